This design comes from an exercise in tuning for small area, a short achievable clock period and few clock cycles per item on the open sky130 flow, not from production work.
The RTL was checked by simulation tests, not by an equivalence proof against the original design.
The runs stand in the order in which they began. Some may have run side by side, so a run need not build on the results above it, and the first need not be the original design.
Some runs may be left out. An edit can pass the tests and still lose a function that they never use.
Power figures rest on the tool's default switching activity, not on a simulated workload.

## flow/config.mk

```make
export PLATFORM = sky130hd
export DESIGN_NAME = flt_fine
export DESIGN_NICKNAME = flt_fine
export VERILOG_FILES = /design/flow/design.v
export SDC_FILE = /design/flow/constraint.sdc
export NUM_CORES = 4
export LEC_CHECK = 0
export CAP_MARGIN = 20
export CORE_MARGIN = 2
export CORE_UTILIZATION = 40
export PLACE_DENSITY = 0.6
export SLEW_MARGIN = 20
```

## flow/constraint.sdc

```tcl
create_clock -name core_clock -period 16.0 [get_ports {clk}]
set_input_delay 3.2000 -clock core_clock [delete_from_list [all_inputs] [get_ports {clk}]]
set_output_delay 3.2000 -clock core_clock [all_outputs]
set_load 0.01 [all_outputs]
```

## flow/design.v

```verilog
module flt_fine (
    input  wire               clk,
    input  wire               rst,           
    input  wire [4:0]         dc_k,          
    input  wire               dc_freeze,     
    input  wire [2:0]         cic_log2,      
    input  wire [1:0]         hb_n,          
    input  wire [1:0]         fir_taps,      
    input  wire [4:0]         sh_dc,
    input  wire [4:0]         sh_cic,
    input  wire [4:0]         sh_hb1,
    input  wire [4:0]         sh_hb2,
    input  wire [4:0]         sh_fir,
    input  wire [4:0]         sh_loop,
    input  wire [15:0]        kp,
    input  wire [15:0]        ki,
    input  wire [23:0]        m_seed,        
    input  wire               coef_we,
    input  wire [5:0]         coef_addr,
    input  wire [17:0]        coef_data,
    input  wire               start,         
    input  wire               in_valid,
    input  wire signed [23:0] in_e,
    output wire               in_ready,
    output wire               idle,
    output reg                out_valid,
    output reg  signed [23:0] out_f,
    output reg  signed [31:0] out_w,
    output reg  signed [23:0] out_m,
    output reg                out_clamped
);
    integer i;
    function [23:0] sat24;
        input signed [47:0] x;
        begin
            if (x > 48'sd8388607)
                sat24 = 24'h7fffff;
            else if (x < -48'sd8388608)
                sat24 = 24'h800000;
            else
                sat24 = x[23:0];
        end
    endfunction
    reg  [4:0]  p_dck, p_shdc, p_shcic, p_shhb1, p_shhb2, p_shfir, p_shloop;
    reg         p_frz;
    reg  [2:0]  p_cl;
    reg  [1:0]  p_hbn, p_ft;
    reg  [15:0] p_kp, p_ki;
    always @(posedge clk) begin
        p_dck    <= dc_k;
        p_frz    <= dc_freeze;
        p_cl     <= cic_log2;
        p_hbn    <= hb_n;
        p_ft     <= fir_taps;
        p_shdc   <= sh_dc;
        p_shcic  <= sh_cic;
        p_shhb1  <= sh_hb1;
        p_shhb2  <= sh_hb2;
        p_shfir  <= sh_fir;
        p_shloop <= sh_loop;
        p_kp     <= kp;
        p_ki     <= ki;
    end
    wire [5:0] rm1 = (6'd1 << p_cl) - 6'd1;           
    wire       h16 = (p_ft == 2'd0);                   
    wire [4:0] hm1 = h16 ? 5'd15 : 5'd31;              
    reg  [16:0] kpi;           
    reg  [6:0]  u_r;           
    reg         u_zero;        
    wire signed [9:0] sh_sum = $signed({5'd0, p_shdc}) + $signed({5'd0, p_shcic})
                             + ((p_hbn >= 2'd1) ? $signed({5'd0, p_shhb1}) : 10'sd0)
                             + ((p_hbn >= 2'd2) ? $signed({5'd0, p_shhb2}) : 10'sd0)
                             + $signed({5'd0, p_shfir});
    wire signed [9:0] growth = $signed({5'd0, p_cl, 2'b00})
                             + $signed(10'd17) * $signed({8'd0, p_hbn} + 10'd1);
    wire signed [9:0] u_sh   = sh_sum - growth + 10'sd8;
    wire signed [9:0] u_rr   = 10'sd47 - u_sh;
    always @(posedge clk) begin
        kpi    <= {1'b0, p_kp} + {1'b0, p_ki};
        u_zero <= (u_sh >= 10'sd48);
        u_r    <= (u_rr > 10'sd71) ? 7'd71 : u_rr[6:0];
    end
    reg        rdy;
    reg        start_r;
    reg        v0, be0;
    reg signed [23:0] e0;
    reg  [5:0] acnt;             
    reg  [1:0] cred;             
    reg  [2:0] sp;               
    assign in_ready = rdy;
    wire accept = in_valid & rdy;
    wire be_acc = accept && (acnt == rm1);
    wire       q_pop;
    wire [5:0] acnt_n = start ? 6'd0 : accept ? ((acnt == rm1) ? 6'd0 : acnt + 6'd1) : acnt;
    wire [1:0] cred_n = cred + {1'b0, be_acc} - {1'b0, q_pop};
    wire [2:0] sp_n   = be_acc ? 3'd1 : (sp == 3'd7) ? 3'd7 : sp + 3'd1;
    always @(posedge clk) begin
        e0 <= in_e;
        if (rst) begin
            rdy     <= 1'b1;
            start_r <= 1'b0;
            v0      <= 1'b0;
            be0     <= 1'b0;
            acnt    <= 6'd0;
            cred    <= 2'd0;
            sp      <= 3'd7;
        end else begin
            start_r <= start;
            v0      <= accept;
            be0     <= be_acc;
            acnt    <= acnt_n;
            cred    <= cred_n;
            sp      <= sp_n;
            rdy     <= (acnt_n != rm1) || ((cred_n < 2'd2) && (sp_n >= 3'd5));
        end
    end
    reg signed [23:0] m;
    reg signed [23:0] m_snap;      
    reg signed [23:0] x1;
    reg               v1, be1;
    wire signed [24:0] dc_y  = {e0[23], e0} - {m[23], m};
    wire signed [24:0] dc_ys = dc_y >>> p_shdc;
    wire signed [24:0] dc_yk = dc_y >>> p_dck;
    wire signed [23:0] m_nx  = m + dc_yk[23:0];
    wire signed [23:0] m_upd = p_frz ? m : m_nx;
    always @(posedge clk) begin
        if (start_r)
            m <= m_seed;
        else if (v0)
            m <= m_upd;
        if (v0 && be0)
            m_snap <= m_upd;
        x1 <= sat24({{23{dc_ys[24]}}, dc_ys});
        if (rst) begin
            v1 <= 1'b0; be1 <= 1'b0;
        end else begin
            v1 <= v0; be1 <= be0;
        end
    end
    reg signed [47:0] i1, i2, i3, i4;
    reg               v2, v3, v4, be2, be3, be4, cg;
    always @(posedge clk) begin
        if (start_r) begin
            i1 <= 48'sd0; i2 <= 48'sd0; i3 <= 48'sd0; i4 <= 48'sd0;
        end else begin
            if (v1) i1 <= i1 + {{24{x1[23]}}, x1};
            if (v2) i2 <= i2 + i1;
            if (v3) i3 <= i3 + i2;
            if (v4) i4 <= i4 + i3;
        end
        if (rst) begin
            v2 <= 1'b0; v3 <= 1'b0; v4 <= 1'b0; cg <= 1'b0;
            be2 <= 1'b0; be3 <= 1'b0; be4 <= 1'b0;
        end else begin
            v2 <= v1; v3 <= v2; v4 <= v3;
            be2 <= v1 & be1; be3 <= v2 & be2; be4 <= v3 & be3;
            cg <= v4 & be4;
        end
    end
    reg signed [47:0] cc;
    reg signed [47:0] dq0, dq1, dq2, dq3;
    reg signed [23:0] m_c;
    reg        [2:0]  cs;
    wire signed [47:0] cb_a  = cg ? i4 : cc;
    wire signed [47:0] cb_d  = cb_a - dq0;
    wire signed [47:0] cc_sh = cc >>> p_shcic;
    wire signed [23:0] cic_out = sat24(cc_sh);
    wire               q_push = (cs == 3'd5);
    always @(posedge clk) begin
        if (start_r) begin
            dq0 <= 48'sd0; dq1 <= 48'sd0; dq2 <= 48'sd0; dq3 <= 48'sd0;
        end else if (cg || (cs >= 3'd2 && cs <= 3'd4)) begin
            cc  <= cb_d;
            dq0 <= dq1; dq1 <= dq2; dq2 <= dq3; dq3 <= cb_a;
        end
        if (cg)
            m_c <= m_snap;
        if (rst)
            cs <= 3'd0;
        else if (cg)
            cs <= 3'd2;
        else if (cs != 3'd0)
            cs <= (cs == 3'd5) ? 3'd0 : cs + 3'd1;
    end
    reg  [1:0]  qn;
    reg  [23:0] qa_v, qb_v, qa_m, qb_m;
    always @(posedge clk) begin
        if (rst) begin
            qn <= 2'd0;
        end else begin
            qn <= qn + {1'b0, q_push} - {1'b0, q_pop};
        end
        if (q_pop) begin
            if (q_push && qn == 2'd1) begin
                qa_v <= cic_out; qa_m <= m_c;
            end else begin
                qa_v <= qb_v; qa_m <= qb_m;
            end
            if (q_push && qn == 2'd2) begin
                qb_v <= cic_out; qb_m <= m_c;
            end
        end else if (q_push) begin
            if (qn == 2'd0) begin
                qa_v <= cic_out; qa_m <= m_c;
            end else begin
                qb_v <= cic_out; qb_m <= m_c;
            end
        end
    end
    localparam [1:0] H_IDLE = 2'd0, H_RUN = 2'd1, H_W1 = 2'd2, H_OUT = 2'd3;
    reg  [1:0]  hs;
    reg         hstg;             
    reg  [3:0]  hj;
    reg         hph1, hph2;       
    reg  [3:0]  ecnt1, ecnt2;     
    reg  [191:0] e1l, e2l;        
    reg  [95:0]  o1l, o2l;        
    reg  signed [23:0] m_hb;
    reg         fp_v;             
    reg  signed [23:0] fp_val, fp_m;
    reg  signed [41:0] hp;
    reg         hpv, hpf;
    reg  signed [47:0] hacc;
    wire hb_take  = (hs == H_IDLE) && (qn != 2'd0) && (p_hbn != 2'd0);
    wire dir_take = (p_hbn == 2'd0) && (qn != 2'd0) && !fp_v;
    assign q_pop  = hb_take || dir_take;
    wire signed [47:0] hacc_sh = hacc >>> (hstg ? p_shhb2 : p_shhb1);
    wire signed [23:0] hb_res  = sat24(hacc_sh);
    wire hb_to_s2 = (hs == H_OUT) && !hstg && (p_hbn >= 2'd2);
    wire hb_to_fp = (hs == H_OUT) && !(!hstg && (p_hbn >= 2'd2)) && !fp_v;
    wire [3:0]  hcnt   = hstg ? ecnt2 : ecnt1;
    wire [23:0] he7    = hstg ? e2l[191:168] : e1l[191:168];
    wire [23:0] ho3    = hstg ? o2l[95:72]   : o1l[95:72];
    wire        hvalid = (hj == 4'd8) ? (hcnt >= 4'd4) : ({1'b0, 3'd7 - hj[2:0]} < hcnt);
    wire signed [23:0] hd = (hvalid && hs == H_RUN) ? ((hj == 4'd8) ? ho3 : he7) : 24'sd0;
    reg  signed [17:0] hc;
    always @(*) begin
        case (hj)
            4'd0, 4'd7: hc = -18'sd983;
            4'd1, 4'd6: hc =  18'sd2651;
            4'd2, 4'd5: hc = -18'sd5800;
            4'd3, 4'd4: hc =  18'sd36900;
            default:    hc =  18'sd65536;
        endcase
    end
    wire hrot = (hs == H_RUN) && (hj != 4'd8);
    always @(posedge clk) begin
        hp  <= hd * hc;
        if (hpv)
            hacc <= (hpf ? 48'sd0 : hacc) + {{6{hp[41]}}, hp};
        if (rst) begin
            hpv <= 1'b0; hpf <= 1'b0;
        end else begin
            hpv <= (hs == H_RUN);
            hpf <= (hs == H_RUN) && (hj == 4'd0);
        end
        if (hb_take && hph1)
            e1l <= {e1l[167:0], qa_v};
        else if (hrot && !hstg)
            e1l <= {e1l[167:0], e1l[191:168]};
        if (hb_take && !hph1)
            o1l <= {o1l[71:0], qa_v};
        if (hb_to_s2 && hph2)
            e2l <= {e2l[167:0], hb_res};
        else if (hrot && hstg)
            e2l <= {e2l[167:0], e2l[191:168]};
        if (hb_to_s2 && !hph2)
            o2l <= {o2l[71:0], hb_res};
        if (hb_take)
            m_hb <= qa_m;
        if (start_r) begin
            hph1 <= 1'b0; hph2 <= 1'b0; ecnt1 <= 4'd0; ecnt2 <= 4'd0;
        end else begin
            if (hb_take) begin
                hph1 <= ~hph1;
                if (hph1 && ecnt1 != 4'd8) ecnt1 <= ecnt1 + 4'd1;
            end
            if (hb_to_s2) begin
                hph2 <= ~hph2;
                if (hph2 && ecnt2 != 4'd8) ecnt2 <= ecnt2 + 4'd1;
            end
        end
        if (rst) begin
            hs <= H_IDLE; hstg <= 1'b0; hj <= 4'd0;
        end else begin
            case (hs)
                H_IDLE: if (hb_take && hph1) begin
                    hs <= H_RUN; hstg <= 1'b0; hj <= 4'd0;
                end
                H_RUN: begin
                    hj <= hj + 4'd1;
                    if (hj == 4'd8) hs <= H_W1;
                end
                H_W1: hs <= H_OUT;
                H_OUT: begin
                    if (hb_to_s2) begin
                        if (hph2) begin
                            hs <= H_RUN; hstg <= 1'b1; hj <= 4'd0;
                        end else
                            hs <= H_IDLE;
                    end else if (hb_to_fp)
                        hs <= H_IDLE;
                end
            endcase
        end
    end
    wire fir_ins;
    always @(posedge clk) begin
        if (rst)
            fp_v <= 1'b0;
        else if (dir_take || hb_to_fp)
            fp_v <= 1'b1;
        else if (fir_ins)
            fp_v <= 1'b0;
        if (dir_take) begin
            fp_val <= qa_v; fp_m <= qa_m;
        end else if (hb_to_fp) begin
            fp_val <= hb_res; fp_m <= m_hb;
        end
    end
    reg        cw_v;
    reg [5:0]  cw_a;
    reg [17:0] cw_d;
    reg [17:0] cst [0:63];
    always @(posedge clk) begin
        cw_a <= coef_addr;
        cw_d <= coef_data;
        if (rst) cw_v <= 1'b0; else cw_v <= coef_we;
    end
    genvar g;
    generate
        for (g = 0; g < 64; g = g + 1) begin : g_cst
            always @(posedge clk)
                if (cw_v && cw_a == g) cst[g] <= cw_d;
        end
    endgenerate
    reg [23:0] rg [0:63];
    reg [4:0]  fa;             
    reg        fw;             
    reg [5:0]  zf;             
    reg signed [23:0] m_fir;
    assign fir_ins = fp_v && (fa == 5'd0) && !fw && (zf == 6'd0);
    wire [4:0] fa_n  = fir_ins ? 5'd0 : (fa == hm1) ? 5'd0 : fa + 5'd1;
    wire       fw_n  = fir_ins ? 1'b1 : (fw && fa == hm1) ? 1'b0 : fw;
    wire [23:0] d1_end = h16 ? rg[15] : rg[31];
    wire [23:0] d2_end = h16 ? rg[47] : rg[63];
    always @(posedge clk) begin
        for (i = 1; i < 64; i = i + 1)
            if (i != 32) rg[i] <= rg[i-1];
        rg[0]  <= fir_ins ? fp_val : (zf != 6'd0) ? 24'd0 : d1_end;
        rg[32] <= fir_ins ? d1_end : (zf != 6'd0) ? 24'd0 : d2_end;
        if (fir_ins) m_fir <= fp_m;
        if (rst) begin
            fa <= 5'd0; fw <= 1'b0;
        end else if (start_r) begin
            fa <= 5'd0; fw <= 1'b0;
        end else begin
            fa <= fa_n; fw <= fw_n;
        end
        if (rst) zf <= 6'd0;
        else if (start_r) zf <= 6'd33;
        else if (zf != 6'd0) zf <= zf - 6'd1;
    end
    wire [4:0]  ka_n  = hm1 - fa_n;                     
    wire [5:0]  kb_n  = {1'b0, hm1} + 6'd1 + {1'b0, ka_n};   
    wire        va_n  = fw_n;
    wire        vb_n  = fw_n && (p_ft != 2'd1 || !kb_n[4]);
    wire [17:0] ca_rd = cst[ka_n];
    wire [17:0] cb_rd = h16 ? cst[{2'b01, ka_n[3:0]}] : cst[{1'b1, ka_n}];
    reg  signed [17:0] cra, crb;
    reg  signed [41:0] pa, pb;
    reg         fs1, ff1, fl1, fs2, ff2, fl2, fl3;
    reg  signed [47:0] facc;
    always @(posedge clk) begin
        cra <= va_n ? ca_rd : 18'sd0;
        crb <= vb_n ? cb_rd : 18'sd0;
        pa  <= $signed(d1_end) * cra;
        pb  <= $signed(d2_end) * crb;
        if (fs2)
            facc <= (ff2 ? 48'sd0 : facc) + {{6{pa[41]}}, pa} + {{6{pb[41]}}, pb};
        if (rst) begin
            fs1 <= 1'b0; ff1 <= 1'b0; fl1 <= 1'b0;
            fs2 <= 1'b0; ff2 <= 1'b0; fl2 <= 1'b0; fl3 <= 1'b0;
        end else begin
            fs1 <= fw_n;
            ff1 <= fir_ins;
            fl1 <= fw_n && (fa_n == hm1);
            fs2 <= fs1; ff2 <= ff1; fl2 <= fs1 && fl1;
            fl3 <= fl2;
        end
    end
    wire signed [47:0] facc_sh = facc >>> p_shfir;
    wire signed [23:0] fir_f   = sat24(facc_sh);
    reg  [3:0]  lst;           
    reg  signed [23:0] f_l, m_l;
    reg  signed [47:0] phi, integ, v, p1, p2;
    always @(posedge clk)
        if (fl1 && fs1) m_l <= m_fir;
    wire signed [70:0] u_y  = {f_l, 47'd0};
    wire signed [70:0] u_ys = u_y >>> u_r;
    wire signed [47:0] u_v  = u_zero ? 48'sd0 : u_ys[47:0];
    wire [3:0]  dj  = 4'd11 - lst;         
    wire [18:0] kie = {2'b0, p_ki, 1'b0};
    wire [18:0] kpe = {1'b0, kpi, 1'b0};
    wire [2:0]  bi  = kie[2*dj +: 3];
    wire [2:0]  bp  = kpe[2*dj +: 3];
    function signed [47:0] bpart;
        input [2:0] b;
        input signed [47:0] x;
        begin
            case (b)
                3'b001, 3'b010: bpart = x;
                3'b011:         bpart = x <<< 1;
                3'b100:         bpart = -(x <<< 1);
                3'b101, 3'b110: bpart = -x;
                default:        bpart = 48'sd0;
            endcase
        end
    endfunction
    wire signed [63:0] w_full = {{40{m_l[23]}}, m_l} * 64'sd256 + {{16{v[47]}}, v};
    wire               w_hi   = w_full > 64'sd2147483647;
    wire               w_lo   = w_full < -64'sd2147483648;
    always @(posedge clk) begin
        if (fl3)
            f_l <= fir_f;
        if (start_r) begin
            phi <= 48'sd0; integ <= 48'sd0; v <= 48'sd0;
        end else begin
            case (lst)
                4'd2:  phi <= phi + p1 - v;
                4'd12: integ <= integ + p1;
                4'd13: v <= p2 >>> p_shloop;
                default: ;
            endcase
        end
        case (lst)
            4'd1:  p1 <= u_v;
            4'd2:  begin p1 <= 48'sd0; p2 <= 48'sd0; end
            4'd3, 4'd4, 4'd5, 4'd6, 4'd7, 4'd8, 4'd9, 4'd10, 4'd11: begin
                p1 <= (p1 <<< 2) + bpart(bi, phi);
                p2 <= (p2 <<< 2) + bpart(bp, phi);
            end
            4'd12: p2 <= integ + p2;
            default: ;
        endcase
        if (rst) begin
            lst <= 4'd0;
            out_valid <= 1'b0;
        end else begin
            out_valid <= (lst == 4'd14);
            if (fl3)
                lst <= 4'd1;
            else if (lst != 4'd0)
                lst <= (lst == 4'd14) ? 4'd0 : lst + 4'd1;
        end
        if (lst == 4'd14) begin
            out_f       <= f_l;
            out_m       <= m_l;
            out_w       <= w_hi ? 32'h7fffffff : w_lo ? 32'h80000000 : w_full[31:0];
            out_clamped <= w_hi | w_lo;
        end
    end
    reg idle_r;
    assign idle = idle_r;
    wire busy = accept | v0 | v1 | v2 | v3 | v4 | cg | (cs != 3'd0) | (qn != 2'd0)
              | (hs != H_IDLE) | fp_v | fw | fs1 | fs2 | fl3
              | ((lst != 4'd0) && (lst != 4'd14));
    always @(posedge clk) begin
        if (rst)
            idle_r <= 1'b1;
        else
            idle_r <= !busy;
    end
endmodule
```

## flow/run.sh

```bash
#!/bin/bash
# synth_recipe.tcl (not shown) runs the flow's synth.tcl, then flattens the netlist and writes it again
# the make line also repeats each setting of config.mk as NAME=value (left out here)
make -C /OpenROAD-flow-scripts/flow DESIGN_CONFIG=/design/flow/config.mk WORK_HOME=/design/flow/orfs CLKGATE_MAP_FILE= SYNTH_SCRIPT=/design/flow/synth_recipe.tcl finish
```

==> impl_metrics.tcl, run 1 <==
set metrics [dict create \
    setup_viol 0 \
    cts_tree "done" \
    startpoint "hstg" \
    finalHoldViolations 0 \
    yosysUniqueCellTypes 95 \
    power_frac_clock 0.366 \
    maxCapViolCount 0 \
    grt_setup_unrepaired "no" \
    ir_drop_mv 0.140 \
    clk_pin_slew_ns 0.06 \
    internal_power_w 0.0237 \
    drt-total-wl_mm 698 \
    start_util 0.402 \
    cts_setup_buffers 0 \
    cts_buffer_depth 4 \
    gp_congestion 0.919 \
    clock_sinks 4844 \
    drtPass1Iterations 9 \
    core.rowCount 286 \
    overflow 0 \
    max_freq_mhz 95.1 \
    synth_nets 24568 \
    reg2reg_depth 32 \
    synth_edf_count 2361 \
    dp_hpwl_mm 503 \
    rr_endpoint "hp[39]" \
    endpoint_kind "flip-flop" \
    power_frac_comb 0.193 \
    grt_pass1_vias 162259 \
    via_per_inst 5.41 \
    core_area_sq_mm 0.607 \
    antenna_found_initial 52 \
    fp.dieW_um 785 \
    layout_commonest_cell "nand2_1" \
    cts_root_buf "clkbuf_16" \
    fill_cells 56005 \
    hold_ws_ns 0.261 \
    layout.nets 24693 \
    dieArea_sq_mm 0.617 \
    skew_ns 0.0899 \
    io_pins 236 \
    die_h_um 785 \
    worstHoldPathType "reg -> reg" \
    yosys_warnings 3 \
    crit_arrival_ns 11.49 \
    initialDrtViolationCount 15330 \
    cts_made_buffers 523 \
    synthToLayoutAreaGrowth_pct 12.2 \
    crit_end "hp[39]" \
    total_leakage_power_nw 108 \
    setup_ws_ns 5.48 \
    slowest_delay_ns 0.71 \
    pre_cts_ws_ns 5.56 \
    layout_common_cells "2626 x nand2_1, 2436 x dfxtp_1, 2361 x edfxtp_1" \
    cts_htree_levels 6 \
    powerDensity_mw_per_mm2 123 \
    drive_gt1_frac 0.0789 \
    postCtsResizedCells 0 \
    final.setup.tns_ns 0 \
    fin_crit_sh 0.657 \
    crit_slowest_cell "dfxtp_2" \
    syn_area_sq_mm 0.244 \
    wire_per_inst_um 22.8 \
    grt_max_degree 164 \
    syn_inst 21970 \
    clk_latency_ns 1.09 \
    avgSynthCellArea_sq_um 11.1 \
    synthArstFlopShare 0 \
    io_buffers 235 \
    synth_flop_cell "dfxtp_1" \
    finalCriticalPeriod_ns 10.52 \
    cp-start-kind "flip-flop" \
    ys_ff_latch 4844 \
    r2r_slack_ns 5.48 \
    ctsHoldBuffers 0 \
    p_switching_w 0.00993 \
    cp.required_ns 16.97 \
    crit_type "reg -> reg" \
    grt_pass1_wl_mm 1040 \
    swShare 0.296 \
    crit_top_cell "fa_1" \
    drcViolationCount 0 \
    max_slew_margin 0.239 \
    reg2reg_from "hstg" \
    sequentialPowerShare 0.440 \
    ant_nets 0 \
    num_vias 165497 \
    tightest_slew_ns 1.14 \
    slew_violations 0 \
    status "complete, no violations" \
    synth-seq-area-share 0.494 \
    crit_fanout 54 \
    groute.usage.overall 0.222 \
]
[area by class of cell]
cell class	count	area [sq um]	area share
flip-flops and latches	4844	121000	0.441
clock buffers	688	14600	0.0533
multi-input cells	14212	113000	0.414
well taps	8064	10100	0.0368
clock inverters	258	3020	0.0110
repair buffers	546	4720	0.0172
inverters	1968	7390	0.0270
diodes	30	75.1	0.000274
[state kept, by name (all words and copies together), names as in the netlist, 96 cells and up, named ones only]
name and count:
cst 1152, e1l 192, e2l 192, o1l 96, o2l 96, rg 1536
[power groups by stage]
stage	clock network, W	logic [W]	registers, W
after global routing	0.0131	0.00709	0.0149
after global placement	0	0.00632	0.0150
after floorplan	0	0.00441	0.0148
final	0.0123	0.00649	0.0148
after CTS	0.0126	0.00643	0.0148
after detailed placement	0	0.00638	0.0150
[cell usage after synthesis (236+ instances only)]
cell | number | area [sq um]
clkbuf_1 | 834 | 3130
fa_1 | 1381 | 27600
nor2_1 | 1321 | 4960
mux2i_1 | 548 | 5490
nand3_1 | 242 | 1210
a22oi_1 | 238 | 1790
o21ai_0 | 835 | 4180
a21oi_1 | 1271 | 6360
xnor2_1 | 603 | 5280
a21o_1 | 410 | 3080
nor2b_1 | 321 | 2010
ha_1 | 1065 | 13300
inv_1 | 1951 | 7320
nand2_1 | 2630 | 9870
edfxtp_1 | 2361 | 70900
and2_1 | 291 | 1820
nor3_1 | 236 | 1180
dfxtp_1 | 2483 | 49700
a211oi_1 | 252 | 1890
[worst max-delay path: cells and delay by family (launching register included)]
kind / cells / cell delay, ns
multiplexers: 1 / 0.29
XOR/XNOR: 1 / 0.12
AND/OR/NAND/NOR: 6 / 1.53
flip-flops: 1 / 0.71
buffers and inverters: 6 / 1.39
adder cells (fa/ha/maj): 8 / 3.19
AO/OA/AOI/OAI: 10 / 3.18
[through the flow]
step / total power, W / utilization / std cells / instance area (sq um)
2_1_floorplan: 0.0192 / - / 21970 / 244000
3_3_place_gp: 0.0214 / 0.422 / 29631 / 256000
3_5_place_dp: 0.0214 / 0.422 / 29631 / 256000
4_1_cts: 0.0338 / 0.451 / 30577 / 274000
5_1_grt: 0.0350 / 0.451 / 30594 / 274000
6_report: 0.0336 / 0.451 / 30610 / 274000
[how the worst min path moves through the flow]
stage	depth (start not counted)	endpoint	start
2_1_floorplan	0	rg[10][0]	rg[9][0]
3_3_place_gp	0	rg[43][12]	rg[42][12]
3_5_place_dp	0	rg[50][17]	rg[49][17]
4_1_cts	0	rg[27][19]	rg[26][19]
5_1_grt	0	rg[30][19]	rg[29][19]
6_report	0	rg[30][19]	rg[29][19]
[logic make-up (layout without fill, tap and decap cells)]
logic type	after synthesis	count (layout)	share of synthesized area
buffers and inverters	2914	3460	0.0450
muxes	905	905	0.0447
other	0	30	0
AOI/OAI and AO/OA	4307	4307	0.114
adders and majority gates	2447	2447	0.168
and+or+nand+nor	5727	5727	0.105
xor gates and xnor gates	826	826	0.0296
DFF	4844	4844	0.494
[routing by layer]
layer | share of wire | GRT usage | vias up
met1 | 0.44 | 0.312 | 82120
met5 | 0.00010 | 0 | -
met3 | 0.073 | 0.0318 | 1040
met4 | 0.037 | 0.0762 | 12
li1 | - | - | 76490
met2 | 0.45 | 0.351 | 5835
Testbench counts, summed over its fixed seeds: cycles 68,112, items 65,536.
==> run 2: changes to the inputs <==
==> flow/design.v (replaced) <==
module flt_fine (
    input  wire               clk,
    input  wire               rst,           
    input  wire [4:0]         dc_k,          
    input  wire               dc_freeze,     
    input  wire [2:0]         cic_log2,      
    input  wire [1:0]         hb_n,          
    input  wire [1:0]         fir_taps,      
    input  wire [4:0]         sh_dc,
    input  wire [4:0]         sh_cic,
    input  wire [4:0]         sh_hb1,
    input  wire [4:0]         sh_hb2,
    input  wire [4:0]         sh_fir,
    input  wire [4:0]         sh_loop,
    input  wire [15:0]        kp,
    input  wire [15:0]        ki,
    input  wire [23:0]        m_seed,        
    input  wire               coef_we,
    input  wire [5:0]         coef_addr,
    input  wire [17:0]        coef_data,
    input  wire               start,         
    input  wire               in_valid,
    input  wire signed [23:0] in_e,
    output wire               in_ready,
    output wire               idle,
    output reg                out_valid,
    output wire signed [23:0] out_f,
    output reg  signed [31:0] out_w,
    output wire signed [23:0] out_m,
    output reg                out_clamped
);
    integer i;
    function [23:0] shsat;
        input [47:0] x;
        input [4:0]  s;
        reg   [47:0] y;
        reg          ovf;
        integer      q;
        begin
            y = $signed(x) >>> s;
            ovf = 1'b0;
            for (q = 23; q < 47; q = q + 1)
                if (q >= 23 + s) ovf = ovf | (x[q] ^ x[47]);
            if (ovf)
                shsat = {x[47], {23{~x[47]}}};
            else
                shsat = y[23:0];
        end
    endfunction
    function [2:0] bdig;
        input [2:0] b;
        begin
            bdig[2] = b[2] & ~(b[1] & b[0]);
            bdig[1] = (b[2] & ~b[1] & ~b[0]) | (~b[2] & b[1] & b[0]);
            bdig[0] = b[1] ^ b[0];
        end
    endfunction
    function [26:0] benc;
        input [17:0] c;
        reg   [18:0] e;
        reg   b2, b1, b0;
        integer j;
        begin
            e = {c, 1'b0};
            for (j = 0; j < 9; j = j + 1) begin
                b2 = e[2*j+2]; b1 = e[2*j+1]; b0 = e[2*j];
                benc[3*j+2] = b2 & ~(b1 & b0);
                benc[3*j+1] = (b2 & ~b1 & ~b0) | (~b2 & b1 & b0);
                benc[3*j]   = b1 ^ b0;
            end
        end
    endfunction
    function [25:0] brow;
        input [23:0] a;
        input [2:0]  g;
        reg   [25:0] pm, w;
        begin
            pm = g[0] ? {{2{a[23]}}, a} : g[1] ? {a[23], a, 1'b0} : 26'd0;
            w  = pm ^ {26{g[2]}};
            brow = {~w[25], w[24:0]};
        end
    endfunction
    function [95:0] csa;
        input [47:0] a, b, c;
        begin
            csa[47:0]  = a ^ b ^ c;
            csa[95:48] = {((a & b) | (a & c) | (b & c)), 1'b0};
        end
    endfunction
    function [47:0] bconst;
        input integer n;
        reg [47:0] k;
        integer j;
        begin
            k = 48'd0;
            for (j = 0; j < 9; j = j + 1)
                k = k - (48'd1 << (25 + 2*j));
            bconst = k * n;
        end
    endfunction
    reg  [4:0]  p_dck, p_shdc, p_shcic, p_shhb1, p_shhb2, p_shfir, p_shloop;
    reg         p_frz;
    reg  [2:0]  p_cl;
    reg  [1:0]  p_hbn, p_ft;
    reg  [15:0] p_kp, p_ki;
    always @(posedge clk) begin
        p_dck    <= dc_k;
        p_frz    <= dc_freeze;
        p_cl     <= cic_log2;
        p_hbn    <= hb_n;
        p_ft     <= fir_taps;
        p_shdc   <= sh_dc;
        p_shcic  <= sh_cic;
        p_shhb1  <= sh_hb1;
        p_shhb2  <= sh_hb2;
        p_shfir  <= sh_fir;
        p_shloop <= sh_loop;
        p_kp     <= kp;
        p_ki     <= ki;
    end
    wire [5:0] rm1 = (6'd1 << p_cl) - 6'd1;           
    wire       h16 = (p_ft == 2'd0);                   
    wire [4:0] hm1 = h16 ? 5'd15 : 5'd31;              
    reg  [16:0] kpi;           
    reg  [6:0]  u_r;           
    reg         u_zero;        
    wire signed [9:0] sh_sum = $signed({5'd0, p_shdc}) + $signed({5'd0, p_shcic})
                             + ((p_hbn >= 2'd1) ? $signed({5'd0, p_shhb1}) : 10'sd0)
                             + ((p_hbn >= 2'd2) ? $signed({5'd0, p_shhb2}) : 10'sd0)
                             + $signed({5'd0, p_shfir});
    wire signed [9:0] growth = $signed({5'd0, p_cl, 2'b00})
                             + $signed(10'd17) * $signed({8'd0, p_hbn} + 10'd1);
    reg  signed [9:0] sh_sum_r, growth_r;
    wire signed [9:0] u_sh   = sh_sum_r - growth_r + 10'sd8;
    wire signed [9:0] u_rr   = 10'sd47 - u_sh;
    always @(posedge clk) begin
        sh_sum_r <= sh_sum;
        growth_r <= growth;
        kpi    <= {1'b0, p_kp} + {1'b0, p_ki};
        u_zero <= (u_sh >= 10'sd48);
        u_r    <= (u_rr > 10'sd71) ? 7'd71 : u_rr[6:0];
    end
    reg        rdy;
    reg        start_r;
    reg        v0, be0;
    reg signed [23:0] e0;
    reg  [5:0] acnt;             
    reg  [1:0] cred;             
    reg  [2:0] sp;               
    assign in_ready = rdy;
    wire accept = in_valid & rdy;
    wire blk_end = (acnt == rm1);
    wire be_acc = accept && blk_end;
    wire       q_pop;
    wire [5:0] acnt_A = blk_end ? 6'd0 : acnt + 6'd1;
    wire [1:0] cred_N = cred - {1'b0, q_pop};
    wire [1:0] cred_A = cred + {1'b0, blk_end} - {1'b0, q_pop};
    wire [2:0] sp_N   = (sp == 3'd7) ? 3'd7 : sp + 3'd1;
    wire [2:0] sp_A   = blk_end ? 3'd1 : sp_N;
    wire       rdy_N  = (acnt   != rm1) || ((cred_N < 2'd2) && (sp_N >= 3'd6));
    wire       rdy_A  = (acnt_A != rm1) || ((cred_A < 2'd2) && (sp_A >= 3'd6));
    always @(posedge clk) begin
        e0 <= in_e;
        if (rst) begin
            rdy     <= 1'b1;
            start_r <= 1'b0;
            v0      <= 1'b0;
            be0     <= 1'b0;
            acnt    <= 6'd0;
            cred    <= 2'd0;
            sp      <= 3'd7;
        end else begin
            start_r <= start;
            v0      <= accept;
            be0     <= be_acc;
            acnt    <= start ? 6'd0 : accept ? acnt_A : acnt;
            cred    <= accept ? cred_A : cred_N;
            sp      <= accept ? sp_A : sp_N;
            rdy     <= start | (accept ? rdy_A : rdy_N);
        end
    end
    reg signed [23:0] m;
    reg signed [23:0] m_snap;      
    reg signed [24:0] d;
    reg               dv, dbe;
    reg signed [23:0] x1;
    reg               v1, be1;
    wire signed [24:0] dc_t   = d >>> p_dck;
    wire               dc_upd = dv && !p_frz;
    wire signed [24:0] dc_tu  = dc_upd ? dc_t : 25'sd0;
    wire signed [23:0] m_nx   = m + dc_tu[23:0];
    wire signed [24:0] dc_ys  = d >>> p_shdc;
    always @(posedge clk) begin
        if (start_r)
            m <= m_seed;
        else
            m <= m_nx;
        if (dv && dbe)
            m_snap <= m_nx;
        d   <= {e0[23], e0} - {m[23], m} - dc_tu;
        dbe <= be0;
        x1  <= shsat({{23{dc_ys[24]}}, dc_ys}, 5'd0);
        if (rst) begin
            dv <= 1'b0; v1 <= 1'b0; be1 <= 1'b0;
        end else begin
            dv <= v0; v1 <= dv; be1 <= dv & dbe;
        end
    end
    reg signed [47:0] i1, i2, i3, i4;
    reg               v2, v3, v4, be2, be3, be4, cg;
    always @(posedge clk) begin
        if (start_r) begin
            i1 <= 48'sd0; i2 <= 48'sd0; i3 <= 48'sd0; i4 <= 48'sd0;
        end else begin
            if (v1) i1 <= i1 + {{24{x1[23]}}, x1};
            if (v2) i2 <= i2 + i1;
            if (v3) i3 <= i3 + i2;
            if (v4) i4 <= i4 + i3;
        end
        if (rst) begin
            v2 <= 1'b0; v3 <= 1'b0; v4 <= 1'b0; cg <= 1'b0;
            be2 <= 1'b0; be3 <= 1'b0; be4 <= 1'b0;
        end else begin
            v2 <= v1; v3 <= v2; v4 <= v3;
            be2 <= v1 & be1; be3 <= v2 & be2; be4 <= v3 & be3;
            cg <= v4 & be4;
        end
    end
    reg signed [47:0] cc;
    reg signed [47:0] dq0, dq1, dq2, dq3;
    reg signed [23:0] m_c;
    reg        [2:0]  cs;
    wire signed [47:0] cb_a  = cg ? i4 : cc;
    wire signed [47:0] cb_d  = cb_a - dq0;
    reg  signed [23:0] cic_out;
    wire               q_push = (cs == 3'd6);
    always @(posedge clk) begin
        if (start_r) begin
            dq0 <= 48'sd0; dq1 <= 48'sd0; dq2 <= 48'sd0; dq3 <= 48'sd0;
        end else if (cg || (cs >= 3'd2 && cs <= 3'd4)) begin
            dq0 <= dq1; dq1 <= dq2; dq2 <= dq3; dq3 <= cb_a;
        end
        cc <= cb_d;
        cic_out <= shsat(cc, p_shcic);
        if (cg)
            m_c <= m_snap;
        if (rst)
            cs <= 3'd0;
        else if (cg)
            cs <= 3'd2;
        else if (cs != 3'd0)
            cs <= (cs == 3'd6) ? 3'd0 : cs + 3'd1;
    end
    reg  [1:0]  qn;
    reg  [23:0] qa_v, qb_v, qa_m, qb_m;
    always @(posedge clk) begin
        if (rst) begin
            qn <= 2'd0;
        end else begin
            qn <= qn + {1'b0, q_push} - {1'b0, q_pop};
        end
        if (q_pop) begin
            if (q_push && qn == 2'd1) begin
                qa_v <= cic_out; qa_m <= m_c;
            end else begin
                qa_v <= qb_v; qa_m <= qb_m;
            end
            if (q_push && qn == 2'd2) begin
                qb_v <= cic_out; qb_m <= m_c;
            end
        end else if (q_push) begin
            if (qn == 2'd0) begin
                qa_v <= cic_out; qa_m <= m_c;
            end else begin
                qb_v <= cic_out; qb_m <= m_c;
            end
        end
    end
    localparam [2:0] H_IDLE = 3'd0, H_RUN = 3'd1, H_W1 = 3'd2, H_SAT = 3'd3, H_OUT = 3'd4;
    reg  [2:0]  hs;
    reg         hstg;             
    reg  [3:0]  hj;
    reg         hph1, hph2;       
    reg  [3:0]  ecnt1, ecnt2;     
    reg  [191:0] e1l, e2l;        
    reg  [95:0]  o1l, o2l;        
    reg  signed [23:0] m_hb;
    reg  [23:0] hbr;              
    reg         fp_v;             
    reg  signed [23:0] fp_val, fp_m;
    reg  [23:0] hd;               
    reg  [26:0] hdg;              
    reg  [47:0] hps, hpc;         
    reg         hpn;              
    reg         hpv, hpf;
    reg  [47:0] hacc;
    wire hb_take_o = !hph1 && (qn != 2'd0) && (p_hbn != 2'd0) && !(hs == H_RUN && !hstg);
    wire hb_take_e =  hph1 && (qn != 2'd0) && (p_hbn != 2'd0) && (hs == H_IDLE);
    wire hb_take   = hb_take_o || hb_take_e;
    wire dir_take = (p_hbn == 2'd0) && (qn != 2'd0) && !fp_v;
    assign q_pop  = hb_take || dir_take;
    wire        hb_s2    = !hstg && (p_hbn >= 2'd2);
    wire        hb_to_s2 = (hs == H_OUT) && hb_s2;
    wire        hb_to_fp = (hs == H_OUT) && !hb_s2 && !fp_v;
    wire        hrot     = (hs == H_RUN) && (hj != 4'd8);
    reg  [2:0]  hs_n;
    reg         hstg_n;
    reg  [3:0]  hj_n;
    always @(*) begin
        hs_n = hs; hstg_n = hstg; hj_n = hj;
        case (hs)
            H_IDLE: if (hb_take && hph1) begin
                hs_n = H_RUN; hstg_n = 1'b0; hj_n = 4'd0;
            end
            H_RUN: begin
                hj_n = hj + 4'd1;
                if (hj == 4'd8) hs_n = H_W1;
            end
            H_W1:  hs_n = H_SAT;
            H_SAT: hs_n = H_OUT;
            H_OUT: begin
                if (hb_to_s2) begin
                    if (hph2) begin
                        hs_n = H_RUN; hstg_n = 1'b1; hj_n = 4'd0;
                    end else
                        hs_n = H_IDLE;
                end else if (hb_to_fp)
                    hs_n = H_IDLE;
            end
            default: hs_n = H_IDLE;
        endcase
    end
    wire [3:0] ecnt1_n = start_r ? 4'd0 : (hb_take && hph1 && ecnt1 != 4'd8) ? ecnt1 + 4'd1 : ecnt1;
    wire [3:0] ecnt2_n = start_r ? 4'd0 : (hb_to_s2 && hph2 && ecnt2 != 4'd8) ? ecnt2 + 4'd1 : ecnt2;
    wire [3:0]  hcnt_n = hstg_n ? ecnt2_n : ecnt1_n;
    wire        hval_n = (hj_n == 4'd8) ? (hcnt_n >= 4'd4) : ({1'b0, 3'd7 - hj_n[2:0]} < hcnt_n);
    wire [23:0] he6    = hstg_n ? e2l[167:144] : e1l[167:144];
    wire [23:0] ho3    = hstg_n ? o2l[95:72]   : o1l[95:72];
    function [17:0] hcoef;
        input [3:0] j;
        begin
            case (j)
                4'd0, 4'd7: hcoef = -18'sd983;
                4'd1, 4'd6: hcoef =  18'sd2651;
                4'd2, 4'd5: hcoef = -18'sd5800;
                4'd3, 4'd4: hcoef =  18'sd36900;
                default:    hcoef =  18'sd65536;
            endcase
        end
    endfunction
    wire [9*48-1:0] hrv;
    genvar gi;
    generate
        for (gi = 0; gi < 9; gi = gi + 1) begin : g_hr
            wire [47:0] base = {22'd0, brow(hd, hdg[3*gi +: 3])} << (2*gi);
            if (gi > 0) begin : g_n
                assign hrv[48*gi +: 48] = base | ({47'd0, hdg[3*(gi-1)+2]} << (2*(gi-1)));
            end else begin : g_0
                assign hrv[48*gi +: 48] = base;
            end
        end
    endgenerate
    wire [47:0] hr [0:8];
    generate
        for (gi = 0; gi < 9; gi = gi + 1) begin : g_hra
            assign hr[gi] = hrv[48*gi +: 48];
        end
    endgenerate
    wire [95:0] ht1a = csa(hr[0], hr[1], hr[2]);
    wire [95:0] ht1b = csa(hr[3], hr[4], hr[5]);
    wire [95:0] ht1c = csa(hr[6], hr[7], hr[8]);
    wire [95:0] ht2a = csa(ht1a[47:0], ht1a[95:48], ht1b[47:0]);
    wire [95:0] ht2b = csa(ht1b[95:48], ht1c[47:0], ht1c[95:48]);
    wire [95:0] ht3  = csa(ht2a[47:0], ht2a[95:48], ht2b[47:0]);
    wire [95:0] ht4  = csa(ht3[47:0], ht3[95:48], ht2b[95:48]);
    localparam [47:0] HC0 = bconst(9);
    always @(posedge clk) begin
        hd  <= (hs_n == H_RUN && hval_n) ? ((hj_n == 4'd8) ? ho3 : he6) : 24'd0;
        hdg <= benc(hcoef(hj_n));
        hps <= ht4[47:0];
        hpc <= ht4[95:48];
        hpn <= hdg[26];
        if (hpv)
            hacc <= (hpf ? HC0 : hacc) + hps + hpc + {31'd0, hpn, 16'd0};
        hbr <= shsat(hacc, hstg ? p_shhb2 : p_shhb1);
        if (rst) begin
            hpv <= 1'b0; hpf <= 1'b0;
        end else begin
            hpv <= (hs == H_RUN);
            hpf <= (hs == H_RUN) && (hj == 4'd0);
        end
        if (hb_take && hph1)
            e1l <= {e1l[167:0], qa_v};
        else if (hrot && !hstg)
            e1l <= {e1l[167:0], e1l[191:168]};
        if (hb_take && !hph1)
            o1l <= {o1l[71:0], qa_v};
        if (hb_to_s2 && hph2)
            e2l <= {e2l[167:0], hbr};
        else if (hrot && hstg)
            e2l <= {e2l[167:0], e2l[191:168]};
        if (hb_to_s2 && !hph2)
            o2l <= {o2l[71:0], hbr};
        if (hb_take_e)
            m_hb <= qa_m;
        ecnt1 <= ecnt1_n;
        ecnt2 <= ecnt2_n;
        if (start_r) begin
            hph1 <= 1'b0; hph2 <= 1'b0;
        end else begin
            if (hb_take)  hph1 <= ~hph1;
            if (hb_to_s2) hph2 <= ~hph2;
        end
        if (rst) begin
            hs <= H_IDLE; hstg <= 1'b0; hj <= 4'd0;
        end else begin
            hs <= hs_n; hstg <= hstg_n; hj <= hj_n;
        end
    end
    wire fir_ins;
    always @(posedge clk) begin
        if (rst)
            fp_v <= 1'b0;
        else if (dir_take || hb_to_fp)
            fp_v <= 1'b1;
        else if (fir_ins)
            fp_v <= 1'b0;
        if (dir_take) begin
            fp_val <= qa_v; fp_m <= qa_m;
        end else if (hb_to_fp) begin
            fp_val <= hbr; fp_m <= m_hb;
        end
    end
    reg        cw_v;
    reg [5:0]  cw_a;
    reg [17:0] cw_d;
    reg [17:0] cst [0:63];
    always @(posedge clk) begin
        cw_a <= coef_addr;
        cw_d <= coef_data;
        if (rst) cw_v <= 1'b0; else cw_v <= coef_we;
    end
    genvar g;
    generate
        for (g = 0; g < 64; g = g + 1) begin : g_cst
            always @(posedge clk)
                if (cw_v && cw_a == g) cst[g] <= cw_d;
        end
    endgenerate
    reg [23:0] rg [0:63];
    reg [4:0]  fa;             
    reg [4:0]  fam;            
    reg        fw;             
    reg [5:0]  zf;             
    reg signed [23:0] m_fir;
    assign fir_ins = fp_v && (fa == 5'd0) && !fw && (zf == 6'd0);
    wire   fa_wrap = (fa == hm1);
    wire [4:0] fa_n  = (fir_ins || fa_wrap) ? 5'd0 : fa + 5'd1;
    wire       fw_n  = fir_ins ? 1'b1 : (fw && fa_wrap) ? 1'b0 : fw;
    wire [23:0] d1_end = rg[31];
    wire [23:0] d2_end = rg[63];
    wire        zfa    = (zf != 6'd0);
    wire [23:0] d1_in  = fir_ins ? fp_val : zfa ? 24'd0 : d1_end;
    wire [23:0] d2_in  = fir_ins ? d1_end : zfa ? 24'd0 : d2_end;
    always @(posedge clk) begin
        for (i = 1; i < 64; i = i + 1)
            if (i != 32 && i != 16 && i != 48) rg[i] <= rg[i-1];
        rg[0]  <= d1_in;
        rg[32] <= d2_in;
        rg[16] <= h16 ? d1_in : rg[15];
        rg[48] <= h16 ? d2_in : rg[47];
        if (fir_ins) m_fir <= fp_m;
        if (rst) begin
            fa <= 5'd0; fw <= 1'b0;
        end else if (start_r) begin
            fa <= 5'd0; fw <= 1'b0;
        end else begin
            fa <= fa_n; fw <= fw_n;
        end
        fam <= hm1 - fa_n - 5'd1;
        if (rst) zf <= 6'd0;
        else if (start_r) zf <= 6'd33;
        else if (zf != 6'd0) zf <= zf - 6'd1;
    end
    wire [4:0]  ka_n  = (fir_ins || fa_wrap) ? hm1 : fam;    
    wire        va_n  = fw_n;
    wire        vb_n  = fw_n && (p_ft != 2'd1 || !ka_n[4]);
    wire [17:0] ca_rd = cst[ka_n];
    wire [17:0] cb_rd = h16 ? cst[{2'b01, ka_n[3:0]}] : cst[{1'b1, ka_n}];
    reg  [26:0] dga, dgb;
    reg  [47:0] fps, fpc;
    reg  [1:0]  fpn;
    reg         fs1, ff1, fl1, fs2, ff2, fl2, fl3;
    reg  [47:0] facc;
    wire [18*48-1:0] frv;
    generate
        for (gi = 0; gi < 9; gi = gi + 1) begin : g_fr
            wire [47:0] ba = {22'd0, brow(d1_end, dga[3*gi +: 3])} << (2*gi);
            wire [47:0] bb = {22'd0, brow(d2_end, dgb[3*gi +: 3])} << (2*gi);
            if (gi > 0) begin : g_n
                assign frv[48*gi +: 48]     = ba | ({47'd0, dga[3*(gi-1)+2]} << (2*(gi-1)));
                assign frv[48*(9+gi) +: 48] = bb | ({47'd0, dgb[3*(gi-1)+2]} << (2*(gi-1)));
            end else begin : g_0
                assign frv[48*gi +: 48]     = ba;
                assign frv[48*(9+gi) +: 48] = bb;
            end
        end
    endgenerate
    wire [47:0] fr [0:17];
    generate
        for (gi = 0; gi < 18; gi = gi + 1) begin : g_fra
            assign fr[gi] = frv[48*gi +: 48];
        end
    endgenerate
    wire [95:0] ft1a = csa(fr[0],  fr[1],  fr[2]);
    wire [95:0] ft1b = csa(fr[3],  fr[4],  fr[5]);
    wire [95:0] ft1c = csa(fr[6],  fr[7],  fr[8]);
    wire [95:0] ft1d = csa(fr[9],  fr[10], fr[11]);
    wire [95:0] ft1e = csa(fr[12], fr[13], fr[14]);
    wire [95:0] ft1f = csa(fr[15], fr[16], fr[17]);
    wire [95:0] ft2a = csa(ft1a[47:0], ft1a[95:48], ft1b[47:0]);
    wire [95:0] ft2b = csa(ft1b[95:48], ft1c[47:0], ft1c[95:48]);
    wire [95:0] ft2c = csa(ft1d[47:0], ft1d[95:48], ft1e[47:0]);
    wire [95:0] ft2d = csa(ft1e[95:48], ft1f[47:0], ft1f[95:48]);
    wire [95:0] ft3a = csa(ft2a[47:0], ft2a[95:48], ft2b[47:0]);
    wire [95:0] ft3b = csa(ft2b[95:48], ft2c[47:0], ft2c[95:48]);
    wire [95:0] ft4a = csa(ft3a[47:0], ft3a[95:48], ft3b[47:0]);
    wire [95:0] ft4b = csa(ft3b[95:48], ft2d[47:0], ft2d[95:48]);
    wire [95:0] ft5  = csa(ft4a[47:0], ft4a[95:48], ft4b[47:0]);
    wire [95:0] ft6  = csa(ft5[47:0], ft5[95:48], ft4b[95:48]);
    localparam [47:0] FC16 = bconst(32);
    localparam [47:0] FC32 = bconst(64);
    always @(posedge clk) begin
        dga <= va_n ? benc(ca_rd) : 27'd0;
        dgb <= vb_n ? benc(cb_rd) : 27'd0;
        fps <= ft6[47:0];
        fpc <= ft6[95:48];
        fpn <= {1'b0, dga[26]} + {1'b0, dgb[26]};
        facc <= (ff2 ? (h16 ? FC16 : FC32) : facc) + fps + fpc + {30'd0, fpn, 16'd0};
        if (rst) begin
            fs1 <= 1'b0; ff1 <= 1'b0; fl1 <= 1'b0;
            fs2 <= 1'b0; ff2 <= 1'b0; fl2 <= 1'b0; fl3 <= 1'b0;
        end else begin
            fs1 <= fw_n;
            ff1 <= fir_ins;
            fl1 <= fw_n && (fa_n == hm1);
            fs2 <= fs1; ff2 <= ff1; fl2 <= fs1 && fl1;
            fl3 <= fl2;
        end
    end
    wire [23:0] fir_f = shsat(facc, p_shfir);
    reg  [3:0]  lst;           
    reg  signed [23:0] f_l, m_l;
    reg  signed [47:0] phi, integ, v, p1, p2;
    reg  [2:0]  bdi, bdp;      
    assign out_f = f_l;
    assign out_m = m_l;
    always @(posedge clk)
        if (fl1 && fs1) m_l <= m_fir;
    wire        sh_u  = (lst == 4'd1);
    wire signed [70:0] sh_y  = sh_u ? {f_l, 47'd0} : {{23{p2[47]}}, p2};
    wire        [6:0]  sh_a  = sh_u ? u_r : {2'b0, p_shloop};
    wire signed [70:0] sh_ys = sh_y >>> sh_a;
    wire signed [47:0] u_v   = u_zero ? 48'sd0 : sh_ys[47:0];
    wire [3:0]  dj  = lst - 4'd2;          
    wire [18:0] kie = {2'b0, p_ki, 1'b0};
    wire [18:0] kpe = {1'b0, kpi, 1'b0};
    wire [2:0]  bei = bdig(kie[2*dj +: 3]);
    wire [2:0]  bep = bdig(kpe[2*dj +: 3]);
    wire [47:0] ppi = bdi[0] ? p1 : bdi[1] ? {p1[46:0], 1'b0} : 48'd0;
    wire [47:0] ppp = bdp[0] ? p1 : bdp[1] ? {p1[46:0], 1'b0} : 48'd0;
    wire [47:0] ints = integ + (ppi ^ {48{bdi[2]}}) + {47'd0, bdi[2]};
    wire [47:0] p2s  = p2    + (ppp ^ {48{bdp[2]}}) + {47'd0, bdp[2]};
    wire [47:0] phs  = phi + p1 - v;
    wire signed [49:0] w_full = {{18{m_l[23]}}, m_l, 8'd0} + {{2{v[47]}}, v};
    wire               w_hi   = !w_full[49] && (w_full[48:31] != 18'd0);
    wire               w_lo   =  w_full[49] && (w_full[48:31] != {18{1'b1}});
    always @(posedge clk) begin
        if (fl3)
            f_l <= fir_f;
        bdi <= bei;
        bdp <= bep;
        if (start_r) begin
            phi <= 48'sd0; integ <= 48'sd0; v <= 48'sd0;
        end else begin
            if (lst == 4'd2)
                phi <= phs;
            if (lst >= 4'd3 && lst <= 4'd11)
                integ <= ints;
            if (lst == 4'd12)
                v <= sh_ys[47:0];
        end
        case (lst)
            4'd1:    p1 <= u_v;
            4'd2:    p1 <= phs;
            default: p1 <= {p1[45:0], 2'b0};
        endcase
        p2 <= (lst == 4'd2) ? integ : p2s;
        if (rst) begin
            lst <= 4'd0;
            out_valid <= 1'b0;
        end else begin
            out_valid <= (lst == 4'd13);
            if (fl3)
                lst <= 4'd1;
            else if (lst != 4'd0)
                lst <= (lst == 4'd13) ? 4'd0 : lst + 4'd1;
        end
        out_w       <= w_hi ? 32'h7fffffff : w_lo ? 32'h80000000 : w_full[31:0];
        out_clamped <= w_hi | w_lo;
    end
    reg idle_r;
    assign idle = idle_r;
    wire busy = accept | v0 | dv | v1 | v2 | v3 | v4 | cg | (cs != 3'd0) | (qn != 2'd0)
              | (hs != H_IDLE) | fp_v | fw | fs1 | fs2 | fl3
              | ((lst != 4'd0) && (lst != 4'd13));
    always @(posedge clk) begin
        if (rst)
            idle_r <= 1'b1;
        else
            idle_r <= !busy;
    end
endmodule
--- a/flow/config.mk
+++ b/flow/config.mk
@@ -9,4 +9,5 @@
 export CORE_MARGIN = 2
-export CORE_UTILIZATION = 40
-export PLACE_DENSITY = 0.6
+export CORE_UTILIZATION = 50
+export CTS_BUF_LIST = sky130_fd_sc_hd__clkbuf_8
+export PLACE_DENSITY = 0.65
 export SLEW_MARGIN = 20
==> run 2 against run 1 <==
Compared with the run above:
- setup slack better by 4.4 ns
- first-iteration DRC count decreased by 1.4%
- non-clock buffer count rose by 47
- utilization is 11 points higher
- worst hold slack got worse by 0.0090 ns
- register-to-register slack gained 4.6 ns
- sequential cell count up 152
- power rose by 13%
- sequential share of layout area grew 3.1 points
- critical path type is now reg -> out
- largest cell class unchanged
==> impl_metrics.tcl, run 2 <==
set metrics [dict create \
    fp.dieW_um 683 \
    layout_commonest_cell "dfxtp_1" \
    grt_use_met3 0.0433 \
    start_util 0.502 \
    syn_area_sq_mm 0.231 \
    grt_setup_unrepaired "no" \
    initialDrtViolationCount 15114 \
    cts_setup_buffers 0 \
    synth_nets 22687 \
    reg2reg_depth 13 \
    cp.required_ns 12.80 \
    max_freq_mhz 164 \
    yosys-top-cells-count "2932 x dfxtp_1, 2738 x nand2_1, 2064 x edfxtp_1, 1216 x a21oi_1, 1158 x o21ai_0" \
    finalHoldViolations 0 \
    wire_per_inst_um 22.8 \
    crit_slowest_cell "edfxtp_1" \
    synth_top_area_cell "edfxtp_1" \
    swShare 0.343 \
    synth_edf_count 2064 \
    clk_pin_slew_ns 0.06 \
    drt-total-wl_mm 637 \
    powerDensity_mw_per_mm2 148 \
    ys_ff_latch 4996 \
    endpoint_kind "primary output" \
    critical_path_buf_inv_count 1 \
    grt_use_met1 0.367 \
    yosys_warnings 3 \
    avgSynthCellArea_sq_um 11.0 \
    ctsHoldBuffers 0 \
    slew_violations 0 \
    yosys-top-cells-area "edfxtp_1 27%, dfxtp_1 25%, fa_1 6.3%" \
    final.setup.tns_ns 0 \
    overflow 0 \
    synthArstFlopShare 0 \
    worstHoldPathType "reg -> reg" \
    drive_gt1_frac 0.100 \
    synth_flop_cell "dfxtp_1" \
    place_area_sq_mm 0.240 \
    max_slew_margin 0.118 \
    io_pins 236 \
    crit_type "reg -> out" \
    crit_arrival_ns 2.89 \
    power_frac_clock 0.290 \
    crit_end "out_m[23]" \
    grt_max_degree 208 \
    via_per_inst 5.67 \
    tightest_slew_ns 1.31 \
    power_frac_comb 0.300 \
    status "complete, no violations" \
    dp_hpwl_mm 436 \
    grt_use_met2 0.423 \
    fill_cells 38899 \
    critPathTopFamily "flip-flops" \
    gp_congestion 0.935 \
    groute.usage.overall 0.268 \
    clk_latency_ns 1.32 \
    drcViolationCount 0 \
    final_area_sq_mm 0.256 \
    ant_nets 0 \
    crit_fanout 18 \
    cts_tree "done" \
    grt.busiest_layer "met2" \
    ir_drop_mv 0.120 \
    yosysUniqueCellTypes 114 \
    cp-start-kind "flip-flop" \
    num_vias 158096 \
    dieArea_sq_mm 0.467 \
    seqCellArea_sq_mm 0.121 \
    multi_input_area_sq_mm 0.102 \
    power_w 0.0379 \
    postCtsResizedCells 0 \
    synth.most_common_cell "dfxtp_1" \
    setup_viol 0 \
    largest_reg_flops 1536 \
    grt_pass1_vias 153977 \
    cts_buffer_depth 4 \
    startpoint "m_l[23]" \
    fin_crit_sh 0.381 \
    layout_common_cells "2876 x dfxtp_1, 2733 x nand2_1, 2064 x edfxtp_1" \
    antenna_found_initial 23 \
    core.rowCount 249 \
    rr_endpoint "hbr[18]" \
    synthToLayoutAreaGrowth_pct 11.0 \
    reg2reg_from "hstg" \
    sequentialPowerShare 0.410 \
    slowest_delay_ns 0.91 \
    die_h_um 683 \
    p_switching_w 0.0130 \
    synth-seq-area-share 0.523 \
    crit_chain "clkdlybuf4s50_1" \
    cts_root_buf "clkbuf_8" \
    core_area_sq_mm 0.460 \
    worst-path-stages 1 \
    internal_power_w 0.0249 \
    layout.nets 22892 \
    r2r_slack_ns 10.07 \
    io_buffers 235 \
    reg.largest.list "rg: 1536 flops, cst: 1152 flops" \
    drtPass1Iterations 8 \
    clock_sinks 4996 \
    synthDominantCellAreaShare 0.269 \
    cts_htree_levels 6 \
    skew_ns 0.141 \
    finalCriticalPeriod_ns 6.09 \
    syn_inst 20870 \
    cts_made_buffers 783 \
    total_leakage_power_nw 101 \
    largest-register "rg" \
    maxCapViolCount 0 \
    grt_pass1_wl_mm 957 \
]
==> run 2: cell count changes after synthesis, moves of 101 or more <==
| cell | previous run | this run |
|---|---|---|
| xnor2_1 | 603 | 808 |
| inv_1 | 1951 | 1157 |
| and2_1 | 291 | 100 |
| edfxtp_1 | 2361 | 2064 |
| a22oi_1 | 238 | 367 |
| xor2_1 | 223 | 507 |
| nor2_1 | 1321 | 1017 |
| o21ai_0 | 835 | 1158 |
| ha_1 | 1065 | 935 |
| nor2b_1 | 321 | 220 |
| nand2_1 | 2630 | 2738 |
| dfxtp_1 | 2483 | 2932 |
| fa_1 | 1381 | 730 |
==> run 2: kinds of logic after synthesis <==
logic type      synth area share
mux                       0.0543
buf+inv                   0.0387
other cells            0.0000163
simple gates              0.0962
flops                      0.523
xor+xnor                  0.0500
fa+ha+maj                  0.114
compound gates             0.123
==> run 2: metrics by stage <==
step,instances,util,hold WS (ns),setup WS [ns]
2_1_floorplan,20870,-,0.310,0.168
3_3_place_gp,26434,0.521,0.310,9.60
3_5_place_dp,26435,0.521,0.312,9.86
4_1_cts,27879,0.557,0.245,9.78
5_1_grt,27885,0.557,0.235,9.47
6_report,27894,0.557,0.252,9.91
==> run 2: worst min path at each step <==
stage	to	startpoint	depth (start not counted)	slack, ns
floorplan	dbe	be0	0	0.31
detailed placement	rg[36][3]	rg[35][3]	0	0.31
global route	rg[38][4]	rg[37][4]	0	0.24
global placement	rg[23][18]	rg[22][18]	0	0.31
CTS	rg[38][4]	rg[37][4]	0	0.25
finish	rg[38][4]	rg[37][4]	0	0.25
==> run 2: area by class of cell <==
| cell class | instances | share of cell area |
|---|---|---|
| timing repair buffer | 593 | 0.0199 |
| clock inverter | 543 | 0.0152 |
| inverter | 1170 | 0.0172 |
| sequential | 4996 | 0.472 |
| antenna | 11 | 0.000108 |
| multi-input combinational | 13531 | 0.397 |
| clock buffer | 901 | 0.0484 |
| tap | 6149 | 0.0301 |
==> run 2: power by group through the flow <==
stage / Sequential (W) / Clock (W) / Combinational (W)
final: 0.0156 / 0.0110 / 0.0114
after global routing: 0.0157 / 0.0118 / 0.0127
after CTS: 0.0155 / 0.0113 / 0.0114
after detailed placement: 0.0158 / 0 / 0.0113
after global placement: 0.0158 / 0 / 0.0111
after floorplan: 0.0154 / 0 / 0.00818
==> run 2: metal layers <==
metal | wire length, um | part of all wire | vias to the layer above
met3 | 48300 | 0.076 | 1267
met1 | 271000 | 0.43 | 76821
met4 | 29700 | 0.047 | 10
met2 | 288000 | 0.45 | 6299
li1 | - | - | 73699
met5 | 69 | 0.00011 | -
Testbench counts for the RTL of run 2, summed over its fixed seeds: cycles 68,096, items 65,536.
==> run 3: changes to the inputs <==
--- a/flow/design.v
+++ b/flow/design.v
@@ -26,5 +26,5 @@
     output reg                out_valid,
-    output wire signed [23:0] out_f,
+    output reg  signed [23:0] out_f,
     output reg  signed [31:0] out_w,
-    output wire signed [23:0] out_m,
+    output reg  signed [23:0] out_m,
     output reg                out_clamped
@@ -189,4 +189,6 @@
     wire               dc_upd = dv && !p_frz;
-    wire signed [24:0] dc_tu  = dc_upd ? dc_t : 25'sd0;
-    wire signed [23:0] m_nx   = m + dc_tu[23:0];
+    wire signed [23:0] m_add  = m + dc_t[23:0];
+    wire signed [23:0] m_nx   = dc_upd ? m_add : m;
+    wire signed [24:0] dc_a   = {e0[23], e0} - {m[23], m};
+    wire signed [24:0] dc_as  = dc_a - dc_t;
     wire signed [24:0] dc_ys  = d >>> p_shdc;
@@ -199,3 +201,3 @@
             m_snap <= m_nx;
-        d   <= {e0[23], e0} - {m[23], m} - dc_tu;
+        d   <= dc_upd ? dc_as : dc_a;
         dbe <= be0;
@@ -382,5 +384,5 @@
         hpn <= hdg[26];
-        if (hpv)
-            hacc <= (hpf ? HC0 : hacc) + hps + hpc + {31'd0, hpn, 16'd0};
-        hbr <= shsat(hacc, hstg ? p_shhb2 : p_shhb1);
+        hacc <= (hpf ? HC0 : hacc) + hps + hpc + {31'd0, hpn, 16'd0};
+        if (hs == H_SAT)
+            hbr <= shsat(hacc, hstg ? p_shhb2 : p_shhb1);
         if (rst) begin
@@ -555,4 +557,8 @@
     reg  [2:0]  bdi, bdp;      
-    assign out_f = f_l;
-    assign out_m = m_l;
+    reg  [47:0] ppi_r, ppp_r;  
+    reg         ngi_r, ngp_r;
+    always @(posedge clk) begin
+        out_f <= f_l;
+        out_m <= m_l;
+    end
     always @(posedge clk)
@@ -571,4 +577,5 @@
     wire [47:0] ppp = bdp[0] ? p1 : bdp[1] ? {p1[46:0], 1'b0} : 48'd0;
-    wire [47:0] ints = integ + (ppi ^ {48{bdi[2]}}) + {47'd0, bdi[2]};
-    wire [47:0] p2s  = p2    + (ppp ^ {48{bdp[2]}}) + {47'd0, bdp[2]};
+    wire        ppen = (lst >= 4'd3) && (lst <= 4'd11);
+    wire [47:0] ints = integ + ppi_r + {47'd0, ngi_r};
+    wire [47:0] p2s  = p2    + ppp_r + {47'd0, ngp_r};
     wire [47:0] phs  = phi + p1 - v;
@@ -582,2 +589,6 @@
         bdp <= bep;
+        ppi_r <= ppen ? (ppi ^ {48{bdi[2]}}) : 48'd0;
+        ppp_r <= ppen ? (ppp ^ {48{bdp[2]}}) : 48'd0;
+        ngi_r <= ppen & bdi[2];
+        ngp_r <= ppen & bdp[2];
         if (start_r) begin
@@ -587,5 +598,5 @@
                 phi <= phs;
-            if (lst >= 4'd3 && lst <= 4'd11)
+            if (lst >= 4'd3 && lst <= 4'd12)
                 integ <= ints;
-            if (lst == 4'd12)
+            if (lst == 4'd13)
                 v <= sh_ys[47:0];
@@ -602,3 +613,3 @@
         end else begin
-            out_valid <= (lst == 4'd13);
+            out_valid <= (lst == 4'd14);
             if (fl3)
@@ -606,3 +617,3 @@
             else if (lst != 4'd0)
-                lst <= (lst == 4'd13) ? 4'd0 : lst + 4'd1;
+                lst <= (lst == 4'd14) ? 4'd0 : lst + 4'd1;
         end
@@ -615,3 +626,3 @@
               | (hs != H_IDLE) | fp_v | fw | fs1 | fs2 | fl3
-              | ((lst != 4'd0) && (lst != 4'd13));
+              | ((lst != 4'd0) && (lst != 4'd14));
     always @(posedge clk) begin
==> flow/flow/run.sh (new file) <==
#!/bin/bash
set -euo pipefail
cd "$(dirname "$0")/.."
bash standard.sh SETUP_SLACK_MARGIN=11 "BUFFER_PORTS_ARGS=-buffer_cell sky130_fd_sc_hd__buf_4" finish > standard_flow.log 2>&1
==> flow/standard.sh (new file) <==
#!/bin/bash
# synth_recipe.tcl (not shown) runs the flow's synth.tcl, then flattens the netlist and writes it again
# the make line also repeats each setting of config.mk as NAME=value (left out here)
make -C /OpenROAD-flow-scripts/flow DESIGN_CONFIG=/design/flow/config.mk WORK_HOME=/design/flow/orfs CLKGATE_MAP_FILE= SYNTH_SCRIPT=/design/flow/synth_recipe.tcl "${@:-finish}"
--- a/flow/config.mk
+++ b/flow/config.mk
@@ -10,3 +10,4 @@
 export CORE_UTILIZATION = 50
-export CTS_BUF_LIST = sky130_fd_sc_hd__clkbuf_8
+export CTS_CLUSTER_DIAMETER = 100
+export CTS_CLUSTER_SIZE = 30
 export PLACE_DENSITY = 0.65
removed: flow/run.sh
==> run 3 against run 2 <==
Compared with the run above:
- still clean on timing, DRC and antenna
- critical endpoint is now out_m[3]
- worst hold slack improved by 0.046 ns
- final cell count fell by 2.5%
- register-to-register slack gained 1.1 ns
- non-clock buffer count up 38
- area after synthesis is 1.2% higher
- power down 5.4%
- setup slack improved by 1.2 ns
- combinational power increased by 12%
- routed wire length is 0.16% higher
- fmax up 25%
==> impl_metrics.tcl, run 3 <==
set metrics [dict create \
    drtPass1Iterations 8 \
    ys_ff_latch 5141 \
    pre_cts_ws_ns 10.25 \
    cts_root_buf "clkbuf_16" \
    drive_gt1_frac 0.0821 \
    synthArstFlopShare 0 \
    finalCriticalPeriod_ns 4.89 \
    cts_tree "done" \
    crit_arrival_ns 1.69 \
    power_frac_comb 0.355 \
    grt_use_met2 0.414 \
    layout_common_cells "3013 x dfxtp_1, 2773 x nand2_1, 2040 x edfxtp_1" \
    internal_power_w 0.0230 \
    critPathTopFamily "flip-flops" \
    swShare 0.360 \
    yosysUniqueCellTypes 104 \
    status "complete, no violations" \
    grt_pass1_wl_mm 950 \
    clock_sinks 5141 \
    core_area_sq_mm 0.464 \
    groute.usage.overall 0.264 \
    overflow 0 \
    cts_buffer_depth 4 \
    reg2reg_from "fa[0]" \
    setup_viol 0 \
    sequentialPowerShare 0.447 \
    io_buffers 235 \
    max_freq_mhz 204 \
    yosys_warnings 3 \
    finalHoldViolations 0 \
    endpoint_kind "primary output" \
    grt_max_degree 167 \
    initialDrtViolationCount 15607 \
    num_vias 156946 \
    cts_htree_levels 4 \
    yosys-top-cells-count "3101 x dfxtp_1, 2783 x nand2_1, 2040 x edfxtp_1, 1230 x o21ai_0, 1222 x a21oi_1" \
    maxCapViolCount 0 \
    reg.largest.list "rg: 1536 flops, cst: 1152 flops" \
    syn_inst 21194 \
    wire_per_inst_um 23.5 \
    cp.required_ns 12.80 \
    hold_path_end "rg[1][7]" \
    synth_top_area_cell "dfxtp_1" \
    via_per_inst 5.77 \
    avgSynthCellArea_sq_um 11.0 \
    clk_pin_slew_ns 0.11 \
    synth_edf_count 2040 \
    gp_congestion 0.927 \
    dieArea_sq_mm 0.472 \
    power_frac_clock 0.197 \
    grt.busiest_layer "met2" \
    p_switching_w 0.0129 \
    grt_use_met1 0.370 \
    fp.dieW_um 687 \
    cts_made_buffers 218 \
    slowest_delay_ns 0.49 \
    whs_path_depth 0 \
    final.setup.tns_ns 0 \
    cp-start-kind "flip-flop" \
    total_leakage_power_nw 94.9 \
    rr_endpoint "dga[4]" \
    fin_crit_sh 0.306 \
    crit_slowest_cell "dfxtp_2" \
    critical_path_buf_inv_count 1 \
    ant_nets 0 \
    skew_ns 0.0843 \
    setup_ws_ns 11.11 \
    synth_nets 22992 \
    synthDominantCellAreaShare 0.266 \
    synth.most_common_cell "dfxtp_1" \
    synth_flop_cell "dfxtp_1" \
    drcViolationCount 0 \
    synthToLayoutAreaGrowth_pct 7.05 \
    io_pins 236 \
    crit_fanout 1 \
    clk_latency_ns 1.02 \
    synth-seq-area-share 0.529 \
    instances_no_fill 27209 \
    layout.nets 22671 \
    core.rowCount 250 \
    max_slew_margin 0.215 \
    grt_setup_unrepaired "no" \
    syn_area_sq_mm 0.233 \
    grt_use_met3 0.0354 \
    reg2reg_depth 16 \
    largest_reg_flops 1536 \
    worstHoldStart "rg[0][7]" \
    die_h_um 687 \
    drt-total-wl_mm 638 \
    powerDensity_mw_per_mm2 144 \
    grt_pass1_vias 149625 \
    yosys-top-cells-area "dfxtp_1 27%, edfxtp_1 26%, fa_1 6.1%" \
    start_util 0.502 \
    crit_type "reg -> out" \
    ctsHoldBuffers 0 \
    worstHoldPathType "reg -> reg" \
    r2r_slack_ns 11.13 \
    power_w 0.0359 \
    slew_violations 0 \
    tightest_slew_ns 1.18 \
    antenna_found_initial 33 \
    dp_hpwl_mm 448 \
    ir_drop_mv 0.142 \
    placedCellCount 26782 \
    largest-register "rg" \
    crit_chain "buf_4" \
    layout_commonest_cell "dfxtp_1" \
]
==> run 3: cell count changes in the layout (fill, tap and decap cells not counted), moves of 70 or more <==
cell	change
nor2_1	+122
clkdlybuf4s50_1	-234
clkbuf_16	+223
clkinv_1	-70
clkinv_2	-90
dfxtp_1	+137
clkbuf_1	+81
buf_4	+257
inv_1	-281
xor2_1	-80
clkbuf_8	-896
==> run 3: metrics by stage <==
step | utilization | instance area [sq um] | hold slack, ns
floorplan | - | 233000 | 0.310
global placement | 0.521 | 242000 | 0.310
detailed placement | 0.521 | 242000 | 0.312
CTS | 0.537 | 249000 | 0.286
global route | 0.538 | 250000 | 0.290
finish | 0.538 | 250000 | 0.298
==> run 3: final cells by class <==
type                            instances  area, sq um
Sequential cell                      5141       123000
Timing Repair Buffer                  631         4940
Multi-Input combinational cell      13712       102000
Tap cell                             6174         7720
Clock inverter                         64         1190
Antenna cell                           12         30.0
Fill cell                           40167       214000
Clock buffer                          306         5910
Inverter                             1169         4410
==> run 3: routing by layer <==
metal	share of wire	up-vias
met5	0.00016	-
met4	0.047	16
met3	0.070	1103
met2	0.45	5668
met1	0.44	76995
li1	-	73164
==> run 3: worst max path at each step <==
stage	start	to	slack (ns)	cells past startpoint
after floorplan	hj[0]	e1l[0]	10.07	5
after global placement	p_dck[0]	m[23]	10.31	21
after detailed placement	fa[0]	dgb[6]	10.25	17
after CTS	fa[0]	dgb[6]	10.99	17
after global routing	m_l[6]	out_w[4]	10.93	16
final	out_m[3]	out_m[3]	11.11	1
==> run 3: cells by family (layout without fill, tap and decap cells) <==
logic type / Yosys count / count (layout) / share of synthesized area
AO/OA/AOI/OAI: 4499 / 4499 / 0.122
XOR/XNOR: 1300 / 1300 / 0.0488
adder cells (fa/ha/maj): 1650 / 1650 / 0.111
buffers and inverters: 2341 / 2170 / 0.0378
flip-flops: 5141 / 5141 / 0.529
multiplexers: 963 / 963 / 0.0524
other: 1 / 13 / 0.0000161
AND/OR/NAND/NOR: 5299 / 5299 / 0.0990
==> run 3: what timing repair did <==
item                       CTS  global route
setup buffers               11            32
gates resized for setup     55            95
setup endpoints to repair  251           245
pin swaps                    3            17
cloned                       0             1
==> run 3: power groups by stage <==
stage | combinational, W | sequential, W | clock, W
6_report | 0.0128 | 0.0161 | 0.00708
5_1_grt | 0.0143 | 0.0162 | 0.00766
4_1_cts | 0.0126 | 0.0160 | 0.00724
3_5_place_dp | 0.0125 | 0.0163 | 0
3_3_place_gp | 0.0123 | 0.0163 | 0
2_1_floorplan | 0.00925 | 0.0157 | 0
Testbench counts for the RTL of run 3, summed over its fixed seeds: cycles 68,112, items 65,536.

## port drivers added, routing unchanged
No port has a modelled driver above. Below, the same layouts with a new extraction and two added sets of constraints.
Step 1, drivers: a clkbuf_16 drives clk and a buf_2 each remaining input, both assumed.
Step 2 also shifts input and output timing later by t, the mid clock arrival at the registers, as if the neighbouring blocks saw the same clock.
Slacks: ideal ports / drivers / drivers and shift; pairs: ideal ports / drivers.
run	t, ns	setup WS [ns]	slew at the worst register clock pin (ns)
run 1	1.162	5.480 / 5.480 / 5.480	0.08 / 0.08
run 2	1.359	9.908 / 9.790 / 10.072	0.08 / 0.08
run 3	1.095	11.108 / 10.987 / 11.054	0.12 / 0.12
After both steps setup and hold are still met in every run listed. The setup slack of run 3, which loses most, moves by -0.121 ns with the drivers and by -0.054 ns with both steps.
